Background: an optimization exercise with open tools, aiming at small area, a short achievable clock period and few clock cycles. Do not read the settings as production practice. The RTL was checked by simulation tests, not by an equivalence proof against the original design. Runs are listed by start time; runs that overlapped did not see each other's results, and the first one shown may already differ from the original design. Not every run is shown, and edits may drop behaviour that the tests do not exercise. Power and IR drop assume default switching activity.

==> flow/design.v <==
module hermite_eval (
    input  wire               clk,
    input  wire               rst,         
    input  wire               in_valid,
    output wire               in_ready,
    input  wire [1:0]         in_shape,    
    input  wire [35:0]        in_span,     
    input  wire [35:0]        in_tau,      
    input  wire signed [63:0] in_p0,
    input  wire signed [63:0] in_p1,
    input  wire signed [47:0] in_v0,
    input  wire signed [47:0] in_v1,
    output reg                out_valid,
    output reg  [63:0]        out_pos,
    output reg  [47:0]        out_vel
);
    localparam W = 216;                        
    localparam [33:0] K_PV = 34'd10240000000;  
    localparam [1:0] SH_LINEAR = 2'd1;
    localparam [2:0] ST_IDLE = 3'd0, ST_ISSUE = 3'd1, ST_RUN = 3'd2,
                     ST_WB = 3'd3, ST_DONE = 3'd4;
    localparam [1:0] OP_MUL = 2'd0, OP_DIV = 2'd1, OP_END = 2'd2;
    localparam [1:0] INIT_ZERO = 2'd0, INIT_ACC = 2'd1, INIT_R1 = 2'd2;
    localparam [3:0] D_NONE = 4'd0, D_T2 = 4'd1, D_TU = 4'd2, D_U2 = 4'd3,
                     D_R1 = 4'd4, D_R2 = 4'd5, D_S3 = 4'd6, D_DEN = 4'd7,
                     D_POS = 4'd8, D_VEL = 4'd9;
    reg [2:0] state;
    reg [4:0] step;
    reg               linear;
    reg [35:0]        s_r;      
    reg [35:0]        t_r;      
    reg [35:0]        u_r;      
    reg signed [64:0] d_r;      
    reg signed [63:0] p0_r;
    reg signed [47:0] v0_r;
    reg signed [47:0] v1_r;
    reg [71:0]        t2_r;     
    reg [71:0]        tu_r;     
    reg [71:0]        u2_r;     
    reg [107:0]       s3_r;     
    reg [141:0]       den_r;    
    reg signed [W-1:0] r1;
    reg signed [W-1:0] r2;
    reg signed [W-1:0] acc;     
    reg signed [W-1:0] opa;     
    reg [103:0]        opb;     
    reg [7:0]          cnt;
    reg                div_mode;
    reg                div_neg;
    reg                div_floor;
    assign in_ready = (state == ST_IDLE);
    reg [1:0]          op_kind;
    reg signed [W-1:0] op_a;       
    reg [103:0]        op_b;       
    reg [W-1:0]        op_den;     
    reg [7:0]          op_n;       
    reg [1:0]          op_init;
    reg                op_floor;   
    reg [3:0]          op_dst;
    wire signed [W-1:0] t_x   = {{(W-36){1'b0}}, t_r};
    wire signed [W-1:0] u_x   = {{(W-36){1'b0}}, u_r};
    wire signed [W-1:0] s_x   = {{(W-36){1'b0}}, s_r};
    wire signed [W-1:0] s3_x  = {{(W-108){1'b0}}, s3_r};
    wire signed [W-1:0] d_x   = {{(W-65){d_r[64]}}, d_r};
    wire signed [W-1:0] v0_x  = {{(W-48){v0_r[47]}}, v0_r};
    wire signed [W-1:0] v1_x  = {{(W-48){v1_r[47]}}, v1_r};
    wire signed [W-1:0] nv1_x = -v1_x;
    wire signed [W-1:0] nvs_x = -((v0_x + v1_x) <<< 1);
    wire [103:0]        w_b   = {66'd0, ({2'b00, s_r} + {1'b0, u_r, 1'b0})};
    always @(*) begin
        op_kind  = OP_END;
        op_a     = {W{1'b0}};
        op_b     = 104'd0;
        op_den   = {W{1'b0}};
        op_n     = 8'd0;
        op_init  = INIT_ZERO;
        op_floor = 1'b0;
        op_dst   = D_NONE;
        if (!linear) begin
            case (step)
            5'd0:  begin op_kind = OP_MUL; op_a = t_x;  op_b = {68'd0, t_r}; op_n = 8'd36; op_dst = D_T2; end
            5'd1:  begin op_kind = OP_MUL; op_a = t_x;  op_b = {68'd0, u_r}; op_n = 8'd36; op_dst = D_TU; end
            5'd2:  begin op_kind = OP_MUL; op_a = u_x;  op_b = {68'd0, u_r}; op_n = 8'd36; op_dst = D_U2; end
            5'd3:  begin op_kind = OP_MUL; op_a = v0_x; op_b = {68'd0, u_r}; op_n = 8'd36; op_dst = D_NONE; end
            5'd4:  begin op_kind = OP_MUL; op_a = nv1_x; op_b = {68'd0, t_r}; op_n = 8'd36; op_init = INIT_ACC; op_dst = D_R1; end
            5'd5:  begin op_kind = OP_MUL; op_a = r1;   op_b = {32'd0, tu_r}; op_n = 8'd72; op_dst = D_R1; end
            5'd6:  begin op_kind = OP_MUL; op_a = r1;   op_b = {68'd0, s_r}; op_n = 8'd36; op_dst = D_R1; end
            5'd7:  begin op_kind = OP_MUL; op_a = d_x;  op_b = {32'd0, t2_r}; op_n = 8'd72; op_dst = D_R2; end
            5'd8:  begin op_kind = OP_MUL; op_a = r2;   op_b = w_b;          op_n = 8'd38; op_dst = D_R2; end
            5'd9:  begin op_kind = OP_MUL; op_a = r2;   op_b = {70'd0, K_PV}; op_n = 8'd34; op_init = INIT_R1; op_dst = D_R1; end
            5'd10: begin op_kind = OP_MUL; op_a = s_x;  op_b = {68'd0, s_r}; op_n = 8'd36; op_dst = D_S3; end
            5'd11: begin op_kind = OP_MUL; op_a = s3_x; op_b = {68'd0, s_r}; op_n = 8'd36; op_dst = D_S3; end
            5'd12: begin op_kind = OP_MUL; op_a = s3_x; op_b = {70'd0, K_PV}; op_n = 8'd34; op_dst = D_DEN; end
            5'd13: begin op_kind = OP_DIV; op_a = r1;   op_den = {{(W-142-67){1'b0}}, den_r, 67'd0}; op_n = 8'd68; op_floor = 1'b1; op_dst = D_POS; end
            5'd14: begin op_kind = OP_MUL; op_a = v0_x; op_b = {32'd0, u2_r}; op_n = 8'd72; op_dst = D_NONE; end
            5'd15: begin op_kind = OP_MUL; op_a = v1_x; op_b = {32'd0, t2_r}; op_n = 8'd72; op_init = INIT_ACC; op_dst = D_NONE; end
            5'd16: begin op_kind = OP_MUL; op_a = nvs_x; op_b = {32'd0, tu_r}; op_n = 8'd72; op_init = INIT_ACC; op_dst = D_R1; end
            5'd17: begin op_kind = OP_MUL; op_a = r1;   op_b = {68'd0, s_r}; op_n = 8'd36; op_dst = D_R1; end
            5'd18: begin op_kind = OP_MUL; op_a = d_x;  op_b = {70'd0, K_PV}; op_n = 8'd34; op_dst = D_R2; end
            5'd19: begin op_kind = OP_MUL; op_a = r2;   op_b = {32'd0, tu_r}; op_n = 8'd72; op_dst = D_R2; end
            5'd20: begin op_kind = OP_MUL; op_a = r2;   op_b = 104'd6;       op_n = 8'd3;  op_init = INIT_R1; op_dst = D_R1; end
            5'd21: begin op_kind = OP_DIV; op_a = r1;   op_den = {{(W-211){1'b0}}, s3_r, 103'd0}; op_n = 8'd104; op_floor = 1'b0; op_dst = D_VEL; end
            default: op_kind = OP_END;
            endcase
        end else begin
            case (step)
            5'd0:  begin op_kind = OP_MUL; op_a = d_x;  op_b = {68'd0, t_r}; op_n = 8'd36; op_dst = D_R1; end
            5'd1:  begin op_kind = OP_DIV; op_a = r1;   op_den = {{(W-36-67){1'b0}}, s_r, 67'd0}; op_n = 8'd68; op_floor = 1'b1; op_dst = D_POS; end
            5'd2:  begin op_kind = OP_MUL; op_a = d_x;  op_b = {70'd0, K_PV}; op_n = 8'd34; op_dst = D_R1; end
            5'd3:  begin op_kind = OP_DIV; op_a = r1;   op_den = {{(W-36-103){1'b0}}, s_r, 103'd0}; op_n = 8'd104; op_floor = 1'b0; op_dst = D_VEL; end
            default: op_kind = OP_END;
            endcase
        end
    end
    wire signed [W-1:0] op_abs   = op_a[W-1] ? -op_a : op_a;
    wire signed [W-1:0] acc_add  = acc + opa;
    wire [W:0]          rem_sub  = {1'b0, acc} - {1'b0, opa};
    wire                rem_ge   = ~rem_sub[W];
    wire [104:0] q_mag = {1'b0, opb};
    wire [104:0] q_neg = -q_mag - {104'd0, (div_floor && (acc != {W{1'b0}}))};
    wire [104:0] q_res = div_neg ? q_neg : q_mag;   
    always @(posedge clk) begin
        if (rst) begin
            state     <= ST_IDLE;
            step      <= 5'd0;
            out_valid <= 1'b0;
        end else begin
            out_valid <= 1'b0;
            case (state)
            ST_IDLE: begin
                if (in_valid) begin
                    linear <= (in_shape == SH_LINEAR);
                    s_r    <= in_span;
                    t_r    <= (in_tau > in_span) ? in_span : in_tau;
                    u_r    <= (in_tau > in_span) ? 36'd0 : in_span - in_tau;
                    d_r    <= {in_p1[63], in_p1} - {in_p0[63], in_p0};
                    p0_r   <= in_p0;
                    v0_r   <= in_v0;
                    v1_r   <= in_v1;
                    step   <= 5'd0;
                    if (in_shape[1]) begin
                        out_pos <= in_p0;
                        out_vel <= 48'd0;
                        state   <= ST_DONE;
                    end else if (in_span == 36'd0) begin
                        out_pos <= in_p1;
                        out_vel <= in_v1;
                        state   <= ST_DONE;
                    end else begin
                        state   <= ST_ISSUE;
                    end
                end
            end
            ST_ISSUE: begin
                if (op_kind == OP_END) begin
                    state <= ST_DONE;
                end else if (op_kind == OP_MUL) begin
                    case (op_init)
                    INIT_ACC: acc <= acc;
                    INIT_R1:  acc <= r1;
                    default:  acc <= {W{1'b0}};
                    endcase
                    opa      <= op_a;
                    opb      <= op_b;
                    cnt      <= op_n;
                    div_mode <= 1'b0;
                    state    <= ST_RUN;
                end else begin
                    acc       <= op_abs;
                    opa       <= op_den;
                    opb       <= 104'd0;
                    cnt       <= op_n;
                    div_mode  <= 1'b1;
                    div_neg   <= op_a[W-1];
                    div_floor <= op_floor;
                    state     <= ST_RUN;
                end
            end
            ST_RUN: begin
                if (!div_mode) begin
                    if (opb[0])
                        acc <= acc_add;
                    opa <= opa <<< 1;
                    opb <= opb >> 1;
                end else begin
                    if (rem_ge)
                        acc <= rem_sub[W-1:0];
                    opb <= {opb[102:0], rem_ge};
                    opa <= opa >> 1;
                end
                cnt <= cnt - 8'd1;
                if (cnt == 8'd1)
                    state <= ST_WB;
            end
            ST_WB: begin
                case (op_dst)
                D_T2:  t2_r  <= acc[71:0];
                D_TU:  tu_r  <= acc[71:0];
                D_U2:  u2_r  <= acc[71:0];
                D_R1:  r1    <= acc;
                D_R2:  r2    <= acc;
                D_S3:  s3_r  <= acc[107:0];
                D_DEN: den_r <= acc[141:0];
                D_POS: out_pos <= p0_r + q_res[63:0];
                D_VEL: out_vel <= q_res[47:0];
                default: ;
                endcase
                step  <= step + 5'd1;
                state <= ST_ISSUE;
            end
            ST_DONE: begin
                out_valid <= 1'b1;
                state     <= ST_IDLE;
            end
            default: state <= ST_IDLE;
            endcase
        end
    end
endmodule
==> flow/run.sh <==
#!/bin/bash
# synth_recipe.tcl (not shown) runs the flow's synth.tcl, then flattens the netlist and writes it again
# the make line also repeats each setting of config.mk as NAME=value (left out here)
make -C /OpenROAD-flow-scripts/flow DESIGN_CONFIG=/design/flow/config.mk WORK_HOME=/design/flow/orfs CLKGATE_MAP_FILE= SYNTH_SCRIPT=/design/flow/synth_recipe.tcl finish
==> flow/config.mk <==
export PLATFORM = sky130hd
export DESIGN_NAME = hermite_eval
export DESIGN_NICKNAME = hermite_eval
export VERILOG_FILES = /design/flow/design.v
export SDC_FILE = /design/flow/constraint.sdc
export NUM_CORES = 4
export LEC_CHECK = 0
export CAP_MARGIN = 20
export CORE_MARGIN = 2
export CORE_UTILIZATION = 25
export PLACE_DENSITY = 0.35
export SLEW_MARGIN = 20
==> flow/constraint.sdc <==
create_clock -name core_clock -period 12.0 [get_ports {clk}]
set_input_delay 2.4000 -clock core_clock [delete_from_list [all_inputs] [get_ports {clk}]]
set_output_delay 2.4000 -clock core_clock [all_outputs]
set_load 0.01 [all_outputs]
==> results of run 1 <==
placed cells by master (no fill, tap or decap), types with 237 or more instances in the layout:
| master | instances |
|---|---|
| a21o_1 | 237 |
| a21oi_1 | 1722 |
| a221oi_1 | 268 |
| a222oi_1 | 255 |
| a22oi_1 | 249 |
| buf_4 | 503 |
| clkbuf_16 | 277 |
| clkdlybuf4s50_1 | 413 |
| edfxtp_1 | 1891 |
| ha_1 | 831 |
| inv_1 | 767 |
| mux2i_1 | 382 |
| nand2_1 | 1100 |
| nand3_1 | 371 |
| nand4_1 | 244 |
| nor2_1 | 1135 |
| nor3_1 | 238 |
| o21ai_0 | 964 |
| xnor2_1 | 527 |
per-stage QoR:
stage                     power [W]  hold slack (ns)  TNS, ns  cells  setup slack (ns)
after floorplan              0.0110            0.477  -967.49  15148             -4.48
after global placement       0.0133            0.534        0  22584             0.743
after detailed placement     0.0132            0.547        0  22586             0.962
after CTS                    0.0217            0.557        0  23068             0.885
after global routing         0.0223            0.584        0  23102             0.101
final                        0.0216            0.544        0  23136             0.420
logic make-up after synthesis:
kind of cell | synth area share [%]
AO/OA/AOI/OAI | 25.2
AND/OR/NAND/NOR | 14.5
flip-flops | 40.7
buffers and inverters | 4.76
adder cells (fa/ha/maj) | 7.53
XOR/XNOR | 4.49
multiplexers | 2.86
report_power, final:
part           leakage [nW]  total (W)  switching, W  internal (W)
clock network          4.27    0.00841       0.00361       0.00480
registers              17.4    0.00798      0.000345       0.00764
logic                  37.6    0.00522       0.00353       0.00169
total                  59.3     0.0216       0.00749        0.0141
worst register-to-register path, delay by kind of cell, from the launching register on:
family	cells	cell delay, ns
simple gates	18	6.56
xor+xnor	1	0.14
compound gates	9	2.60
fa+ha+maj	2	0.77
flops	1	0.51
buf+inv	3	0.68
flip-flops by register name (all words and copies together), names as in the netlist, 3 cells and up:
name,flops
acc,216
cnt,8
d_r,65
den_r,142
opa,216
opb,104
out_pos,64
out_vel,48
p0_r,64
r1,216
r2,216
s3_r,108
s_r,36
state,3
step,5
t2_r,72
t_r,36
tu_r,72
u2_r,72
u_r,36
v0_r,48
v1_r,48
layer usage:
layer	share of wire, %	routed length [um]
met4	7.0	62700
met3	6.6	59100
met5	0.030	265
met1	43	381000
met2	44	387000
layout make-up:
cell class,count,area share [%]
multi-input cells,11503,47.0
flip-flops and latches,1900,34.7
well taps,7452,5.69
clock buffers,321,4.33
repair buffers,957,5.28
clock inverters,161,1.05
diodes,65,0.0992
inverters,777,1.79
how the worst max path moves through the flow:
stage | cells past startpoint | to | slack, ns
2_1_floorplan | 18 | acc[0] | -4.48
3_3_place_gp | 44 | out_pos[63] | 0.74
3_5_place_dp | 33 | acc[161] | 0.96
4_1_cts | 33 | acc[161] | 0.88
5_1_grt | 32 | acc[161] | 0.10
6_report | 33 | acc[161] | 0.42
synth_stat cells (164+ instances only):
library cell  count
a21oi_1        1730
a21o_1          239
clkbuf_1        753
xnor2_1         527
edfxtp_1       1891
nor4_1          234
nor3_1          250
o22ai_1         164
a221oi_1        268
nand4_1         244
inv_1           768
a222oi_1        255
a22oi_1         249
o21bai_1        220
nand2_1        1107
nor2_1         1155
mux2i_1         382
xor2_1          187
nand3_1         371
ha_1            832
o21ai_0         972
==> summary.txt, run 1 <==
status timing/DRC/antenna clean; crit-path leading delay family simple AND/OR/NAND/NOR gates; std cell rows 274; antenna violations before repair about 130; vias ~140k; WP data arrival about 12 ns; sequential share of the synthesized area 40.7%; die width between 700 and 800 um; Util after Layout about 29%; final setup fails 0; post-route cell area about 160000 sq um; R2R Path Start v1_r[5]; Max H-tree Level 5; gr ovfl total 0; CTS tree done; cells after synthesis about 15000; number of synthesized flops with an enable pin around 1900; clock sinks 1900; Max Freq 86.4 MHz; # resized after CTS 0; M1 GR Usage 40.0%; FF+latch count, synth 1900; dpl cell area between 150000 and 200000 sq um; top post-synthesis cells by area edfxtp_1, ha_1, a21oi_1; total CTS buffers approximately 270; die area 566000 sq um; Root Buffer clkbuf_16; ys flop type edfxtp_1; PortBufs about 410; final setup skew roughly 0.088 ns; Detail Route Antenna Nets 0; Die H roughly 750 um; Worst R2R Path Depth 33; VDD IR max 103 uV; FF+latch area 57000 sq um; Syn Nets about 16000; pwr dens between 100 and 150 nW/um^2; met2 Use GR approximately 47%; Iter 0 DRT Violations around 17000; post-synthesis cell type count ~120; initial core utilization 25.1%; Area growth, synth to finish 17.0%; FF-to-FF setup slack between 0.4 and 0.5 ns; Max Cap Viol 0; I/O Pins approximately 420; fin crit period 11.58 ns; share of post-route cells with drive strength above 1 7.62%; Filler cells 59243; CP Launch Type flop; Hold-fix buffers, CTS 0; clock latency (worst-skew pair) a little over 1 ns; met3 Track Usage GR under 10%; cell taking the most area after synthesis edfxtp_1; hold worst-path end r2[215]; hpwl dp approximately 700000 um; total track usage a little under a third; Core ar. between 500000 and 600000 sq um; gpl congestion roughly 1.0; Pre-Repair DR Iteration Count 10; Crit-path slowest cell nand3_1; Req. time, crit path approximately 13 ns; clock-pin transition on the worst setup and hold timing paths roughly 0.06 ns; Slew Viols, Final 0; CP max stage delay 0.87 ns; buffers plus inverters on the worst setup path 3; final wirelength about 890000 um; Leak just under 60 nW; largest net degree at the start of global routing 123; RR Endpoint acc[161]; worst setup path start v1_r[5]; area of the multi-input gates a little under 80000 sq um; final hold vios 0; clock tree buffer depth 4; Setup Crit Path Kind flop to flop; Slew HR under 10%; first-pass GRT wire length between 1000000 and 1500000 um; slew at the pin closest to its max-slew limit between 1 and 1.5 ns; GRT busiest layer met2; nets ~17000; fraction of registers with async set/reset 0%; Worst Hold Launch acc[215]; worst hold path depth 0; fin crit share 96.5%; number of global-route vias before repair roughly 130k; Yosys Warn Count 1; Avg Cell Area, Syn between 9 and 10 sq um; Hold Path Class flop to flop; CP max FO 15; RSZ-0062 raised after global routing false; Setup Buffers After CTS 0; CP endpoint kind flop; drc violations 0; share of the synthesized area in the top cell type around two fifths; synthesized cell area ~140000 sq um; via/cell ratio between 5 and 6; routed length per instance roughly 38 um
Testbench counts, summed over its fixed seeds: cycles 701,741.
==> inputs of run 2 (changes only) <==
==> flow/design.v (replaced) <==
module hermite_eval (
    input  wire               clk,
    input  wire               rst,         
    input  wire               in_valid,
    output wire               in_ready,
    input  wire [1:0]         in_shape,    
    input  wire [35:0]        in_span,     
    input  wire [35:0]        in_tau,      
    input  wire signed [63:0] in_p0,
    input  wire signed [63:0] in_p1,
    input  wire signed [47:0] in_v0,
    input  wire signed [47:0] in_v1,
    output reg                out_valid,
    output reg  [63:0]        out_pos,
    output reg  [47:0]        out_vel
);
    localparam integer DW = 32;                 
    localparam [33:0]  K_PV = 34'd10240000000;  
    function integer nd(input integer bits);    
        nd = (bits + DW - 1) / DW;
    endfunction
    localparam integer NA = nd(176);            
    localparam integer NB = nd(208);            
    localparam integer NC = nd(144);            
    localparam integer NR = NB;                 
    localparam integer LS = nd(37);             
    localparam integer LD = nd(65);             
    localparam integer LV = nd(48);             
    localparam integer MW = 39;                 
    localparam integer AW = MW + DW + 2;        
    localparam integer RB = 142;                
    localparam integer QB = 98;                 
    localparam integer QP = 66;                 
    localparam integer RQW = RB + QB;
    reg        rdy_r;
    reg [1:0]  shape_r;
    reg [35:0] s_r;       
    reg [35:0] t_r;       
    reg [35:0] u_r;       
    reg [64:0] d_r;       
    reg [63:0] p0_r;
    reg [47:0] v0_r;
    reg [47:0] v1_r;
    assign in_ready = rdy_r;
    reg [NA*DW-1:0] sA;
    reg [NB*DW-1:0] sB;
    reg [NC*DW-1:0] sC;
    wire [LS*DW-1:0] fS  = {{(LS*DW-36){1'b0}}, s_r};
    wire [LD*DW-1:0] fD  = {{(LD*DW-65){d_r[64]}}, d_r};
    wire [LV*DW-1:0] fV0 = {{(LV*DW-47){v0_r[47]}}, v0_r[46:0]};
    wire [LV*DW-1:0] fV1 = {{(LV*DW-47){v1_r[47]}}, v1_r[46:0]};
    localparam [1:0] K_MUL = 2'd0, K_NEG = 2'd1, K_DIVV = 2'd2, K_DIVP = 2'd3;
    localparam [2:0] X_A = 3'd0, X_B = 3'd1, X_C = 3'd2, X_S = 3'd3, X_D = 3'd4,
                     X_V0 = 3'd5, X_V1 = 3'd6;
    localparam [1:0] T_0 = 2'd0, T_A = 2'd1, T_B = 2'd2;
    localparam [1:0] W_A = 2'd0, W_B = 2'd1, W_C = 2'd2;
    localparam [3:0] M_A = 4'd0, M_B = 4'd1, M_S = 4'd2, M_K = 4'd3, M_NA = 4'd4,
                     M_BM2A = 4'd5, M_AM2B = 4'd6, M_6B = 4'd7, M_SP2B = 4'd8,
                     M_ONE = 4'd9, M_NEG1 = 4'd10;
    reg        lin_r;
    reg [4:0]  step;
    reg [1:0]  u_kind;
    reg [2:0]  u_x;
    reg [4:0]  u_xl;       
    reg [1:0]  u_t;
    reg [4:0]  u_tl;       
    reg [3:0]  u_m;
    reg [1:0]  u_w;
    reg [4:0]  u_ol;       
    reg        u_last;
    reg        lin_nx;
    reg [4:0]  step_nx;
    reg [1:0]  n_kind;
    reg [2:0]  n_x;
    reg [4:0]  n_xl;
    reg [1:0]  n_t;
    reg [4:0]  n_tl;
    reg [3:0]  n_m;
    reg [1:0]  n_w;
    reg [4:0]  n_ol;
    reg        n_last;
    task automatic mul(input [2:0] x, input integer xl, input [1:0] t, input integer tl,
                       input [3:0] m, input [1:0] w, input integer ol);
        begin
            n_kind = K_MUL; n_x = x; n_xl = xl; n_t = t; n_tl = tl;
            n_m = m; n_w = w; n_ol = ol;
        end
    endtask
    always @(*) begin
        n_kind = K_MUL; n_x = X_A; n_xl = 5'd1; n_t = T_0; n_tl = 5'd1;
        n_m = M_ONE; n_w = W_A; n_ol = 5'd1; n_last = 1'b0;
        if (!lin_nx) begin
            case (step_nx)
            5'd0:  mul(X_V0, LV,       T_0, 1,        M_BM2A, W_A, nd(85));    
            5'd1:  mul(X_S,  LS,       T_0, 1,        M_S,    W_C, nd(73));    
            5'd2:  mul(X_V1, LV,       T_0, 1,        M_AM2B, W_B, nd(85));    
            5'd3:  mul(X_A,  nd(85),   T_0, 1,        M_B,    W_A, nd(121));   
            5'd4:  mul(X_C,  nd(73),   T_0, 1,        M_S,    W_C, NC);        
            5'd5:  mul(X_B,  nd(85),   T_A, nd(121),  M_A,    W_B, nd(122));   
            5'd6:  mul(X_B,  nd(122),  T_0, 1,        M_S,    W_A, nd(158));   
            5'd7:  mul(X_D,  LD,       T_0, 1,        M_K,    W_B, nd(99));    
            5'd8:  mul(X_B,  nd(99),   T_0, 1,        M_A,    W_B, nd(135));   
            5'd9:  mul(X_B,  nd(135),  T_A, nd(158),  M_6B,   W_A, NA);        
            5'd10: begin mul(X_A, NA, T_0, 1, M_NEG1, W_A, NA); n_kind = K_NEG; end  
            5'd11: n_kind = K_DIVV;
            5'd12: mul(X_V0, LV,       T_0, 1,        M_B,    W_A, nd(85));    
            5'd13: mul(X_C,  NC,       T_0, 1,        M_K,    W_C, NC);        
            5'd14: mul(X_V1, LV,       T_A, nd(85),   M_NA,   W_A, nd(85));    
            5'd15: mul(X_A,  nd(85),   T_0, 1,        M_B,    W_A, nd(121));
            5'd16: mul(X_A,  nd(121),  T_0, 1,        M_S,    W_A, nd(157));   
            5'd17: mul(X_B,  nd(135),  T_A, nd(157),  M_SP2B, W_B, nd(172));
            5'd18: mul(X_B,  nd(172),  T_0, 1,        M_A,    W_B, NB);        
            default: begin n_kind = K_DIVP; n_last = 1'b1; end
            endcase
        end else begin
            case (step_nx)
            5'd0:  mul(X_D,  LD,       T_0, 1,        M_K,    W_A, NA);        
            5'd1:  mul(X_S,  LS,       T_0, 1,        M_ONE,  W_C, NC);        
            5'd2:  begin mul(X_A, NA, T_0, 1, M_NEG1, W_A, NA); n_kind = K_NEG; end
            5'd3:  n_kind = K_DIVV;
            5'd4:  mul(X_D,  LD,       T_0, 1,        M_A,    W_B, NB);        
            default: begin n_kind = K_DIVP; n_last = 1'b1; end
            endcase
        end
    end
    localparam [2:0] E_IDLE = 3'd0, E_PREP = 3'd1, E_RUN = 3'd2, E_OUT = 3'd3, E_PREP2 = 3'd4;
    reg [2:0]  est;
    reg        g1, g2;      
    reg [4:0]  j;           
    reg        xsign, tsign;
    reg        vneg;
    reg            div_busy;
    reg [6:0]      div_cnt;
    reg [RB+1:0]   d3_r;      
    reg [RB-1:0]   d1_r;      
    reg            div_pos;
    reg            div_neg;
    reg [RQW-1:0]  rq;
    reg            c_v;
    reg            c_first;
    reg [1:0]      c_w;
    reg [DW/2:0]   c_bneg, c_bone, c_btwo;    
    reg [DW-1:0]   c_t;
    reg [MW-1:0]   c_ma;      
    reg            c_mn;      
    reg            p_v;
    reg            p_first;
    reg [1:0]      p_w;
    reg [AW-1:0]   p_s, p_c;
    reg [AW-DW-1:0] acc;      
    reg            p_mn;
    reg [NR-1:0]   c_oh, p_oh;    
    wire a_neg   = sA[NA*DW-1];
    wire op_wait = ((u_kind == K_MUL || u_kind == K_NEG) && (hz_c || hz_p)) ||
                   (u_kind == K_NEG && j == 5'd0 && ((c_v && c_w == W_A) || (p_v && p_w == W_A))) ||
                   ((u_kind == K_DIVV || u_kind == K_DIVP) && (c_v || p_v || div_busy));
    wire x_slot = (u_x == X_A) || (u_x == X_B) || (u_x == X_C);
    wire [1:0] t_w = (u_t == T_A) ? W_A : W_B;
    wire hz_c = c_v && |(c_oh & oh) && ((x_slot && c_w == u_x[1:0]) || (u_t != T_0 && c_w == t_w));
    wire hz_p = p_v && |(p_oh & oh) && ((x_slot && p_w == u_x[1:0]) || (u_t != T_0 && p_w == t_w));
    wire op_skip = (u_kind == K_NEG && j == 5'd0 && !a_neg);
    wire run     = (est == E_RUN) && !op_wait;
    wire rd_go   = run && !op_skip && (u_kind == K_MUL || u_kind == K_NEG);
    wire rd_end  = rd_go && (j == u_ol - 5'd1);
    wire div_go  = run && (u_kind == K_DIVV || u_kind == K_DIVP);
    wire adv     = rd_end || (run && op_skip) || div_go;
    always @(*) begin
        if (est == E_PREP) begin
            lin_nx  = (shape_r == 2'd1);
            step_nx = 5'd0;
        end else begin
            lin_nx  = lin_r;
            step_nx = step + 5'd1;
        end
    end
    reg [NR-1:0] oh;        
    reg          x_in, t_in;
    integer k;
    reg [DW-1:0] rA, rB, rC, rS, rD, rV0, rV1;
    always @(*) begin
        rA = {DW{1'b0}}; rB = {DW{1'b0}}; rC = {DW{1'b0}}; rS = {DW{1'b0}};
        rD = {DW{1'b0}}; rV0 = {DW{1'b0}}; rV1 = {DW{1'b0}};
        for (k = 0; k < NA; k = k + 1) rA = rA | ({DW{oh[k]}} & sA[k*DW +: DW]);
        for (k = 0; k < NB; k = k + 1) rB = rB | ({DW{oh[k]}} & sB[k*DW +: DW]);
        for (k = 0; k < NC; k = k + 1) rC = rC | ({DW{oh[k]}} & sC[k*DW +: DW]);
        for (k = 0; k < LS; k = k + 1) rS = rS | ({DW{oh[k]}} & fS[k*DW +: DW]);
        for (k = 0; k < LD; k = k + 1) rD = rD | ({DW{oh[k]}} & fD[k*DW +: DW]);
        for (k = 0; k < LV; k = k + 1) rV0 = rV0 | ({DW{oh[k]}} & fV0[k*DW +: DW]);
        for (k = 0; k < LV; k = k + 1) rV1 = rV1 | ({DW{oh[k]}} & fV1[k*DW +: DW]);
    end
    reg [DW-1:0] x_raw, t_raw;
    always @(*) begin
        case (u_x)
        X_A:  x_raw = rA;
        X_B:  x_raw = rB;
        X_C:  x_raw = rC;
        X_S:  x_raw = rS;
        X_D:  x_raw = rD;
        X_V0: x_raw = rV0;
        default: x_raw = rV1;
        endcase
        case (u_t)
        T_A:  t_raw = rA;
        T_B:  t_raw = rB;
        default: t_raw = {DW{1'b0}};
        endcase
    end
    wire [DW-1:0] x_dig = x_in ? x_raw : {DW{xsign}};
    wire [DW-1:0] t_dig = t_in ? t_raw : {DW{tsign}};
    wire [MW:0] ma = {{(MW-35){1'b0}}, t_r};
    wire [MW:0] mb = {{(MW-35){1'b0}}, u_r};
    wire [MW:0] ms = {{(MW-35){1'b0}}, s_r};
    localparam integer FSW = 14;
    function [FSW-1:0] fsel(input [3:0] mc, input ga, input gb);
        begin
            case (mc)    
            M_A:    fsel = {8'b00000001, 4'b0000, 1'b0, 1'b0};
            M_B:    fsel = {8'b00000010, 4'b0000, 1'b0, 1'b0};
            M_S:    fsel = {8'b00000100, 4'b0000, 1'b0, 1'b0};
            M_K:    fsel = {8'b00001000, 4'b0000, 1'b0, 1'b0};
            M_NA:   fsel = {8'b00000001, 4'b0000, 1'b0, 1'b1};
            M_BM2A: fsel = ga ? {8'b00010000, 4'b0010, 1'b1, 1'b1}     
                              : {8'b00000010, 4'b0100, 1'b1, 1'b0};    
            M_AM2B: fsel = gb ? {8'b00100000, 4'b0001, 1'b1, 1'b1}     
                              : {8'b00000001, 4'b1000, 1'b1, 1'b0};    
            M_6B:   fsel = {8'b01000000, 4'b1000, 1'b0, 1'b0};         
            M_SP2B: fsel = {8'b00000100, 4'b1000, 1'b0, 1'b0};         
            M_ONE:  fsel = {8'b10000000, 4'b0000, 1'b0, 1'b0};
            default: fsel = {8'b10000000, 4'b0000, 1'b0, 1'b1};        
            endcase
        end
    endfunction
    reg  [FSW-1:0] f_r;
    wire [7:0]     fxs  = f_r[13:6];
    wire [3:0]     fys  = f_r[5:2];
    wire           fsub = f_r[1];
    wire           fneg = f_r[0];
    wire [MW:0] fx = ({(MW+1){fxs[0]}} & ma) | ({(MW+1){fxs[1]}} & mb) |
                     ({(MW+1){fxs[2]}} & ms) | ({(MW+1){fxs[3]}} & {{(MW-33){1'b0}}, K_PV}) |
                     ({(MW+1){fxs[4]}} & (ma << 1)) | ({(MW+1){fxs[5]}} & (mb << 1)) |
                     ({(MW+1){fxs[6]}} & (mb << 2)) | {{MW{1'b0}}, fxs[7]};
    wire [MW:0] fy = ({(MW+1){fys[0]}} & ma) | ({(MW+1){fys[1]}} & mb) |
                     ({(MW+1){fys[2]}} & (ma << 1)) | ({(MW+1){fys[3]}} & (mb << 1));
    wire [MW:0] f_sum;
    hermite_eval_add #(.W(MW+1)) u_fsum (.a(fx), .b(fsub ? ~fy : fy), .ci(fsub), .s(f_sum));
    wire [MW-1:0] m_abs = f_sum[MW-1:0];
    wire          m_neg = fneg;
    wire [DW+2:0] xb = {2'b00, x_dig ^ {DW{m_neg}}, 1'b0};
    reg  [DW/2:0] b_neg, b_one, b_two;
    always @(*) begin
        for (k = 0; k <= DW/2; k = k + 1) begin
            b_neg[k] = xb[2*k+2] & ~(xb[2*k+1] & xb[2*k]);
            b_one[k] = xb[2*k+1] ^ xb[2*k];
            b_two[k] = (xb[2*k+2] & ~xb[2*k+1] & ~xb[2*k]) | (~xb[2*k+2] & xb[2*k+1] & xb[2*k]);
        end
    end
    localparam integer NBD = DW / 2 + 1;
    localparam integer PW  = MW + 1;            
    function [AW-1:0] booth_const(input integer n);
        integer q;
        begin
            booth_const = {AW{1'b0}};
            for (q = 0; q < n; q = q + 1)
                booth_const = booth_const - ({{(AW-1){1'b0}}, 1'b1} << (PW + 2*q));
        end
    endfunction
    localparam [AW-1:0] BCONST = booth_const(NBD);
    localparam integer NCR = (2*NBD <= PW) ? 0 : 1;    
    wire [(NBD+2+NCR)*AW-1:0] pp_rows;
    wire [AW-1:0] negrow;
    genvar gi;
    generate
        for (gi = 0; gi < NBD; gi = gi + 1) begin : g_pp
            wire          neg  = c_bneg[gi];
            wire          one  = c_bone[gi];
            wire          two  = c_btwo[gi];
            wire [PW-1:0] mag  = ({1'b0, c_ma} & {PW{one}}) | ({c_ma, 1'b0} & {PW{two}});
            wire [PW:0]   row  = {~neg, mag ^ {PW{neg}}};
            assign pp_rows[gi*AW +: AW] = {{(AW-PW-1){1'b0}}, row} << (2*gi);
            assign negrow[2*gi] = neg;
            if (2*gi+1 < AW) begin : g_z
                assign negrow[2*gi+1] = 1'b0;
            end
        end
    endgenerate
    generate
        if (NCR == 0) begin : g_cmerge
            assign negrow[AW-1:2*NBD] = BCONST[AW-1:2*NBD];
        end else begin : g_crow
            assign negrow[AW-1:2*NBD] = {(AW-2*NBD){1'b0}};
            assign pp_rows[(NBD+2)*AW +: AW] = BCONST;
        end
    endgenerate
    assign pp_rows[NBD*AW +: AW]     = negrow;
    assign pp_rows[(NBD+1)*AW +: AW] = {{(AW-DW){1'b0}}, c_t};
    wire [AW-1:0] pp_s, pp_c;
    hermite_eval_csa #(.N(NBD + 2 + NCR), .W(AW)) u_csa (.rows(pp_rows), .s(pp_s), .c(pp_c));
    wire [AW-1:0] acc_sh = p_first ? {{(AW-MW){1'b0}}, c_ma & {MW{p_mn}}} :
                                     {{DW{1'b0}}, acc};
    wire [AW-1:0] acc_s3 = acc_sh ^ p_s ^ p_c;
    wire [AW-1:0] acc_c3 = ((acc_sh & p_s) | (acc_sh & p_c) | (p_s & p_c)) << 1;
    wire [DW:0]    acc_lo;
    wire [AW-DW-1:0] acc_hi0, acc_hi1;
    hermite_eval_add #(.W(DW+1)) u_acclo (.a({1'b0, acc_s3[DW-1:0]}), .b({1'b0, acc_c3[DW-1:0]}),
                                          .ci(1'b0), .s(acc_lo));
    hermite_eval_add #(.W(AW-DW)) u_acch0 (.a(acc_s3[AW-1:DW]), .b(acc_c3[AW-1:DW]), .ci(1'b0), .s(acc_hi0));
    hermite_eval_add #(.W(AW-DW)) u_acch1 (.a(acc_s3[AW-1:DW]), .b(acc_c3[AW-1:DW]), .ci(1'b1), .s(acc_hi1));
    wire [AW-DW-1:0] acc_hi = acc_lo[DW] ? acc_hi1 : acc_hi0;
    wire [DW-1:0] wdig   = acc_lo[DW-1:0];
    wire [NR-1:0] woh = p_oh & {NR{p_v}};
    always @(posedge clk) begin
        for (k = 0; k < NA; k = k + 1)
            if (woh[k] && p_w == W_A) sA[k*DW +: DW] <= wdig;
        for (k = 0; k < NB; k = k + 1)
            if (woh[k] && p_w == W_B) sB[k*DW +: DW] <= wdig;
        for (k = 0; k < NC; k = k + 1)
            if (woh[k] && p_w == W_C) sC[k*DW +: DW] <= wdig;
    end
    always @(posedge clk) begin
        c_bneg  <= b_neg;
        c_bone  <= b_one;
        c_btwo  <= b_two;
        c_t     <= t_dig;
        c_ma    <= m_abs;
        c_mn    <= m_neg;
        c_first <= (j == 5'd0);
        c_w     <= u_w;
        c_oh    <= oh;
        p_first <= c_first;
        p_mn    <= c_mn;
        p_w     <= c_w;
        p_oh    <= c_oh;
        p_s     <= pp_s;
        p_c     <= pp_c;
        if (p_v) acc <= acc_hi;
    end
    wire [RB-1:0]  dvc   = sC[RB-1:0];    
    wire [RB-1:0]  dvs   = d1_r;          
    wire [RB+1:0]  dx    = rq[RQW-1:QB-2];
    wire [RB+2:0]  dd1, dd2, dd3;
    hermite_eval_add #(.W(RB+3)) u_dd1 (.a({1'b0, dx}), .b(~{3'b000, dvs}), .ci(1'b1), .s(dd1));
    hermite_eval_add #(.W(RB+3)) u_dd2 (.a({1'b0, dx}), .b(~{2'b00, dvs, 1'b0}), .ci(1'b1), .s(dd2));
    hermite_eval_add #(.W(RB+3)) u_dd3 (.a({1'b0, dx}), .b(~{1'b0, d3_r}), .ci(1'b1), .s(dd3));
    wire [1:0]     dq    = ~dd3[RB+2] ? 2'd3 : ~dd2[RB+2] ? 2'd2 : ~dd1[RB+2] ? 2'd1 : 2'd0;
    wire [RB-1:0]  dr    = ~dd3[RB+2] ? dd3[RB-1:0] : ~dd2[RB+2] ? dd2[RB-1:0] :
                           ~dd1[RB+2] ? dd1[RB-1:0] : dx[RB-1:0];
    wire [RQW-1:0] ld_v   = {{(RQW-NA*DW){1'b0}}, sA};
    wire [RQW-1:0] ld_p;
    wire [RB-1:0]  sk_r   = div_go ? ((u_kind == K_DIVV) ? ld_v[RQW-1:QB] : ld_p[RQW-1:QB])
                                   : rq[RQW-9:QB-8];
    wire [RB-1:0]  sk_d   = div_go ? dvc : dvs;
    wire [RB:0]    dsk;
    hermite_eval_add #(.W(RB+1)) u_dsk (.a({1'b0, sk_r}), .b(~{9'd0, sk_d[RB-1:8]}), .ci(1'b1), .s(dsk));
    wire [RB+1:0]  d3_nx;
    hermite_eval_add #(.W(RB+2)) u_d3 (.a({2'b00, dvc}), .b({1'b0, dvc, 1'b0}), .ci(1'b0), .s(d3_nx));
    wire [63:0]    pos_nx;
    hermite_eval_add #(.W(64)) u_pos (.a(out_pos), .b(div_neg ? ~rq[63:0] : rq[63:0]), .ci(1'b0), .s(pos_nx));
    wire [47:0]    vel_nx;
    hermite_eval_add #(.W(48)) u_vel (.a(rq[47:0] ^ {48{div_neg}}), .b(48'd0), .ci(div_neg), .s(vel_nx));
    reg            dskip;    
    wire [NB*DW-1:0] nb_abs = sB ^ {(NB*DW){sB[NB*DW-1]}};
    assign ld_p = {nb_abs[RQW-(QB-QP)-1:0], {(QB-QP){1'b0}}};
    wire [36:0] s_m_tau;
    hermite_eval_add #(.W(37)) u_smt (.a({1'b0, s_r}), .b(~{1'b0, t_r}), .ci(1'b1), .s(s_m_tau));
    wire [37:0] g1_nx, g2_nx;
    hermite_eval_add #(.W(38)) u_g1 (.a({2'b00, u_r}), .b(~{1'b0, t_r, 1'b0}), .ci(1'b1), .s(g1_nx));
    hermite_eval_add #(.W(38)) u_g2 (.a({2'b00, t_r}), .b(~{1'b0, u_r, 1'b0}), .ci(1'b1), .s(g2_nx));
    wire [64:0] d_nx;
    hermite_eval_add #(.W(65)) u_d (.a(d_r), .b(~{p0_r[63], p0_r}), .ci(1'b1), .s(d_nx));
    wire        tau_gt  = s_m_tau[36];
    wire        imm     = shape_r[1] || (s_r == 36'd0);
    wire div_fin = div_busy && (div_cnt == 7'd0);
    wire imm_out = (est == E_OUT) && !div_busy;
    always @(posedge clk) begin
        if (rst) begin
            est       <= E_IDLE;
            rdy_r     <= 1'b1;
            c_v       <= 1'b0;
            p_v       <= 1'b0;
            div_busy  <= 1'b0;
            out_valid <= 1'b0;
        end else begin
            c_v       <= rd_go;
            p_v       <= c_v;
            out_valid <= imm_out || (div_fin && div_pos);
            if (div_go)
                div_busy <= 1'b1;
            else if (div_fin)
                div_busy <= 1'b0;
            case (est)
            E_IDLE: begin
                if (in_valid) begin
                    rdy_r <= 1'b0;
                    est   <= E_PREP;
                end
            end
            E_PREP:  est <= imm ? E_OUT : E_PREP2;
            E_PREP2: est <= E_RUN;
            E_RUN: begin
                if (div_go && u_last) begin
                    est   <= E_IDLE;
                    rdy_r <= 1'b1;
                end
            end
            E_OUT: begin
                if (imm_out) begin
                    est   <= E_IDLE;
                    rdy_r <= 1'b1;
                end
            end
            default: est <= E_IDLE;
            endcase
        end
    end
    always @(posedge clk) begin
        if (est == E_PREP || adv) begin
            lin_r  <= lin_nx;
            step   <= step_nx;
            u_kind <= n_kind;
            u_x    <= n_x;
            u_xl   <= n_xl;
            u_t    <= n_t;
            u_tl   <= n_tl;
            u_m    <= n_m;
            u_w    <= n_w;
            u_ol   <= n_ol;
            u_last <= n_last;
        end
        if (est == E_PREP2) begin
            g1  <= g1_nx[37];
            g2  <= g2_nx[37];
            f_r <= fsel(u_m, g1_nx[37], g2_nx[37]);
        end else if (adv) begin
            f_r <= fsel(n_m, g1, g2);
        end
        if (est == E_PREP) begin
            j    <= 5'd0;
            oh   <= {{(NR-1){1'b0}}, 1'b1};
            x_in <= 1'b1;
            t_in <= 1'b1;
            if (!imm) begin
                t_r <= tau_gt ? s_r : t_r;
                u_r <= tau_gt ? 36'd0 : s_m_tau[35:0];
                d_r <= d_nx;
            end
        end
        if (rd_go) begin
            if (j == u_xl - 5'd1) xsign <= x_raw[DW-1];
            if (j == u_tl - 5'd1) tsign <= t_raw[DW-1];
            j    <= rd_end ? 5'd0 : j + 5'd1;
            oh   <= rd_end ? {{(NR-1){1'b0}}, 1'b1} : oh << 1;
            x_in <= rd_end || (j + 5'd1 < u_xl);
            t_in <= rd_end || (j + 5'd1 < u_tl);
        end
        if (run && u_kind == K_NEG && j == 5'd0)
            vneg <= a_neg;
        if (imm_out) begin
            out_pos <= shape_r[1] ? p0_r : d_r[63:0];
            out_vel <= shape_r[1] ? 48'd0 : v1_r;
        end
        if (div_go) begin
            d3_r <= d3_nx;
            d1_r <= dvc;
            if (u_kind == K_DIVV) begin
                rq      <= ld_v;
                div_cnt <= QB;
                div_pos <= 1'b0;
                div_neg <= vneg;
            end else begin
                rq      <= ld_p;
                div_cnt <= QP;
                div_pos <= 1'b1;
                div_neg <= sB[NB*DW-1];
                out_pos <= p0_r;
            end
            dskip <= dsk[RB];
        end else if (div_fin) begin
            if (div_pos)
                out_pos <= pos_nx;
            else
                out_vel <= vel_nx;
        end else if (div_busy) begin
            if (dskip) begin
                rq      <= {rq[RQW-9:0], 8'd0};
                div_cnt <= div_cnt - 7'd8;
                dskip   <= dsk[RB] && (div_cnt >= 7'd16);
            end else begin
                rq      <= {dr, rq[QB-3:0], dq};
                div_cnt <= div_cnt - 7'd2;
            end
        end
        if (rdy_r) begin
            shape_r <= in_shape;
            s_r     <= in_span;
            t_r     <= in_tau;
            d_r     <= {in_p1[63], in_p1};
            p0_r    <= in_p0;
            v0_r    <= in_v0;
            v1_r    <= in_v1;
        end
    end
endmodule
module hermite_eval_csa #(
    parameter integer N = 3,
    parameter integer W = 8
) (
    input  wire [N*W-1:0] rows,
    output wire [W-1:0]   s,
    output wire [W-1:0]   c
);
    generate
        if (N == 1) begin : g_one
            assign s = rows;
            assign c = {W{1'b0}};
        end else if (N == 2) begin : g_two
            assign s = rows[W-1:0];
            assign c = rows[2*W-1:W];
        end else begin : g_lvl
            localparam integer G  = N / 3;
            localparam integer R  = N - 3 * G;
            localparam integer N2 = 2 * G + R;
            wire [N2*W-1:0] nxt;
            genvar g;
            for (g = 0; g < G; g = g + 1) begin : g_fa
                wire [W-1:0] a = rows[(3*g)*W +: W];
                wire [W-1:0] b = rows[(3*g+1)*W +: W];
                wire [W-1:0] e = rows[(3*g+2)*W +: W];
                assign nxt[(2*g)*W +: W]   = a ^ b ^ e;
                assign nxt[(2*g+1)*W +: W] = ((a & b) | (a & e) | (b & e)) << 1;
            end
            if (R > 0) begin : g_rest
                assign nxt[(2*G)*W +: R*W] = rows[(3*G)*W +: R*W];
            end
            hermite_eval_csa #(.N(N2), .W(W)) u_next (.rows(nxt), .s(s), .c(c));
        end
    endgenerate
endmodule
module hermite_eval_add #(
    parameter integer W = 8
) (
    input  wire [W-1:0] a,
    input  wire [W-1:0] b,
    input  wire         ci,
    output wire [W-1:0] s
);
    function integer lg2(input integer v);
        integer t;
        begin
            lg2 = 0;
            for (t = 1; t < v; t = t * 2) lg2 = lg2 + 1;
        end
    endfunction
    localparam integer L = (W <= 2) ? 1 : lg2(W);
    wire [W-1:0] p0 = a ^ b;
    wire [W-1:0] gl [0:L];
    wire [W-1:0] pl [0:L];
    assign gl[0] = (a & b) | {{(W-1){1'b0}}, p0[0] & ci};
    assign pl[0] = p0;
    genvar l, i;
    generate
        for (l = 0; l < L; l = l + 1) begin : g_lvl
            for (i = 0; i < W; i = i + 1) begin : g_bit
                if ((i >> l) & 1) begin : g_op
                    localparam integer J = ((i >> l) << l) - 1;
                    assign gl[l+1][i] = gl[l][i] | (pl[l][i] & gl[l][J]);
                    assign pl[l+1][i] = pl[l][i] & pl[l][J];
                end else begin : g_pass
                    assign gl[l+1][i] = gl[l][i];
                    assign pl[l+1][i] = pl[l][i];
                end
            end
        end
    endgenerate
    assign s = p0 ^ {gl[L][W-2:0], ci};
endmodule
==> flow/flow/run.sh (new file) <==
#!/bin/bash
set -o pipefail
export SETUP_SLACK_MARGIN=7
bash standard.sh > standard.log 2>&1
==> flow/standard.sh (new file) <==
#!/bin/bash
# synth_recipe.tcl (not shown) runs the flow's synth.tcl, then flattens the netlist and writes it again
# the make line also repeats each setting of config.mk as NAME=value (left out here)
make -C /OpenROAD-flow-scripts/flow DESIGN_CONFIG=/design/flow/config.mk WORK_HOME=/design/flow/orfs CLKGATE_MAP_FILE= SYNTH_SCRIPT=/design/flow/synth_recipe.tcl "${@:-finish}"
--- a/flow/config.mk
+++ b/flow/config.mk
@@ -5,8 +5,9 @@
 export SDC_FILE = /design/flow/constraint.sdc
 export NUM_CORES = 4
 export LEC_CHECK = 0
+export ABC_CLOCK_PERIOD_IN_PS = 3000
 export CAP_MARGIN = 20
 export CORE_MARGIN = 2
-export CORE_UTILIZATION = 25
-export PLACE_DENSITY = 0.35
+export CORE_UTILIZATION = 28
+export PLACE_DENSITY = 0.38
 export SLEW_MARGIN = 20
removed: flow/run.sh
==> run 2 against run 1 <==
Against the previous run: area after synthesis up 11%; cell count up 4.5%; worst hold slack worse by 0.21 ns; routed wire length down 8.7%; critical path type unchanged; critical endpoint is now dskip.
==> summary.txt, run 2 <==
status timing/DRC/antenna clean; Slew Viols, Final 0; CP endpoint kind flop; PortBufs between 400 and 500; I/O Pins ~420; Root Buffer clkbuf_16; hold worst-path end p_oh[0]; CTS tree done; drc violations 0; Avg Cell Area, Syn 9.74 sq um; routed length per instance 33.6 um; worst hold path depth 0; clock tree buffer depth 4; number of synthesized flops with an enable pin around 1400; nets around 19000; cell taking the most area after synthesis edfxtp_1; R2R Path Start u_kind[0]; largest reg by FF count rq; Syn Nets 18348; met3 Track Usage GR under 10%; GRT busiest layer met2; final wirelength between 800000 and 900000 um; final setup fails 0; top post-synthesis cells by area edfxtp_1, ha_1, fa_1; die width between 700 and 800 um; Crit-path slowest cell edfxtp_1; Die H ~750 um; Max H-tree Level 5; Pre-Repair DR Iteration Count 8; FF+latch count, synth between 1500 and 2000; via/cell ratio 5.50; Max Cap Viol 0; first-pass GRT wire length between 1000000 and 1500000 um; cells after synthesis approximately 16000; clock sinks just under 2000; share of the synthesized area in the top cell type 27.2%; buffers plus inverters on the worst setup path 4; CP Launch Type flop; sequential share of the synthesized area roughly a third; gr ovfl total 0; hpwl dp just under 600000 um; Req. time, crit path ~13 ns; largest net degree at the start of global routing approximately 160; gpl congestion approximately 0.94; Setup Crit Path Kind flop to flop; Yosys Warn Count 12; number of global-route vias before repair roughly 130k; Cell Count, Final, Fillers Out between 20000 and 25000; Slew HR approximately 17%; fin crit period approximately 5.0 ns; synthesized cell area between 150000 and 200000 sq um; top cells by count, synth inv_1, edfxtp_1, ha_1; Detail Route Antenna Nets 0; setup TNS 0 ns; antenna violations before repair just under 80; fraction of registers with async set/reset 0%; Largest register FFs 240; FF-to-FF setup slack between 6 and 7 ns; final hold vios 0; initial core utilization between 20 and 30%; Inst Count DP roughly 23000; Max Freq 198 MHz; post-route cell area approximately 190000 sq um; share of post-route cells with drive strength above 1 10.3%; total CTS buffers about 270; clock latency (worst-skew pair) between 1 and 1.5 ns; WP data arrival about 5.8 ns; vias 132805; most frequent cells in the layout inv_1, edfxtp_1, ha_1; met2 Use GR between 40% and 50%; crit-path leading delay family compound AO/OA/AOI/OAI gates; Worst R2R Path Depth 19; total track usage about 28%; critical-path cell list buf_4 -> inv_2 -> buf_6 -> buf_8 -> o2bb2ai_1 -> nand2_1 -> nand2_1 -> ha_1 -> a21o_1 -> a21o_1 -> a21oi_2 -> nor2_1 -> nor2_1 -> o2111ai_1 -> a21oi_2 -> o41ai_4 -> nand2_2 -> a21oi_1 -> o22ai_1; final setup skew 0.133 ns; M1 GR Usage a little under two fifths; CP max FO 38; slew at the pin closest to its max-slew limit between 1 and 1.5 ns; std cell rows around 270; Iter 0 DRT Violations 14228; Hold Path Class flop to flop; ys flop type edfxtp_1; die area 563000 sq um; most common cell in the synthesized netlist inv_1; Core ar. around 560000 sq um; clock-pin transition on the worst setup and hold timing paths 0.06 ns; fin crit share between 40% and 50%; Worst Hold Launch c_oh[0]; most common cell after layout, fill and taps aside inv_1; CP max stage delay approximately 0.46 ns; dpl cell area between 150000 and 200000 sq um; post-synthesis cell type count roughly 100; biggest regs rq (240), sB (224), sA (192); Area growth, synth to finish 19.0%; RSZ-0062 raised after global routing true; RR Endpoint dskip
## run 2: cell types whose count changed after synthesis, sizes merged, moves of 179 or more
| cell | change |
|---|---|
| a222oi | -179 |
| nor2 | -336 |
| nor4 | -215 |
| inv | +795 |
| xor2 | +306 |
| fa | +694 |
| xnor2 | +671 |
| a21oi | -667 |
| nand2 | -202 |
| ha | +504 |
| a22oi | +660 |
| edfxtp | -480 |
| o21ai | -231 |
| dfxtp | +531 |
## run 2: what timing repair did
action                                  in CTS  in global routing
hold buffers                                 0                  0
gates resized for setup                    450                299
pin swaps                                   91                106
setup buffers                              174                108
endpoints found under the setup margin     826                369
gates cloned                                40                  6
## run 2: logic make-up (layout without fill, tap and decap cells)
family / after synthesis / in the layout / synth area share (%)
compound gates: 4436 / 4438 / 19.0
simple gates: 2983 / 2991 / 9.04
buf+inv: 2516 / 3171 / 6.09
fa+ha+maj: 2037 / 2037 / 19.7
flops: 1951 / 1951 / 34.1
xor+xnor: 1693 / 1693 / 9.51
mux: 394 / 394 / 2.58
other cells: 0 / 40 / 0
## run 2: final cells by class
cell class              count  area (sq um)
multi-input cells       11553         96400
well taps                7452          9320
clock inverters           136          1610
repair inverters            3          26.3
diodes                     40           100
inverters                1566          5930
fillers                 57121        370000
repair buffers           1099         11400
clock buffers             367          7650
flip-flops and latches   1951         53200
## run 2: routing by layer
layer | wire length [um] | vias up
met5 | 186 | -
met4 | 44600 | 28
met3 | 56500 | 1210
met2 | 359000 | 5654
met1 | 353000 | 67533
li1 | - | 58380
## run 2: how the worst max path moves through the flow
| stage | cells past startpoint | end | from |
|---|---|---|---|
| after global placement | 18 | rq[204] | d1_r[0] |
| final | 19 | dskip | u_kind[0] |
| after floorplan | 9 | div_cnt[3] | p_v |
| after detailed placement | 16 | rq[196] | rq[101] |
| after global routing | 20 | rq[226] | rq[97] |
| after CTS | 23 | acc[40] | p_first |
## run 2: metrics by stage
stage               util (%)  setup WS (ns)  hold WS [ns]
floorplan                  -           6.19         0.310
global placement        30.5           4.47         0.336
detailed placement      30.5           4.32         0.338
CTS                     33.0           6.90         0.309
global route            33.4           6.83         0.328
finish                  33.4           6.95         0.339
Testbench counts for the RTL of run 2, summed over its fixed seeds: cycles 61,698.
Power of run 2 is left out: the tool's default activity adds up to more than one toggle a clock period on the data nets, which glitch-free logic cannot reach.
==> inputs of run 3 (changes only) <==
--- a/flow/design.v
+++ b/flow/design.v
@@ -49,7 +49,7 @@
     wire [LD*DW-1:0] fD  = {{(LD*DW-65){d_r[64]}}, d_r};
     wire [LV*DW-1:0] fV0 = {{(LV*DW-47){v0_r[47]}}, v0_r[46:0]};
     wire [LV*DW-1:0] fV1 = {{(LV*DW-47){v1_r[47]}}, v1_r[46:0]};
-    localparam [1:0] K_MUL = 2'd0, K_NEG = 2'd1, K_DIVV = 2'd2, K_DIVP = 2'd3;
+    localparam [1:0] K_MUL = 2'd0, K_DIVV = 2'd2, K_DIVP = 2'd3;
     localparam [2:0] X_A = 3'd0, X_B = 3'd1, X_C = 3'd2, X_S = 3'd3, X_D = 3'd4,
                      X_V0 = 3'd5, X_V1 = 3'd6;
     localparam [1:0] T_0 = 2'd0, T_A = 2'd1, T_B = 2'd2;
@@ -91,8 +91,8 @@
         n_m = M_ONE; n_w = W_A; n_ol = 5'd1; n_last = 1'b0;
         if (!lin_nx) begin
             case (step_nx)
-            5'd0:  mul(X_V0, LV,       T_0, 1,        M_BM2A, W_A, nd(85));    
-            5'd1:  mul(X_S,  LS,       T_0, 1,        M_S,    W_C, nd(73));    
+            5'd0:  mul(X_S,  LS,       T_0, 1,        M_S,    W_C, nd(73));    
+            5'd1:  mul(X_V0, LV,       T_0, 1,        M_BM2A, W_A, nd(85));    
             5'd2:  mul(X_V1, LV,       T_0, 1,        M_AM2B, W_B, nd(85));    
             5'd3:  mul(X_A,  nd(85),   T_0, 1,        M_B,    W_A, nd(121));   
             5'd4:  mul(X_C,  nd(73),   T_0, 1,        M_S,    W_C, NC);        
@@ -101,40 +101,40 @@
             5'd7:  mul(X_D,  LD,       T_0, 1,        M_K,    W_B, nd(99));    
             5'd8:  mul(X_B,  nd(99),   T_0, 1,        M_A,    W_B, nd(135));   
             5'd9:  mul(X_B,  nd(135),  T_A, nd(158),  M_6B,   W_A, NA);        
-            5'd10: begin mul(X_A, NA, T_0, 1, M_NEG1, W_A, NA); n_kind = K_NEG; end  
-            5'd11: n_kind = K_DIVV;
-            5'd12: mul(X_V0, LV,       T_0, 1,        M_B,    W_A, nd(85));    
-            5'd13: mul(X_C,  NC,       T_0, 1,        M_K,    W_C, NC);        
-            5'd14: mul(X_V1, LV,       T_A, nd(85),   M_NA,   W_A, nd(85));    
-            5'd15: mul(X_A,  nd(85),   T_0, 1,        M_B,    W_A, nd(121));
-            5'd16: mul(X_A,  nd(121),  T_0, 1,        M_S,    W_A, nd(157));   
-            5'd17: mul(X_B,  nd(135),  T_A, nd(157),  M_SP2B, W_B, nd(172));
-            5'd18: mul(X_B,  nd(172),  T_0, 1,        M_A,    W_B, NB);        
+            5'd10: n_kind = K_DIVV;
+            5'd11: mul(X_V0, LV,       T_0, 1,        M_B,    W_A, nd(85));    
+            5'd12: mul(X_C,  NC,       T_0, 1,        M_K,    W_C, NC);        
+            5'd13: mul(X_V1, LV,       T_A, nd(85),   M_NA,   W_A, nd(85));    
+            5'd14: mul(X_A,  nd(85),   T_0, 1,        M_B,    W_A, nd(121));
+            5'd15: mul(X_A,  nd(121),  T_0, 1,        M_S,    W_A, nd(157));   
+            5'd16: mul(X_B,  nd(135),  T_A, nd(157),  M_SP2B, W_B, nd(172));
+            5'd17: mul(X_B,  nd(172),  T_0, 1,        M_A,    W_B, NB);        
             default: begin n_kind = K_DIVP; n_last = 1'b1; end
             endcase
         end else begin
             case (step_nx)
-            5'd0:  mul(X_D,  LD,       T_0, 1,        M_K,    W_A, NA);        
-            5'd1:  mul(X_S,  LS,       T_0, 1,        M_ONE,  W_C, NC);        
-            5'd2:  begin mul(X_A, NA, T_0, 1, M_NEG1, W_A, NA); n_kind = K_NEG; end
-            5'd3:  n_kind = K_DIVV;
-            5'd4:  mul(X_D,  LD,       T_0, 1,        M_A,    W_B, NB);        
-            default: begin n_kind = K_DIVP; n_last = 1'b1; end
+            5'd0:  mul(X_S,  LS,       T_0, 1,        M_ONE,  W_C, NC);        
+            5'd1:  mul(X_D,  LD,       T_0, 1,        M_A,    W_B, NB);        
+            5'd2:  n_kind = K_DIVP;
+            5'd3:  mul(X_D,  LD,       T_0, 1,        M_K,    W_A, NA);        
+            default: begin n_kind = K_DIVV; n_last = 1'b1; end
             endcase
         end
     end
-    localparam [2:0] E_IDLE = 3'd0, E_PREP = 3'd1, E_RUN = 3'd2, E_OUT = 3'd3, E_PREP2 = 3'd4;
+    localparam [2:0] E_IDLE = 3'd0, E_PREP = 3'd1, E_RUN = 3'd2, E_OUT = 3'd3;
     reg [2:0]  est;
     reg        g1, g2;      
     reg [4:0]  j;           
     reg        xsign, tsign;
-    reg        vneg;
     reg            div_busy;
     reg [6:0]      div_cnt;
     reg [RB+1:0]   d3_r;      
     reg [RB-1:0]   d1_r;      
     reg            div_pos;
     reg            div_neg;
+    reg            div_last;  
+    reg            div_f2;    
+    reg            veq;       
     reg [RQW-1:0]  rq;
     reg            c_v;
     reg            c_first;
@@ -151,19 +151,17 @@
     reg            p_mn;
     reg [NR-1:0]   c_oh, p_oh;    
     wire a_neg   = sA[NA*DW-1];
-    wire op_wait = ((u_kind == K_MUL || u_kind == K_NEG) && (hz_c || hz_p)) ||
-                   (u_kind == K_NEG && j == 5'd0 && ((c_v && c_w == W_A) || (p_v && p_w == W_A))) ||
+    wire op_wait = ((u_kind == K_MUL) && (hz_c || hz_p)) ||
                    ((u_kind == K_DIVV || u_kind == K_DIVP) && (c_v || p_v || div_busy));
     wire x_slot = (u_x == X_A) || (u_x == X_B) || (u_x == X_C);
     wire [1:0] t_w = (u_t == T_A) ? W_A : W_B;
     wire hz_c = c_v && |(c_oh & oh) && ((x_slot && c_w == u_x[1:0]) || (u_t != T_0 && c_w == t_w));
     wire hz_p = p_v && |(p_oh & oh) && ((x_slot && p_w == u_x[1:0]) || (u_t != T_0 && p_w == t_w));
-    wire op_skip = (u_kind == K_NEG && j == 5'd0 && !a_neg);
     wire run     = (est == E_RUN) && !op_wait;
-    wire rd_go   = run && !op_skip && (u_kind == K_MUL || u_kind == K_NEG);
+    wire rd_go   = run && (u_kind == K_MUL);
     wire rd_end  = rd_go && (j == u_ol - 5'd1);
     wire div_go  = run && (u_kind == K_DIVV || u_kind == K_DIVP);
-    wire adv     = rd_end || (run && op_skip) || div_go;
+    wire adv     = rd_end || div_go;
     always @(*) begin
         if (est == E_PREP) begin
             lin_nx  = (shape_r == 2'd1);
@@ -344,7 +342,7 @@
     wire [1:0]     dq    = ~dd3[RB+2] ? 2'd3 : ~dd2[RB+2] ? 2'd2 : ~dd1[RB+2] ? 2'd1 : 2'd0;
     wire [RB-1:0]  dr    = ~dd3[RB+2] ? dd3[RB-1:0] : ~dd2[RB+2] ? dd2[RB-1:0] :
                            ~dd1[RB+2] ? dd1[RB-1:0] : dx[RB-1:0];
-    wire [RQW-1:0] ld_v   = {{(RQW-NA*DW){1'b0}}, sA};
+    wire [RQW-1:0] ld_v   = {{(RQW-NA*DW){1'b0}}, sA ^ {(NA*DW){a_neg}}};
     wire [RQW-1:0] ld_p;
     wire [RB-1:0]  sk_r   = div_go ? ((u_kind == K_DIVV) ? ld_v[RQW-1:QB] : ld_p[RQW-1:QB])
                                    : rq[RQW-9:QB-8];
@@ -356,7 +354,11 @@
     wire [63:0]    pos_nx;
     hermite_eval_add #(.W(64)) u_pos (.a(out_pos), .b(div_neg ? ~rq[63:0] : rq[63:0]), .ci(1'b0), .s(pos_nx));
     wire [47:0]    vel_nx;
-    hermite_eval_add #(.W(48)) u_vel (.a(rq[47:0] ^ {48{div_neg}}), .b(48'd0), .ci(div_neg), .s(vel_nx));
+    wire [RB-1:0]  rr     = rq[RQW-1:QB];
+    wire [RB-1:0]  re     = rr ^ dvs;
+    wire           r_eqd1 = re[0] & ~(rr[RB-1] & re[RB-1]) &
+                            (&(re[RB-1:1] ~^ (rr[RB-2:0] & re[RB-2:0])));
+    hermite_eval_add #(.W(48)) u_vel (.a(rq[47:0] ^ {48{div_neg}}), .b(48'd0), .ci(div_neg & ~veq), .s(vel_nx));
     reg            dskip;    
     wire [NB*DW-1:0] nb_abs = sB ^ {(NB*DW){sB[NB*DW-1]}};
     assign ld_p = {nb_abs[RQW-(QB-QP)-1:0], {(QB-QP){1'b0}}};
@@ -369,7 +371,7 @@
     hermite_eval_add #(.W(65)) u_d (.a(d_r), .b(~{p0_r[63], p0_r}), .ci(1'b1), .s(d_nx));
     wire        tau_gt  = s_m_tau[36];
     wire        imm     = shape_r[1] || (s_r == 36'd0);
-    wire div_fin = div_busy && (div_cnt == 7'd0);
+    wire div_fin = div_busy && (div_cnt == 7'd0) && (div_pos || div_f2);
     wire imm_out = (est == E_OUT) && !div_busy;
     always @(posedge clk) begin
         if (rst) begin
@@ -382,7 +384,7 @@
         end else begin
             c_v       <= rd_go;
             p_v       <= c_v;
-            out_valid <= imm_out || (div_fin && div_pos);
+            out_valid <= imm_out || (div_fin && div_last);
             if (div_go)
                 div_busy <= 1'b1;
             else if (div_fin)
@@ -394,8 +396,7 @@
                     est   <= E_PREP;
                 end
             end
-            E_PREP:  est <= imm ? E_OUT : E_PREP2;
-            E_PREP2: est <= E_RUN;
+            E_PREP:  est <= imm ? E_OUT : E_RUN;
             E_RUN: begin
                 if (div_go && u_last) begin
                     est   <= E_IDLE;
@@ -426,13 +427,12 @@
             u_ol   <= n_ol;
             u_last <= n_last;
         end
-        if (est == E_PREP2) begin
-            g1  <= g1_nx[37];
-            g2  <= g2_nx[37];
-            f_r <= fsel(u_m, g1_nx[37], g2_nx[37]);
-        end else if (adv) begin
-            f_r <= fsel(n_m, g1, g2);
+        if (est == E_RUN && step == 5'd0) begin
+            g1 <= g1_nx[37];
+            g2 <= g2_nx[37];
         end
+        if (est == E_PREP || adv)
+            f_r <= fsel(n_m, g1, g2);
         if (est == E_PREP) begin
             j    <= 5'd0;
             oh   <= {{(NR-1){1'b0}}, 1'b1};
@@ -452,8 +452,6 @@
             x_in <= rd_end || (j + 5'd1 < u_xl);
             t_in <= rd_end || (j + 5'd1 < u_tl);
         end
-        if (run && u_kind == K_NEG && j == 5'd0)
-            vneg <= a_neg;
         if (imm_out) begin
             out_pos <= shape_r[1] ? p0_r : d_r[63:0];
             out_vel <= shape_r[1] ? 48'd0 : v1_r;
@@ -461,11 +459,12 @@
         if (div_go) begin
             d3_r <= d3_nx;
             d1_r <= dvc;
+            div_last <= u_last;
             if (u_kind == K_DIVV) begin
                 rq      <= ld_v;
                 div_cnt <= QB;
                 div_pos <= 1'b0;
-                div_neg <= vneg;
+                div_neg <= a_neg;
             end else begin
                 rq      <= ld_p;
                 div_cnt <= QP;
@@ -474,11 +473,15 @@
                 out_pos <= p0_r;
             end
             dskip <= dsk[RB];
+            div_f2 <= 1'b0;
         end else if (div_fin) begin
             if (div_pos)
                 out_pos <= pos_nx;
             else
                 out_vel <= vel_nx;
+        end else if (div_busy && div_cnt == 7'd0) begin
+            div_f2 <= 1'b1;
+            veq    <= r_eqd1;
         end else if (div_busy) begin
             if (dskip) begin
                 rq      <= {rq[RQW-9:0], 8'd0};
==> run 3 against run 2 <==
Against the previous run: synthesized cell count up 4.8%; non-clock buffer count grew 103; largest cell class unchanged; first-iteration DRC count increased by 22%; routed wire length grew 7.0%; sequential share of layout area fell by 0.91 points; sequential cell count down 3.
==> summary.txt, run 3 <==
CP endpoint kind flop; Yosys Warn Count 12; cell taking the most area after synthesis edfxtp_1; gr ovfl total 0; Cell Count, Final, Fillers Out between 20000 and 30000; most frequent cells in the layout inv_1, ha_1, edfxtp_1; Core ar. about 570000 sq um; Max Cap Viol 0; Iter 0 DRT Violations 17371; final hold vios 0; gpl congestion 0.974; total track usage 28.5%; Area growth, synth to finish 18.7%; worst hold path depth 0; top cells by count, synth inv_1, ha_1, edfxtp_1; final setup skew roughly 0.13 ns; die area approximately 580000 sq um; Slew HR 9.50%; Largest register FFs 240; clock latency (worst-skew pair) 1.03 ns; CP Launch Type flop; CP max FO roughly 110; FF+latch count, synth 1948; antenna violations before repair between 100 and 150; Slew Viols, Final 0; sequential share of the synthesized area 32.9%; drc violations 0; total CTS buffers between 200 and 300; largest reg by FF count rq; RSZ-0062 raised after global routing true; Filler cells between 50000 and 60000; CTS tree done; hpwl dp approximately 640000 um; clock tree buffer depth 4; synthesized cell area 161000 sq um; share of the synthesized area in the top cell type 26.2%; status timing/DRC/antenna clean; final setup fails 0; share of post-route cells with drive strength above 1 under 10%; Hold Path Class flop to flop; cells after synthesis between 15000 and 20000; setup TNS 0 ns; slew at the pin closest to its max-slew limit about 1.4 ns; most common cell after layout, fill and taps aside inv_1; Root Buffer clkbuf_16; first-pass GRT wire length 1160000 um; WP data arrival roughly 6.0 ns; post-synthesis cell type count ~110; Detail Route Antenna Nets 0; ys flop type edfxtp_1; Util after Layout approximately a third; via/cell ratio around 5.6; biggest regs rq (240), sB (224), sA (192); clock sinks approximately 1900; clock-pin transition on the worst setup and hold timing paths about 0.060 ns; std cell rows 278; number of synthesized flops with an enable pin 1408; Avg Cell Area, Syn about 9.6 sq um; Worst R2R Path Depth 20; Die H 763 um; Inst Count DP roughly 24000; Max Freq slightly below 200 MHz; Setup Crit Path Kind flop to flop; fraction of registers with async set/reset 0%; vias 139973; PortBufs 414; fin crit share a little over two fifths; die width approximately 760 um; Pre-Repair DR Iteration Count 8; number of global-route vias before repair between 100k and 150k; Max H-tree Level 5; Req. time, crit path about 13 ns; most common cell in the synthesized netlist inv_1; largest net degree at the start of global routing 130; nets between 15000 and 20000; initial core utilization 28.1%; final wirelength around 870000 um; top post-synthesis cells by area edfxtp_1, ha_1, fa_1; routed length per instance between 30 and 40 um; I/O Pins ~420; Syn Nets between 15000 and 20000; fin crit period 5.12 ns
run 3: final timing paths:
path / from / endpoint / slack (ns)
hold / removal: c_mn / p_mn / 0.33
hold reg to reg: c_mn / p_mn / 0.33
setup reg to reg: est[1] / dskip / 6.88
setup / recovery: est[1] / dskip / 6.88
run 3: area by class of cell:
cell class / count / area (sq um) / share of cell area, %
timing repair buffer: 1202 / 12700 / 6.64
multi-input combinational: 12271 / 101000 / 52.8
clock inverter: 133 / 1620 / 0.847
clock buffer: 348 / 7320 / 3.82
tap: 7560 / 9460 / 4.94
sequential: 1948 / 53200 / 27.8
antenna: 34 / 85.1 / 0.0444
timing repair inverter: 1 / 8.76 / 0.00457
inverter: 1593 / 6050 / 3.16
run 3: through the flow:
stage	setup slack (ns)	hold slack (ns)	instance area [sq um]
floorplan	6.52	0.310	161000
detailed placement	4.76	0.327	175000
global route	6.86	0.342	191000
CTS	6.97	0.338	189000
global placement	4.88	0.317	175000
finish	6.88	0.331	192000
run 3: cell families after synthesis:
| family | share of synthesized area (%) |
|---|---|
| adders and majority gates | 20.2 |
| buffers and inverters | 6.05 |
| xor gates and xnor gates | 10.4 |
| AOI/OAI and AO/OA | 18.7 |
| DFF | 32.9 |
| and+or+nand+nor | 9.58 |
| muxes | 2.22 |
run 3: routing by layer:
layer | part of all wire (%) | wire length [um] | global-route usage (%)
met1 | 44 | 386000 | 40.7
met2 | 43 | 371000 | 42.9
met3 | 8.6 | 74800 | 5.29
met4 | 4.4 | 38100 | 10.3
met5 | 0.044 | 381 | 0
run 3: timing repair:
action	CTS	global route
hold buffers	0	0
resized for setup	388	281
cloned	33	15
setup endpoints to repair	930	325
setup buffers	214	133
pin swaps	48	78
run 3: worst max-delay path, cell delays in order, from the launching register on:
cell	delay [ns]
dfxtp_4	0.41
nor2b_4	0.25
nand4_1	0.20
buf_12	0.22
buf_16	0.18
buf_16	0.27
buf_6	0.40
o31ai_1	0.85
ha_1	0.40
nor2b_1	0.14
o21ai_0	0.14
nand2b_1	0.07
a21oi_1	0.17
nor2b_1	0.07
o21ai_0	0.15
nand2b_1	0.08
a21oi_1	0.15
o31ai_1	0.13
nand2_1	0.09
o211ai_1	0.12
a41oi_1	0.19
Testbench counts for the RTL of run 3, summed over its fixed seeds: cycles 57,268.
Power of run 3 is left out for the same reason.
==> inputs of run 4 (changes only) <==
--- a/flow/design.v
+++ b/flow/design.v
@@ -14,7 +14,7 @@
     output reg  [63:0]        out_pos,
     output reg  [47:0]        out_vel
 );
-    localparam integer DW = 32;                 
+    localparam integer DW = 48;                 
     localparam [33:0]  K_PV = 34'd10240000000;  
     function integer nd(input integer bits);    
         nd = (bits + DW - 1) / DW;
@@ -342,13 +342,17 @@
     wire [1:0]     dq    = ~dd3[RB+2] ? 2'd3 : ~dd2[RB+2] ? 2'd2 : ~dd1[RB+2] ? 2'd1 : 2'd0;
     wire [RB-1:0]  dr    = ~dd3[RB+2] ? dd3[RB-1:0] : ~dd2[RB+2] ? dd2[RB-1:0] :
                            ~dd1[RB+2] ? dd1[RB-1:0] : dx[RB-1:0];
+    reg            dskip;    
+    reg            dskip32;  
     wire [RQW-1:0] ld_v   = {{(RQW-NA*DW){1'b0}}, sA ^ {(NA*DW){a_neg}}};
     wire [RQW-1:0] ld_p;
-    wire [RB-1:0]  sk_r   = div_go ? ((u_kind == K_DIVV) ? ld_v[RQW-1:QB] : ld_p[RQW-1:QB])
-                                   : rq[RQW-9:QB-8];
+    wire [RB-1:0]  ld_r   = (u_kind == K_DIVV) ? ld_v[RQW-1:QB] : ld_p[RQW-1:QB];
+    wire [RB-1:0]  sk_r8  = div_go ? ld_r : dskip32 ? rq[RQW-33:QB-32] : rq[RQW-9:QB-8];
+    wire [RB-1:0]  sk_r32 = div_go ? ld_r : rq[RQW-33:QB-32];
     wire [RB-1:0]  sk_d   = div_go ? dvc : dvs;
-    wire [RB:0]    dsk;
-    hermite_eval_add #(.W(RB+1)) u_dsk (.a({1'b0, sk_r}), .b(~{9'd0, sk_d[RB-1:8]}), .ci(1'b1), .s(dsk));
+    wire [RB:0]    dsk, dsk32;
+    hermite_eval_add #(.W(RB+1)) u_dsk (.a({1'b0, sk_r8}), .b(~{9'd0, sk_d[RB-1:8]}), .ci(1'b1), .s(dsk));
+    hermite_eval_add #(.W(RB+1)) u_dsk32 (.a({1'b0, sk_r32}), .b(~{33'd0, sk_d[RB-1:32]}), .ci(1'b1), .s(dsk32));
     wire [RB+1:0]  d3_nx;
     hermite_eval_add #(.W(RB+2)) u_d3 (.a({2'b00, dvc}), .b({1'b0, dvc, 1'b0}), .ci(1'b0), .s(d3_nx));
     wire [63:0]    pos_nx;
@@ -359,7 +363,6 @@
     wire           r_eqd1 = re[0] & ~(rr[RB-1] & re[RB-1]) &
                             (&(re[RB-1:1] ~^ (rr[RB-2:0] & re[RB-2:0])));
     hermite_eval_add #(.W(48)) u_vel (.a(rq[47:0] ^ {48{div_neg}}), .b(48'd0), .ci(div_neg & ~veq), .s(vel_nx));
-    reg            dskip;    
     wire [NB*DW-1:0] nb_abs = sB ^ {(NB*DW){sB[NB*DW-1]}};
     assign ld_p = {nb_abs[RQW-(QB-QP)-1:0], {(QB-QP){1'b0}}};
     wire [36:0] s_m_tau;
@@ -472,7 +475,8 @@
                 div_neg <= sB[NB*DW-1];
                 out_pos <= p0_r;
             end
-            dskip <= dsk[RB];
+            dskip32 <= dsk32[RB];
+            dskip   <= dsk[RB] && !dsk32[RB];
             div_f2 <= 1'b0;
         end else if (div_fin) begin
             if (div_pos)
@@ -483,7 +487,12 @@
             div_f2 <= 1'b1;
             veq    <= r_eqd1;
         end else if (div_busy) begin
-            if (dskip) begin
+            if (dskip32) begin
+                rq      <= {rq[RQW-33:0], 32'd0};
+                div_cnt <= div_cnt - 7'd32;
+                dskip32 <= dsk32[RB] && (div_cnt >= 7'd64);
+                dskip   <= !(dsk32[RB] && (div_cnt >= 7'd64)) && dsk[RB] && (div_cnt >= 7'd40);
+            end else if (dskip) begin
                 rq      <= {rq[RQW-9:0], 8'd0};
                 div_cnt <= div_cnt - 7'd8;
                 dskip   <= dsk[RB] && (div_cnt >= 7'd16);
--- a/flow/config.mk
+++ b/flow/config.mk
@@ -7,6 +7,8 @@
 export LEC_CHECK = 0
 export ABC_CLOCK_PERIOD_IN_PS = 3000
 export CAP_MARGIN = 20
+export CELL_PAD_IN_SITES_DETAIL_PLACEMENT = 1
+export CELL_PAD_IN_SITES_GLOBAL_PLACEMENT = 2
 export CORE_MARGIN = 2
 export CORE_UTILIZATION = 28
 export PLACE_DENSITY = 0.38
==> run 4 against run 3 <==
Against the previous run: routed wire length increased by 53%; die area is 15% higher; clock skew fell by 0.020 ns; cell count grew 21%; via count grew 24%; still clean on timing, DRC and antenna; core utilization up 2.9 points; first-iteration DRC count rose by 4.4%; sequential share of layout area down 5.0 points; area after synthesis grew 15%; worst hold slack lost 0.0066 ns; critical path depth increased by 2; synthesized cell count increased by 18%.
==> summary.txt, run 4 <==
most frequent CP cell buf_12; Pre-Repair DR Iteration Count 9; Core ar. ~660000 sq um; Die H around 800 um; Root Buffer clkbuf_16; synthesized cell area around 190000 sq um; via/cell ratio roughly 5.7; Cell Count, Final, Fillers Out roughly 30000; Detail Route Antenna Nets 0; status timing/DRC/antenna clean; Final WS setup 6.68 ns; hpwl dp 926000 um; routed length per instance 43.8 um; CP Launch Type flop; R2R Path Start d1_r[0]; CP max FO 9; Syn Nets about 23000; share of post-route cells with drive strength above 1 19.0%; total track usage around 38%; Slew HR roughly 7.0%; fin crit period 5.32 ns; clock tree buffer depth 4; std cell rows between 200 and 300; nets 24254; most frequent cells in the layout inv_1, ha_1, xnor2_1; slew at the pin closest to its max-slew limit between 1 and 1.5 ns; Hold Path Class flop to flop; biggest regs rq (240), sB (240), sA (192); RR Endpoint rq[121]; largest net degree at the start of global routing approximately 170; Worst Hold Launch c_mn; first-pass GRT wire length between 1500000 and 2000000 um; die width approximately 820 um; ys flop type edfxtp_1; share of the synthesized area in the top cell type ~23%; Slew Viols, Final 0; clock latency (worst-skew pair) ~1.1 ns; Post-Place Setup Slack between 4 and 5 ns; cells after synthesis ~20000; RSZ-0062 raised after global routing true; most common cell after layout, fill and taps aside inv_1; Crit-path slowest cell edfxtp_1; gpl congestion about 0.94; Hold-fix buffers, CTS 0; clock-pin transition on the worst setup and hold timing paths roughly 0.07 ns; CP max stage delay ~0.43 ns; cell taking the most area after synthesis edfxtp_1; FF+latch count, synth 2015; Max H-tree Level 5; fin crit share 44.3%; hold worst-path end p_mn; antenna violations before repair roughly 160; top post-synthesis cells by area edfxtp_1, ha_1, fa_1; final hold vios 0; Max Freq 188 MHz; Yosys Warn Count 12; gr ovfl total 0; setup TNS 0 ns; fraction of registers with async set/reset 0%; most common cell in the synthesized netlist inv_1; I/O Pins 415; FF-to-FF setup slack 6.68 ns; worst setup path start d1_r[0]; dpl cell area 203000 sq um; Setup Crit Path Kind flop to flop; post-synthesis cell type count slightly below 100; total CTS buffers approximately 290; Worst R2R Path Depth 22; final setup skew ~0.11 ns; critical-path cell list ha_4 -> fa_2 -> nand2b_4 -> a21o_1 -> a21oi_4 -> a41oi_4 -> o21ai_4 -> a22oi_2 -> buf_12 -> a211oi_4 -> buf_12 -> o2111ai_4 -> a2111oi_4 -> buf_4 -> o21a_4 -> buf_12 -> buf_16 -> buf_12 -> mux2_4 -> o211ai_1 -> a221o_1 -> a21oi_1; number of synthesized flops with an enable pin 1407; PortBufs ~410; Inst Count DP about 28000; vias between 150k and 200k; WP data arrival between 6 and 7 ns; Avg Cell Area, Syn around 9.4 sq um; crit-path leading delay family compound AO/OA/AOI/OAI gates; Req. time, crit path 12.76 ns; final setup fails 0; clock sinks between 2000 and 2500; Area growth, synth to finish 29.4%; final wirelength 1330000 um; Iter 0 DRT Violations 18131; drc violations 0; Max Cap Viol 0; die area ~670000 sq um; sequential share of the synthesized area 29.3%; top cells by count, synth inv_1, ha_1, xnor2_1; post-route cell area 241000 sq um; number of global-route vias before repair around 170k; initial core utilization 28.1%; CTS tree done; buffers plus inverters on the worst setup path 6; worst hold path depth 0; CP endpoint kind flop
run 4: cell types whose count changed in the layout (fill, tap and decap cells not counted), moves of 230 or more:
cell	change
inv_1	+301
a22oi_2	+240
buf_4	+470
a21oi_1	+253
ha_1	+285
nor2_1	+230
buf_12	+273
run 4: how the worst max path moves through the flow:
stage | cells past startpoint | to | slack (ns)
after global routing | 22 | rq[188] | 6.58
after floorplan | 10 | div_cnt[5] | 6.16
after detailed placement | 22 | dskip | 4.26
final | 22 | rq[121] | 6.68
after global placement | 22 | dskip | 4.35
after CTS | 22 | dskip | 6.74
run 4: what timing repair did:
| item | 4_1_cts | 5_1_grt |
|---|---|---|
| pin swaps | 549 | 745 |
| gates resized for setup | 1721 | 1079 |
| setup buffers | 690 | 342 |
| gates cloned | 158 | 49 |
| endpoints found under the setup margin | 1083 | 474 |
run 4: worst register-to-register path, cell delays in order (launching register included):
cell,delay (ns)
edfxtp_1,0.43
ha_4,0.20
fa_2,0.37
nand2b_4,0.16
a21o_1,0.21
a21oi_4,0.20
a41oi_4,0.22
o21ai_4,0.25
a22oi_2,0.11
buf_12,0.16
a211oi_4,0.29
buf_12,0.18
o2111ai_4,0.19
a2111oi_4,0.37
buf_4,0.18
o21a_4,0.19
buf_12,0.22
buf_16,0.20
buf_12,0.20
mux2_4,0.30
o211ai_1,0.17
a221o_1,0.17
a21oi_1,0.06
run 4: cells by family (layout without fill, tap and decap cells):
group	after synthesis	after routing	synth area share, %
AND/OR/NAND/NOR	3646	3651	9.07
AO/OA/AOI/OAI	5412	5415	19.4
multiplexers	298	298	1.63
XOR/XNOR	2305	2305	10.9
buffers and inverters	3293	4871	6.71
flip-flops	2015	2015	29.3
other	0	77	0
adder cells (fa/ha/maj)	2816	2816	23.1
run 4: area by class of cell:
type                       count  area [sq um]
fill                       73264        422000
timing repair buffer        2285         29300
tap                         8879         11100
clock buffer                 388          7930
timing repair inverter         8           108
sequential                  2015         54700
clock inverter               137          1620
inverter                    2053          7970
multi-input combinational  14485        128000
antenna                       77           193
run 4: routing by layer:
metal | global-route usage [%] | vias up | routed length (um)
li1 | - | 72992 | -
met1 | 47.7 | 90943 | 538000
met2 | 59.1 | 7646 | 584000
met3 | 6.54 | 2375 | 93200
met4 | 24.6 | 64 | 113000
met5 | 0 | - | 459
run 4: metrics by stage:
step                      hold slack [ns]  util (%)
after floorplan                     0.310         -
after detailed placement            0.313      30.6
after global routing                0.345      36.3
after CTS                           0.326      34.9
final                               0.325      36.3
after global placement              0.314      30.6
Testbench counts for the RTL of run 4, summed over its fixed seeds: cycles 44,872.
Power of run 4 is left out for the same reason.
==> inputs of run 5 (changes only) <==
==> flow/design.v: back to that of run 3 <==
--- a/flow/config.mk
+++ b/flow/config.mk
@@ -10,6 +10,6 @@
 export CELL_PAD_IN_SITES_DETAIL_PLACEMENT = 1
 export CELL_PAD_IN_SITES_GLOBAL_PLACEMENT = 2
 export CORE_MARGIN = 2
-export CORE_UTILIZATION = 28
-export PLACE_DENSITY = 0.38
+export CORE_UTILIZATION = 35
+export PLACE_DENSITY = 0.45
 export SLEW_MARGIN = 20
==> run 5 against run 4 <==
Against the previous run: still clean; clock-buffer cell count is 10 lower; global-route usage is 0.89 points lower; via count decreased by 18%; final area is 21% lower; area after synthesis fell by 13%; sequential share of layout area rose by 5.3 points; synthesized cell count is 15% lower; cell count fell by 22%; sequential cell count down 67; non-clock buffer count down 1149; core utilization rose by 5.0 points; register-to-register slack improved by 0.07 ns.
==> summary.txt, run 5 <==
status timing/DRC/antenna clean; Max Freq between 150 and 200 MHz; Area growth, synth to finish 17.8%; total track usage a little under two fifths; biggest regs rq (240), sB (224), sA (192); Core ar. between 400000 and 500000 sq um; Die H between 600 and 700 um; PortBufs between 400 and 500; final hold vios 0; final setup fails 0; cells after synthesis between 15000 and 20000; RR Endpoint veq; final wirelength between 800000 and 900000 um; routed length per instance 37.6 um; Max Cap Viol 0; post-route cell area between 150000 and 200000 sq um; via/cell ratio between 6 and 7; CP max FO 3; fin crit period about 5.3 ns; slew at the pin closest to its max-slew limit roughly 1.3 ns; die area around 470000 sq um; Avg Cell Area, Syn a little under 10 sq um; die width roughly 680 um; CP endpoint kind flop; hold worst-path end c_w[0]; number of global-route vias before repair between 100k and 150k; top cells by count, synth inv_1, ha_1, edfxtp_1; Slew HR a little over a tenth; post-synthesis cell type count ~110; Worst R2R Path Depth 9; antenna violations before repair 97; FF+latch count, synth 1948; worst hold path depth 0; R2R Path Start rq[102]; Pre-Repair DR Iteration Count 8; fin crit share approximately 44%; Worst Hold Launch u_w[0]; WP data arrival a little under 6 ns; CTS tree done; share of post-route cells with drive strength above 1 between 9 and 10%; Syn Nets 19259; number of synthesized flops with an enable pin 1408; Largest register FFs 240; Max H-tree Level 5; largest reg by FF count rq; Iter 0 DRT Violations ~15000; fraction of registers with async set/reset 0%; Setup Crit Path Kind flop to flop; std cell rows between 200 and 250; vias around 140k; Filler cells between 50000 and 60000; gr ovfl total 0; Root Buffer clkbuf_16; top post-synthesis cells by area edfxtp_1, ha_1, fa_1; clock latency (worst-skew pair) 1.00 ns; CP Launch Type flop; synthesized cell area about 160000 sq um; first-pass GRT wire length about 1200000 um; clock tree buffer depth 4; drc violations 0; Req. time, crit path 12.59 ns; gpl congestion 0.988; hpwl dp 654000 um; clock-pin transition on the worst setup and hold timing paths 0.07 ns; setup TNS 0 ns; Hold-fix buffers, CTS 0; most common cell in the synthesized netlist inv_1; total CTS buffers about 270; initial core utilization approximately a third; FF-to-FF setup slack between 6 and 7 ns; Detail Route Antenna Nets 0; Slew Viols, Final 0; Hold Path Class flop to flop; largest net degree at the start of global routing between 100 and 150; ys flop type edfxtp_1; sequential share of the synthesized area 32.9%; dpl cell area approximately 170000 sq um; most common cell after layout, fill and taps aside inv_1; nets approximately 20000; I/O Pins 415; Yosys Warn Count 12; cell taking the most area after synthesis edfxtp_1; clock sinks around 1900; most frequent cells in the layout inv_1, ha_1, edfxtp_1; final setup skew about 0.067 ns; share of the synthesized area in the top cell type 26.2%; RSZ-0062 raised after global routing true
-- run 5: changes by cell type in the layout (fill, tap and decap cells not counted), moves of 180 or more --
cell / delta
xnor2_1: -205
ha_1: -256
nor2_1: -233
buf_12: -243
fa_2: -180
a22oi_2: -237
a21oi_1: -241
inv_1: -292
buf_4: -564
-- run 5: metrics by stage --
stage / std cells / setup slack (ns) / utilization [%] / hold WS, ns
after floorplan: 16778 / 6.52 / - / 0.310
after global placement: 22796 / 4.42 / 37.7 / 0.331
after detailed placement: 22800 / 4.33 / 37.7 / 0.333
after CTS: 23497 / 6.90 / 40.8 / 0.346
after global routing: 23600 / 6.80 / 41.3 / 0.349
final: 23636 / 6.75 / 41.3 / 0.347
-- run 5: critical path: stages, from the launching register on --
cell       delay [ns]
edfxtp_1         0.39
buf_4            0.16
buf_4            0.13
ha_1             0.71
o21ai_0          0.41
a221oi_1         1.02
o2111ai_1        0.32
nor4_1           0.38
nand4_1          0.26
nor4_4           1.04
-- run 5: area by class of cell --
type	count	area (sq um)	share of cell area, %
Timing Repair inverter	3	26.3	0.0138
Inverter	1593	6040	3.18
Tap cell	6149	7690	4.05
Sequential cell	1948	53200	28.0
Clock buffer	378	7750	4.08
Timing Repair Buffer	1136	12700	6.66
Multi-Input combinational cell	12270	101000	53.2
Antenna cell	41	103	0.0540
Clock inverter	118	1440	0.757
-- run 5: worst max-delay path by stage --
stage                             to  slack [ns]  cells past startpoint     from
final                            veq        6.75                      9  rq[102]
after global routing         acc[32]        6.80                     20  p_first
after CTS                    acc[32]        6.90                     20  p_first
after detailed placement     rq[235]        4.33                     18  d1_r[0]
after global placement       rq[235]        4.42                     18  d1_r[0]
after floorplan           div_cnt[3]        6.52                      8      p_v
-- run 5: timing repair --
action	4_1_cts	5_1_grt
endpoints found under the setup margin	934	302
pin swaps	64	57
setup buffers	162	80
cloned	39	15
gates resized for setup	529	296
-- run 5: cell families after synthesis --
group,count (synthesis),share of synthesized area (%)
AOI/OAI and AO/OA,4538,18.7
xor gates and xnor gates,1914,10.4
adders and majority gates,2180,20.2
buffers and inverters,2565,6.05
DFF,1948,32.9
muxes,353,2.22
and+or+nand+nor,3280,9.58
-- run 5: per-layer routing --
| metal | track usage, % | vias to the layer above | part of all wire [%] |
|---|---|---|---|
| met5 | 0.0928 | - | 0.031 |
| met4 | 19.9 | 42 | 6.6 |
| met3 | 7.36 | 1567 | 8.5 |
| met2 | 55.1 | 6588 | 42 |
| met1 | 49.8 | 72758 | 43 |
| li1 | - | 61061 | - |
Testbench counts for the RTL of run 5, summed over its fixed seeds: cycles 57,268.
Power of run 5 is left out for the same reason.
==> inputs of run 6 (changes only) <==
==> flow/config.mk (replaced) <==
export PLATFORM = sky130hd
export DESIGN_NAME = hermite_eval
export DESIGN_NICKNAME = hermite_eval
export VERILOG_FILES = /design/flow/design.v
export SDC_FILE = /design/flow/constraint.sdc
export NUM_CORES = 4
export LEC_CHECK = 0
export ABC_AREA = 1
export CAP_MARGIN = 20
export CORE_MARGIN = 2
export CORE_UTILIZATION = 28
export PLACE_DENSITY = 0.38
export SLEW_MARGIN = 20
==> run 6 against run 5 <==
Against the previous run: still clean; clock-buffer cell count decreased by 16; worst hold slack gained 0.0027 ns; global-route usage down 7.9 points; sequential share of layout area fell by 0.60 points; via count grew 8.6%; critical path depth rose by 6.
==> summary.txt, run 6 <==
status timing/DRC/antenna clean; RR Endpoint dskip; clock latency (worst-skew pair) between 1 and 1.5 ns; CP endpoint kind flop; gr ovfl total 0; cells after synthesis ~21000; Req. time, crit path roughly 13 ns; Yosys Warn Count 12; largest net degree at the start of global routing approximately 170; slew at the pin closest to its max-slew limit around 1.4 ns; clock sinks ~2000; top cells by count, synth nand2_1, inv_1, ha_1; Max H-tree Level 5; WP data arrival about 5.9 ns; post-synthesis cell type count 82; sequential share of the synthesized area 31.6%; Avg Cell Area, Syn 8.18 sq um; share of post-route cells with drive strength above 1 around 6.4%; fraction of registers with async set/reset 0%; final wirelength just over 900000 um; antenna violations before repair 116; clock tree buffer depth 4; Hold-fix buffers, CTS 0; CP Launch Type flop; I/O Pins 415; CTS tree done; Crit-path slowest cell o21ai_0; gpl congestion between 0.9 and 1; critical path depth 15; Die H just under 800 um; ys flop type edfxtp_1; cell taking the most area after synthesis edfxtp_1; std cell rows 284; Slew HR around 6.0%; die width about 800 um; Worst R2R Path Depth 15; Setup Crit Path Kind flop to flop; Syn Nets 22987; most frequent CP cell nand2_1; Max Cap Viol 0; vias roughly 150k; area of the multi-input gates 101000 sq um; fin crit period 5.20 ns; die area around 600000 sq um; top post-synthesis cells by area edfxtp_1, ha_1, fa_1; fin crit share between 40% and 50%; Root Buffer clkbuf_16; Filler cells between 60000 and 70000; worst hold path depth 0; buffers plus inverters on the worst setup path 2; Area growth, synth to finish 15.5%; initial core utilization 28.1%; CP max FO 38; most common cell in the synthesized netlist nand2_1; Worst Hold Launch u_w[1]; CP max stage delay between 0.7 and 0.8 ns; most common cell after layout, fill and taps aside nand2_1; FF+latch area roughly 53000 sq um; Core ar. ~600000 sq um; largest reg by FF count rq; share of the synthesized area in the top cell type between 20% and 30%; PortBufs approximately 410; number of global-route vias before repair 146415; Hold Path Class flop to flop; most frequent cells in the layout nand2_1, inv_1, ha_1; Pre-Repair DR Iteration Count 8; drc violations 0; total track usage between 20% and 30%; routed length per instance 31.4 um; total CTS buffers between 200 and 300; synthesized cell area ~170000 sq um; nets ~23000; number of synthesized flops with an enable pin 1408; FF-to-FF setup slack 6.80 ns; final setup skew 0.0638 ns; Iter 0 DRT Violations roughly 17000; Largest register FFs 240; final hold vios 0; setup TNS 0 ns; hpwl dp 687000 um; FF+latch count, synth roughly 1900; first-pass GRT wire length 1230000 um; R2R Path Start sB[223]; Detail Route Antenna Nets 0; final setup fails 0; crit-path leading delay family compound AO/OA/AOI/OAI gates; biggest regs rq (240), sB (224), sA (192); clock-pin transition on the worst setup and hold timing paths ~0.06 ns; Max Freq about 190 MHz; hold worst-path end c_w[1]; critical-path cell list buf_4 -> buf_4 -> xor2_1 -> o21ai_0 -> o21ai_0 -> ha_1 -> nand2_1 -> nor3_1 -> nand2_1 -> o211ai_1 -> a31oi_1 -> nand2_2 -> nand2_1 -> nand2_1 -> a21oi_1; via/cell ratio between 5 and 6; RSZ-0062 raised after global routing true; Slew Viols, Final 0
[run 6: area by class of cell]
type | count | area share (%)
clock inverter | 128 | 0.775
clock buffer | 362 | 3.87
timing repair inverter | 3 | 0.0136
multi-input combinational | 14452 | 51.9
tap | 8008 | 5.17
antenna | 50 | 0.0646
inverter | 3129 | 6.16
timing repair buffer | 872 | 4.65
sequential | 1948 | 27.4
[run 6: timing repair]
item / in CTS / in global routing
pin swaps: 15 / 20
setup buffers: 42 / 56
resized for setup: 232 / 182
endpoints found under the setup margin: 836 / 557
gates cloned: 19 / 6
[run 6: how the worst max path moves through the flow]
stage,start,slack (ns),endpoint
2_1_floorplan,oh[5],5.97,div_cnt[3]
3_3_place_gp,oh[4],5.29,dskip
3_5_place_dp,rq[161],5.37,rq[117]
4_1_cts,u_kind[0],6.69,dskip
5_1_grt,u_kind[0],6.84,dskip
6_report,sB[223],6.80,dskip
[run 6: kinds of logic after synthesis]
logic type	count (synthesis)	synth area share, %
buffers and inverters	4113	9.41
AOI/OAI and AO/OA	4624	16.7
muxes	7	0.0418
DFF	1948	31.6
adders and majority gates	2180	19.4
xor gates and xnor gates	1424	7.44
and+or+nand+nor	6210	15.4
[run 6: worst reg2reg max path: stages (launching register included)]
cell and delay (ns):
edfxtp_1 0.34, buf_4 0.53, buf_4 0.67, xor2_1 0.38, o21ai_0 0.76, o21ai_0 0.50
ha_1 0.44, nand2_1 0.08, nor3_1 0.32, nand2_1 0.10, o211ai_1 0.15, a31oi_1 0.16
nand2_2 0.27, nand2_1 0.11, nand2_1 0.08, a21oi_1 0.05
[run 6: layer usage]
layer / vias up / track usage (%) / wire, um
met5: - / 0 / 132
met2: 6387 / 44.2 / 394000
met4: 20 / 11.2 / 41500
met1: 76827 / 40.8 / 407000
li1: 69893 / - / -
met3: 1075 / 4.57 / 65300
[run 6: metrics by stage]
step	utilization, %	hold WS [ns]	area [sq um]	setup slack, ns	std cells
3_3_place_gp	30.4	0.333	182000	5.29	28287
5_1_grt	32.4	0.362	194000	6.84	28924
2_1_floorplan	-	0.310	168000	5.97	20506
6_report	32.4	0.349	194000	6.80	28952
3_5_place_dp	30.4	0.336	182000	5.37	28289
4_1_cts	32.2	0.349	192000	6.69	28840
Power of run 6 is left out for the same reason.

==> afterwards: timing with drivers on the ports <==
The results above use ideal ports. As a check the final layouts listed here were re-extracted and re-timed, cells and wires unchanged. Step 1: set_driving_cell puts a clkbuf_16 on clk and a buf_2 on each other input, an assumption about the parent block. Step 2 times the ports against the registers' clock, not the clock port: input delays grow and output delays shrink by t, the midpoint of the rising clock arrivals with the driver on. Slacks: no drivers / after step 1 / after step 2; pairs: no drivers / after step 1.
| run | t (ns) | setup WS [ns] | pins driven straight from the clock port |
|---|---|---|---|
| run 1 | 1.093 | 0.420 / 0.420 / 0.420 | 1 |
| run 2 | 1.115 | 6.951 / 6.951 / 6.951 | 1 |
| run 3 | 1.105 | 6.881 / 6.881 / 6.881 | 1 |
| run 4 | 1.138 | 6.679 / 6.679 / 6.679 | 1 |
| run 5 | 1.112 | 6.748 / 6.748 / 6.748 | 1 |
| run 6 | 1.123 | 6.799 / 6.799 / 6.799 | 1 |
After both steps every run listed still meets setup and hold.
